Source: an optimization exercise on an open RTL-to-GDS flow (aim: small area, a short achievable clock period and few clock cycles). Production flows keep margins and buffers that such runs may drop. Where RTL was checked, it was by simulation tests only, not by an equivalence proof against the original. Order is by start time. A run may have started before the one above it ended, and the first run may already hold edits. The series may have gaps, and a smaller design here may also do less where the tests do not look. No functional check of the RTL was part of run 2.

**flow/run.sh**
```bash
#!/bin/bash
# synth_recipe.tcl (not shown) runs the flow's synth.tcl, then flattens the netlist and writes it again
# the make line also repeats each setting of config.mk as NAME=value (left out here)
make -C /OpenROAD-flow-scripts/flow DESIGN_CONFIG=/design/flow/config.mk WORK_HOME=/design/flow/orfs CLKGATE_MAP_FILE= SYNTH_SCRIPT=/design/flow/synth_recipe.tcl finish
```
**flow/config.mk**
```make
export PLATFORM = sky130hd
export DESIGN_NAME = cvu_crc_engine
export DESIGN_NICKNAME = cvu_crc_engine
export VERILOG_FILES = /design/flow/design.v
export SDC_FILE = /design/flow/constraint.sdc
export NUM_CORES = 4
export LEC_CHECK = 0
export CAP_MARGIN = 20
export CORE_MARGIN = 2
export CORE_UTILIZATION = 30
export SETUP_SLACK_MARGIN = 0.5
export SLEW_MARGIN = 20
```
**flow/constraint.sdc**
```tcl
create_clock -name core_clock -period 22.0 [get_ports {clk}]
set_input_delay 4.4000 -clock core_clock [delete_from_list [all_inputs] [get_ports {clk}]]
set_output_delay 4.4000 -clock core_clock [all_outputs]
set_load 0.01 [all_outputs]
```
**flow/design.v**
```verilog
module cvu_crc_engine (
    input  wire        clk,
    input  wire        rst,
    output wire        ready,
    input  wire        start,
    input  wire [3:0]  preset,
    input  wire [6:0]  width,
    input  wire [63:0] poly,
    input  wire [63:0] init,
    input  wire [63:0] xorout,
    input  wire        refin,
    input  wire        refout,
    input  wire [24:0] length,
    input  wire [7:0]  control,
    input  wire [7:0]  checker_sel,
    input  wire [31:0] alive_ofs,
    input  wire [63:0] seed,
    input  wire [63:0] expect_val,
    output wire        in_ready,
    input  wire        in_valid,
    input  wire [31:0] in_data,
    input  wire        in_err,
    input  wire        alive_clr,
    input  wire [5:0]  alive_clr_id,
    output wire        done,
    output wire [63:0] result,
    output wire [7:0]  status,
    output wire [7:0]  alive
);
    localparam ST_IDLE  = 2'd0;
    localparam ST_CHECK = 2'd1;
    localparam ST_DATA  = 2'd2;
    localparam ST_FINAL = 2'd3;
    localparam S_OK       = 8'h00;
    localparam S_MISMATCH = 8'h01;
    localparam S_REPEAT   = 8'h02;
    localparam S_STALE    = 8'h03;
    localparam S_FIELD    = 8'h04;
    localparam S_MEMORY   = 8'h06;
    reg [1:0]  state;
    reg [6:0]  d_w;
    reg [63:0] d_poly;
    reg [63:0] d_init;
    reg [63:0] d_xorout;
    reg        d_refin;
    reg        d_refout;
    reg [24:0] d_len;
    reg [7:0]  d_ctrl;
    reg [7:0]  d_chk;
    reg [31:0] d_ofs;
    reg [63:0] d_seed;
    reg [63:0] d_expect;
    reg [63:0] crc;         
    reg [63:0] poly_al;     
    reg [24:0] count;       
    reg [3:0]  ctr;         
    reg        mem_err;
    reg [63:0] chk_valid;
    reg [3:0]  chk_last [0:63];
    reg        done_r;
    reg [63:0] result_r;
    reg [7:0]  status_r;
    reg [7:0]  alive_r;
    assign ready    = (state == ST_IDLE);
    assign in_ready = (state == ST_DATA);
    assign done     = done_r;
    assign result   = result_r;
    assign status   = status_r;
    assign alive    = alive_r;
    wire c_partial   = d_ctrl[2];
    wire c_seed_en   = d_ctrl[1];
    wire c_check     = d_ctrl[0];
    wire c_alive_en  = d_ctrl[4];
    wire c_alive_low = d_ctrl[3];
    reg [6:0]  p_w;
    reg [63:0] p_poly, p_init, p_xorout;
    reg        p_refin, p_refout;
    always @(*) begin
        p_w = width; p_poly = poly; p_init = init; p_xorout = xorout;
        p_refin = refin; p_refout = refout;
        case (preset)
            4'd1: begin p_w = 7'd32; p_poly = 64'h1EDC6F41; p_init = 64'hFFFFFFFF;
                        p_xorout = 64'hFFFFFFFF; p_refin = 1'b1; p_refout = 1'b1; end
            4'd2: begin p_w = 7'd16; p_poly = 64'h1021; p_init = 64'hFFFF;
                        p_xorout = 64'h0; p_refin = 1'b0; p_refout = 1'b0; end
            4'd3: begin p_w = 7'd32; p_poly = 64'h04C11DB7; p_init = 64'hFFFFFFFF;
                        p_xorout = 64'hFFFFFFFF; p_refin = 1'b1; p_refout = 1'b1; end
            4'd4: begin p_w = 7'd64; p_poly = 64'h42F0E1EBA9EA3693; p_init = 64'hFFFFFFFFFFFFFFFF;
                        p_xorout = 64'hFFFFFFFFFFFFFFFF; p_refin = 1'b1; p_refout = 1'b1; end
            4'd5: begin p_w = 7'd8; p_poly = 64'h2F; p_init = 64'hFF;
                        p_xorout = 64'hFF; p_refin = 1'b0; p_refout = 1'b0; end
            4'd6: begin p_w = 7'd15; p_poly = 64'h4599; p_init = 64'h0;
                        p_xorout = 64'h0; p_refin = 1'b0; p_refout = 1'b0; end
            4'd7: begin p_w = 7'd3; p_poly = 64'h3; p_init = 64'h0;
                        p_xorout = 64'h7; p_refin = 1'b0; p_refout = 1'b0; end
            4'd8: begin p_w = 7'd24; p_poly = 64'h864CFB; p_init = 64'hB704CE;
                        p_xorout = 64'h0; p_refin = 1'b0; p_refout = 1'b0; end
            default: ;
        endcase
    end
    wire [6:0]  shift_al = 7'd64 - d_w;
    wire [63:0] w_mask   = (d_w == 7'd64) ? {64{1'b1}} : ((64'd1 << d_w) - 64'd1);
    wire field_err = (d_ctrl[7:6] != 2'b00) ||
                     (d_chk[7:6] != 2'b00) ||
                     ((d_seed & ~w_mask) != 64'd0) ||
                     ((d_expect & ~w_mask) != 64'd0) ||
                     (c_alive_en && (d_ofs >= {7'd0, d_len}));
    wire [63:0] start_val = c_seed_en ? d_seed : d_init;
    wire [24:0] remaining = d_len - count;
    wire [2:0]  nbytes    = (remaining >= 25'd4) ? 3'd4 : remaining[2:0];
    reg [63:0] crc_next;
    reg [7:0]  b;
    reg        top;
    integer    j, i, k;
    always @(*) begin
        crc_next = crc;
        b        = 8'd0;
        top      = 1'b0;
        for (j = 0; j < 4; j = j + 1) begin
            if (j < nbytes) begin
                b = in_data[8*j +: 8];
                if (d_refin)
                    b = {b[0], b[1], b[2], b[3], b[4], b[5], b[6], b[7]};
                for (i = 7; i >= 0; i = i - 1) begin
                    top      = crc_next[63] ^ b[i];
                    crc_next = {crc_next[62:0], 1'b0};
                    if (top)
                        crc_next = crc_next ^ poly_al;
                end
            end
        end
    end
    wire        ofs_here = (d_ofs[31:2] == {7'd0, count[24:2]});
    wire [7:0]  ofs_byte = in_data[8*d_ofs[1:0] +: 8];
    wire [3:0]  ofs_ctr  = c_alive_low ? ofs_byte[3:0] : ofs_byte[7:4];
    wire [63:0] raw = crc >> shift_al;
    reg  [63:0] raw_rev;
    always @(*) begin
        for (k = 0; k < 64; k = k + 1)
            raw_rev[k] = raw[63 - k];
    end
    wire [63:0] final_val = c_partial ? raw
                          : ((d_refout ? (raw_rev >> shift_al) : raw) ^ d_xorout);
    wire [5:0]  chk_id    = d_chk[5:0];
    wire [3:0]  delta     = ctr - chk_last[chk_id];
    wire        mismatch  = c_check && (final_val != d_expect);
    always @(posedge clk) begin
        if (rst) begin
            state     <= ST_IDLE;
            done_r    <= 1'b0;
            chk_valid <= 64'd0;
        end else begin
            done_r <= 1'b0;
            case (state)
                ST_IDLE: begin
                    if (start) begin
                        d_w      <= p_w;
                        d_poly   <= p_poly;
                        d_init   <= p_init;
                        d_xorout <= p_xorout;
                        d_refin  <= p_refin;
                        d_refout <= p_refout;
                        d_len    <= length;
                        d_ctrl   <= control;
                        d_chk    <= checker_sel;
                        d_ofs    <= alive_ofs;
                        d_seed   <= seed;
                        d_expect <= expect_val;
                        state    <= ST_CHECK;
                    end
                end
                ST_CHECK: begin
                    crc     <= start_val << shift_al;
                    poly_al <= d_poly << shift_al;
                    count   <= 25'd0;
                    ctr     <= 4'd0;
                    mem_err <= 1'b0;
                    if (field_err) begin
                        result_r <= 64'd0;
                        status_r <= S_FIELD;
                        alive_r  <= 8'd0;
                        done_r   <= 1'b1;
                        state    <= ST_IDLE;
                    end else if (d_len == 25'd0) begin
                        state <= ST_FINAL;
                    end else begin
                        state <= ST_DATA;
                    end
                end
                ST_DATA: begin
                    if (in_valid) begin
                        if (in_err) begin
                            mem_err <= 1'b1;
                            state   <= ST_FINAL;
                        end else begin
                            crc   <= crc_next;
                            count <= count + {22'd0, nbytes};
                            if (ofs_here)
                                ctr <= ofs_ctr;
                            if (remaining <= 25'd4)
                                state <= ST_FINAL;
                        end
                    end
                end
                ST_FINAL: begin
                    done_r <= 1'b1;
                    state  <= ST_IDLE;
                    if (mem_err) begin
                        result_r <= 64'd0;
                        status_r <= S_MEMORY;
                        alive_r  <= 8'd0;
                    end else begin
                        result_r <= final_val;
                        if (mismatch) begin
                            status_r <= S_MISMATCH;
                            alive_r  <= c_alive_en ? {ctr, 4'd0} : 8'd0;
                        end else if (!c_alive_en) begin
                            status_r <= S_OK;
                            alive_r  <= 8'd0;
                        end else if (!chk_valid[chk_id]) begin
                            status_r          <= S_OK;
                            alive_r           <= {ctr, 4'd1};
                            chk_valid[chk_id] <= 1'b1;
                            chk_last[chk_id]  <= ctr;
                        end else if (delta == 4'd0) begin
                            status_r <= S_REPEAT;
                            alive_r  <= {ctr, 4'd3};
                        end else if (delta == 4'd1) begin
                            status_r         <= S_OK;
                            alive_r          <= {ctr, 4'd1};
                            chk_last[chk_id] <= ctr;
                        end else if (delta[3] == 1'b0) begin
                            status_r         <= S_OK;
                            alive_r          <= {ctr, 4'd2};
                            chk_last[chk_id] <= ctr;
                        end else begin
                            status_r <= S_STALE;
                            alive_r  <= {ctr, 4'd3};
                        end
                    end
                end
            endcase
            if (alive_clr)
                chk_valid[alive_clr_id] <= 1'b0;
        end
    end
endmodule
```
==> notes.md, run 1 <==
* Status: no timing/DRC/antenna violations
* Post-synthesis sequential area ratio at 29.5%
* Worst path required time at 22430 ps
* RR Startpoint: d_refin
* Clock Skews at 73.1 ps
* Vias in the first global route at 80400
* FFs w/ async S/R, synth at 0%
* Reg2Reg Depth at 49
* Vias at 88600
* Slowest stage cell, crit path: clkdlybuf4s50_1
* Final antenna-violating net count at 0
* Hold Path End: chk_valid[0]
* Post-synth EDFFs at 888
* Fmax at 48.2 MHz
* First-pass GRT wire length at 587000 um
* H-tree level count at 3
* Via density at 5.60
* Inserted Clock Buffers at 102
* Clock sink count at 961
* Largest net degree at the start of global routing at 151
* Yosys Warn Count at 1
* # DRC at 0
* Crit-path max cell delay at 620 ps
* Placement Cell Area at 105000 um2
* Worst Path Arrival at 21150 ps
* Ports at 533
* Fin crit share at 94.2%
* Grt total ovfl at 0
* Commonest non-fill, non-tap cell in the layout: nand2_1
* Core area at 317000 um2
* Commonest cells after routing, fill and taps aside: 2589 x nand2_1, 1739 x xnor2_1, 979 x nor2_1, 888 x edfxtp_1, 625 x a21oi_1
* R2R Path End: crc[12]
* Mapped Cells at 11600
* Max Cap Viol at 0
* Synth-to-Final Area Change at 13.5%
* Worst-Margin Slew at 1350 ps
* # setup viols final at 0
* Detailed-placement wirelength estimate at 301000 um
* Startpoint types: primary input
* Non-filler cells in the finished layout at 15800
* Rows at 207
* Avg WL per Cell at 26.0 um
* Clock slew at reported path FFs at 60 ps
* Worst Setup End Kind: flip-flop
* Hold-fix buffers, CTS at 0
* Post-placement cell count at 15600
* Starting DRC count in detailed routing at 12700
* Final #Nets at 12100
* Critical path fanouts, max at 18
* GPL Wtd Cong at 1.00
* RSZ-0062 raised after global routing: false
* GRT Overall Usage at 24.4%
* Initial core utilization at 30.1%
* Final WL at 411000 um
* Chip Height at 568 um
* Synth Flop Type: edfxtp_1
* Max-slew violations at 0
* Rel. slew slack at 9.74%
* Yosys cell types at 129
* Worst hold start: chk_valid[0]
* Deepest clock path buffer count at 3
* Post-Syn Area at 95500 um2
* DIE AREA at 323000 um2
* Synthesized flop and latch total at 961
* Antenna violations before repair at 17
* CTS root buf: clkbuf_16
* Quantity of I/O buffers inserted on ports at 524
* Worst setup path class: primary input to flip-flop
* Crit path time final at 20730 ps
* Hold Crit Class: flip-flop to flip-flop
* CTS tree: done
* Worst hold stages at 2
* Final Cell Area at 108000 um2
* Most frequent cell on the critical path: or3_1
* Fill count at 32600
* Layout cell share with drive strength beyond 1 at 7.76%
* Die X at 568 um
* Avg Synthesized Cell Area at 8.20 um2
* Final count of hold timing violations at 0
* Later-pin clock latency in the skew report at 790 ps
* Post-route setup TNS at 0 ps
* Worst reg2reg setup slack at 4410 ps
* Drt pass-1 iters at 6
## area by class of cell
cell class	count	area (um2)	share of cell area, %
Multi-Input combinational cell	9562	63600	58.7
Sequential cell	961	28100	26.0
Timing Repair Buffer	802	7390	6.82
Tap cell	4180	5230	4.83
Clock buffer	120	2630	2.43
Clock inverter	68	831	0.767
Inverter	119	467	0.431
Antenna cell	8	20.0	0.0185
## cell usage after synthesis, drive strengths merged, types with 83 or more instances
| cell | instances | area [um2] |
|---|---|---|
| o22ai | 83 | 526 |
| and2 | 123 | 774 |
| mux2i | 296 | 2990 |
| nand2 | 2602 | 9780 |
| o211ai | 92 | 691 |
| a21o | 182 | 1370 |
| xnor2 | 1759 | 15500 |
| a21oi | 628 | 3150 |
| inv | 115 | 432 |
| clkbuf | 667 | 2500 |
| mux4 | 244 | 5500 |
| nor2 | 993 | 3740 |
| o21ai | 578 | 2900 |
| edfxtp | 888 | 26700 |
| a211oi | 147 | 1110 |
| buf | 339 | 1390 |
| nand3 | 127 | 641 |
| xor2 | 312 | 2760 |
| nor3 | 157 | 801 |
## repair_timing
action                     4_1_cts  5_1_grt
setup endpoints to repair        0       64
setup buffers                    0        2
resized for setup                0       16
## critical path, delay by kind of cell
family / cells / cell delay (ps)
xor+xnor: 9 / 2910
buf+inv: 3 / 1100
compound gates: 15 / 5630
simple gates: 18 / 5690
mux: 4 / 1370
## routing by layer
layer	track usage [%]	up-vias	wire length (um)
met5	0	-	122
met4	13.4	18	26600
met3	4.52	887	39400
met2	36.7	5004	175000
met1	32.9	42500	169000
li1	-	40200	-
## logic make-up (layout without fill, tap and decap cells)
logic type,count (synthesis),after routing,synth area share (%)
XOR/XNOR,2117,2117,20.2
multiplexers,586,586,9.43
flip-flops,961,961,29.5
adder cells (fa/ha/maj),76,76,1.02
AO/OA/AOI/OAI,2359,2359,15.9
buffers and inverters,1125,1109,4.54
AND/OR/NAND/NOR,4417,4417,19.4
other,1,15,0.00393
## through the flow
step / utilization, % / setup slack, ps / hold WS [ps]
floorplan: - / 3630 / 468
global placement: 33.0 / 149 / 505
detailed placement: 33.0 / 164 / 501
CTS: 34.1 / 852 / 514
global route: 34.1 / 575 / 547
finish: 34.1 / 1270 / 504
## state kept, by name, indices dropped and copies added (netlist names), 3 cells and up, named ones only
register,flops
alive_r,6
chk_last,256
chk_valid,64
count,25
crc,64
ctr,4
d_chk,8
d_ctrl,7
d_expect,64
d_init,64
d_len,25
d_ofs,32
d_poly,64
d_seed,64
d_w,7
d_xorout,64
poly_al,64
result_r,64
status_r,3
## worst max-delay path by stage
stage	start	slack, ps	endpoint
floorplan	in_data[6]	3630	crc[4]
finish	in_data[0]	1270	crc[12]
detailed placement	in_data[1]	160	crc[4]
global placement	in_data[1]	150	crc[4]
CTS	in_data[1]	850	crc[4]
global route	in_data[0]	580	crc[12]
Testbench counts, summed over its fixed seeds: cycles 121,548.
Power of run 1 is left out: the tool's default activity adds up to more than one toggle a clock period on the data nets, which glitch-free logic cannot reach.
==> inputs of run 2 (changes only) <==
==> flow/design.v (replaced) <==
module cvu_crc_engine (
    input  wire        clk,
    input  wire        rst,
    output wire        ready,
    input  wire        start,
    input  wire [3:0]  preset,
    input  wire [6:0]  width,
    input  wire [63:0] poly,
    input  wire [63:0] init,
    input  wire [63:0] xorout,
    input  wire        refin,
    input  wire        refout,
    input  wire [24:0] length,
    input  wire [7:0]  control,
    input  wire [7:0]  checker_sel,
    input  wire [31:0] alive_ofs,
    input  wire [63:0] seed,
    input  wire [63:0] expect_val,
    output wire        in_ready,
    input  wire        in_valid,
    input  wire [31:0] in_data,
    input  wire        in_err,
    input  wire        alive_clr,
    input  wire [5:0]  alive_clr_id,
    output wire        done,
    output wire [63:0] result,
    output wire [7:0]  status,
    output wire [7:0]  alive
);
    localparam S_OK       = 3'd0;
    localparam S_MISMATCH = 3'd1;
    localparam S_REPEAT   = 3'd2;
    localparam S_STALE    = 3'd3;
    localparam S_FIELD    = 3'd4;
    localparam S_MEMORY   = 3'd6;
    integer i, j, n, k;
    reg [6:0]  p_w;
    reg [63:0] p_poly, p_init, p_xorout;
    reg        p_refin, p_refout;
    always @(*) begin
        p_w = width; p_poly = poly; p_init = init; p_xorout = xorout;
        p_refin = refin; p_refout = refout;
        case (preset)
            4'd1: begin p_w = 7'd32; p_poly = 64'h1EDC6F41; p_init = 64'hFFFFFFFF;
                        p_xorout = 64'hFFFFFFFF; p_refin = 1'b1; p_refout = 1'b1; end
            4'd2: begin p_w = 7'd16; p_poly = 64'h1021; p_init = 64'hFFFF;
                        p_xorout = 64'h0; p_refin = 1'b0; p_refout = 1'b0; end
            4'd3: begin p_w = 7'd32; p_poly = 64'h04C11DB7; p_init = 64'hFFFFFFFF;
                        p_xorout = 64'hFFFFFFFF; p_refin = 1'b1; p_refout = 1'b1; end
            4'd4: begin p_w = 7'd64; p_poly = 64'h42F0E1EBA9EA3693; p_init = 64'hFFFFFFFFFFFFFFFF;
                        p_xorout = 64'hFFFFFFFFFFFFFFFF; p_refin = 1'b1; p_refout = 1'b1; end
            4'd5: begin p_w = 7'd8; p_poly = 64'h2F; p_init = 64'hFF;
                        p_xorout = 64'hFF; p_refin = 1'b0; p_refout = 1'b0; end
            4'd6: begin p_w = 7'd15; p_poly = 64'h4599; p_init = 64'h0;
                        p_xorout = 64'h0; p_refin = 1'b0; p_refout = 1'b0; end
            4'd7: begin p_w = 7'd3; p_poly = 64'h3; p_init = 64'h0;
                        p_xorout = 64'h7; p_refin = 1'b0; p_refout = 1'b0; end
            4'd8: begin p_w = 7'd24; p_poly = 64'h864CFB; p_init = 64'hB704CE;
                        p_xorout = 64'h0; p_refin = 1'b0; p_refout = 1'b0; end
            default: ;
        endcase
    end
    wire [6:0] shw = 7'd64 - p_w;
    wire [63:0] in_mask = (p_w == 7'd64) ? {64{1'b1}} : ((64'd1 << p_w) - 64'd1);
    wire in_field_err = (control[7:6] != 2'b00) ||
                        (checker_sel[7:6] != 2'b00) ||
                        ((seed & ~in_mask) != 64'd0) ||
                        ((expect_val & ~in_mask) != 64'd0) ||
                        (control[4] && (alive_ofs >= {7'd0, length}));
    reg        busy;        
    reg        ph1, ph2;    
    reg        eok;         
    reg        fe;          
    reg        inr;         
    reg        allin;       
    reg        memerr;
    reg [5:0]  sh;          
    reg [1:0]  pad;         
    reg        d_refin, d_refl, d_partial, d_check, d_alive_en;
    reg [5:0]  d_chk;
    reg [22:0] cnt;         
    reg        tl;          
    reg [22:0] oc;          
    reg [2:0]  osel;        
    reg [3:0]  ctr;
    reg [63:0] crc;         
    reg [31:8] extra;       
    reg [63:0] pal;         
    reg [31:0] gs;          
    reg [63:0] ev;          
    reg [31:0] wd;          
    reg        wv;
    reg [31:8] prev;        
    reg        chk_valid_r;
    reg [3:0]  chk_last_r;
    reg        upd;
    reg [63:0] chk_valid;
    reg [3:0]  chk_last [0:63];
    reg        done_r;
    reg [63:0] result_r;    
    reg [2:0]  status_r;
    reg [7:0]  alive_r;
    assign ready    = ~busy;
    assign in_ready = inr & ~fe;
    assign done     = done_r;
    assign result   = result_r;
    assign status   = {5'd0, status_r};
    assign alive    = alive_r;
    function [63:0] rev64(input [63:0] x);
        integer q;
        for (q = 0; q < 64; q = q + 1) rev64[q] = x[63 - q];
    endfunction
    function [7:0] rev8(input [7:0] x);
        integer q;
        for (q = 0; q < 8; q = q + 1) rev8[q] = x[7 - q];
    endfunction
    reg [31:0] v, tt;
    reg [63:0] crc_step;
    always @(*) begin
        v = crc[63:32] ^ wd;        
        for (j = 0; j < 32; j = j + 1) begin
            tt[31 - j] = 1'b0;
            for (i = 0; i <= j; i = i + 1)
                tt[31 - j] = tt[31 - j] ^ (gs[j - i] & v[31 - i]);
        end
        crc_step = {crc[31:0], extra, 8'd0};
        for (j = 0; j < 32; j = j + 1)
            crc_step = crc_step ^ ({64{tt[31 - j]}} & (pal << (31 - j)));
    end
    wire [63:0] crc_next = wv ? crc_step : crc;
    wire [63:0] sha_in  = ph1 ? crc : ev;
    wire [63:0] sha_out = sha_in << sh;
    wire [95:0] sv96    = {sha_out, 32'd0} >> {pad, 3'b000};
    wire [63:0] shb_in  = ph1 ? pal : rev64(crc_next);
    wire [63:0] shb_out = shb_in << sh;
    reg [31:0] ff, gg, hh, gn;
    always @(*) begin
        ff[0] = 1'b1;
        for (k = 1; k < 32; k = k + 1) ff[k] = shb_out[64 - k];
        gg = 32'd1;
        for (n = 1; n < 32; n = n * 2) begin
            hh = 32'd0;
            for (i = 0; i < n; i = i + 1) hh[2 * i] = gg[i];
            gn = 32'd0;
            for (k = 0; k < 2 * n; k = k + 1)
                for (i = 0; i <= k; i = i + 2)
                    gn[k] = gn[k] ^ (ff[k - i] & hh[i]);
            gg = gn;
        end
    end
    wire take     = in_valid & inr & ~fe;
    wire last_bt  = (cnt == 23'd0) | ((cnt == 23'd1) & ~tl);
    reg [7:0]  wb [0:3];
    reg [31:0] wnew;
    always @(*) begin
        for (k = 0; k < 4; k = k + 1) begin
            case (pad)
                2'd0: wb[k] = in_data[8*k +: 8];
                2'd1: wb[k] = (k < 1) ? prev[8*(3+k) +: 8] : in_data[8*(k-1) +: 8];
                2'd2: wb[k] = (k < 2) ? prev[8*(2+k) +: 8] : in_data[8*(k-2) +: 8];
                default: wb[k] = (k < 3) ? prev[8*(1+k) +: 8] : in_data[8*(k-3) +: 8];
            endcase
            wnew[31 - 8*k -: 8] = d_refin ? rev8(wb[k]) : wb[k];
        end
    end
    wire [3:0] ctr_in = in_data[4*osel +: 4];
    wire refl_res  = d_refl;
    wire [63:0] res_val = (refl_res ? rev64(crc_next) : rev64(shb_out)) ^ result_r;
    wire mism      = d_check & (crc_next != ev);
    wire [3:0] delta = ctr - chk_last_r;
    wire fin_ok  = busy & eok & allin & ~memerr;
    wire fin_mem = busy & memerr;
    wire fin_fe  = busy & ph1 & fe;
    always @(posedge clk) begin
        if (rst) begin
            busy   <= 1'b0;
            ph1    <= 1'b0;
            ph2    <= 1'b0;
            eok    <= 1'b0;
            inr    <= 1'b0;
            fe     <= 1'b0;
            wv     <= 1'b0;
            memerr <= 1'b0;
            upd    <= 1'b0;
            done_r <= 1'b0;
            chk_valid <= 64'd0;
        end else begin
            done_r <= 1'b0;
            upd    <= 1'b0;
            ph1    <= 1'b0;
            ph2    <= ph1 & ~fe;
            if (ph2) eok <= 1'b1;
            if (upd) begin
                chk_valid[d_chk] <= 1'b1;
                chk_last[d_chk]  <= ctr;
            end
            if (start & ~busy) begin
                busy      <= 1'b1;
                ph1       <= 1'b1;
                eok       <= 1'b0;
                fe        <= in_field_err;
                inr       <= (length != 25'd0);
                allin     <= (length == 25'd0);
                memerr    <= 1'b0;
                sh        <= shw[5:0];
                pad       <= 2'd0 - length[1:0];
                d_refin   <= p_refin;
                d_refl    <= p_refout & ~control[2];
                d_partial <= control[2];
                d_check   <= control[0];
                d_alive_en<= control[4];
                d_chk     <= checker_sel[5:0];
                cnt       <= length[24:2];
                tl        <= (length[1:0] != 2'd0);
                oc        <= alive_ofs[24:2];
                osel      <= {alive_ofs[1:0], ~control[3]};
                crc       <= control[1] ? seed : p_init;
                pal       <= p_poly;
                ev        <= expect_val ^ (control[2] ? 64'd0 : p_xorout);
                result_r  <= control[2] ? 64'd0 : p_xorout;
                prev      <= 24'd0;
            end
            if (ph1) begin
                crc   <= sv96[95:32];
                extra <= sv96[31:8];
                pal   <= shb_out;
                gs    <= gg;
                chk_valid_r <= chk_valid[d_chk];
                chk_last_r  <= chk_last[d_chk];
            end
            if (ph2)
                ev <= d_refl ? rev64(ev) : sha_out;
            if (wv) begin
                crc   <= crc_step;
                extra <= 24'd0;
            end
            wv <= 1'b0;
            if (take) begin
                if (in_err) begin
                    memerr <= 1'b1;
                    inr    <= 1'b0;
                end else begin
                    wd   <= wnew;
                    wv   <= 1'b1;
                    prev <= in_data[31:8];
                    if (cnt != 23'd0) cnt <= cnt - 23'd1;
                    else              tl  <= 1'b0;
                    oc <= oc - 23'd1;
                    if (oc == 23'd0) ctr <= ctr_in;
                    if (last_bt) begin
                        inr   <= 1'b0;
                        allin <= 1'b1;
                    end
                end
            end
            if (fin_fe) begin
                busy     <= 1'b0;
                done_r   <= 1'b1;
                inr      <= 1'b0;
                result_r <= 64'd0;
                status_r <= S_FIELD;
                alive_r  <= 8'd0;
            end else if (fin_mem) begin
                busy     <= 1'b0;
                done_r   <= 1'b1;
                result_r <= 64'd0;
                status_r <= S_MEMORY;
                alive_r  <= 8'd0;
            end else if (fin_ok) begin
                busy     <= 1'b0;
                done_r   <= 1'b1;
                result_r <= res_val;
                if (mism) begin
                    status_r <= S_MISMATCH;
                    alive_r  <= d_alive_en ? {ctr, 4'd0} : 8'd0;
                end else if (!d_alive_en) begin
                    status_r <= S_OK;
                    alive_r  <= 8'd0;
                end else if (!chk_valid_r || delta == 4'd1) begin
                    status_r <= S_OK;
                    alive_r  <= {ctr, 4'd1};
                    upd      <= 1'b1;
                end else if (delta == 4'd0) begin
                    status_r <= S_REPEAT;
                    alive_r  <= {ctr, 4'd3};
                end else if (delta[3] == 1'b0) begin
                    status_r <= S_OK;
                    alive_r  <= {ctr, 4'd2};
                    upd      <= 1'b1;
                end else begin
                    status_r <= S_STALE;
                    alive_r  <= {ctr, 4'd3};
                end
            end
            if (alive_clr)
                chk_valid[alive_clr_id] <= 1'b0;
        end
    end
endmodule
==> run 2 against run 1 <==
  * Still clean on timing, DRC and antenna
  * Register-to-register slack better by 4800 ps
  * Flip-flop and latch count fell by 177
  * Via count fell by 0.57%
  * Non-clock buffer count is 23 higher
  * First-iteration DRC count increased by 11%
  * Die area shrank 8.0%
  * Clock skew fell by 2.4 ps
  * Wire length rose by 17%
  * Clock-buffer cell count is 19 lower
==> notes.md, run 2 <==
* Rel. slew slack at 7.37% (was 9.74%)
* Hold Path End: ph2 (was chk_valid[0])
* Rows at 198 (was 207)
* Worst Path Arrival at 14960 ps (was 21150 ps)
* # setup viols final at 0 (unchanged)
* Worst path required time at 22570 ps (was 22430 ps)
* Layout cell share with drive strength beyond 1 at 7.32% (was 7.76%)
* M1 wire length at 182000 um (was 169000 um)
* GRT Overall Usage at 31.2% (was 24.4%)
* Final WL at 479000 um (was 411000 um)
* Synthesized flop and latch total at 784 (was 961)
* Critical path fanouts, max at 38 (was 18)
* Quantity of I/O buffers inserted on ports at 524 (unchanged)
* Worst-Margin Slew at 1370 ps (was 1350 ps)
* Drt pass-1 iters at 9 (was 6)
* Core area at 291000 um2 (was 317000 um2)
* Deepest clock path buffer count at 3 (unchanged)
* Clock sink count at 784 (was 961)
* Initial core utilization at 30.2% (was 30.1%)
* Worst reg2reg setup slack at 9210 ps (was 4410 ps)
* Count leader, synth: nand2_1 (unchanged)
* DIE AREA at 297000 um2 (was 323000 um2)
* RR Startpoint: gs[11] (was d_refin)
* Clock slew at reported path FFs at 70 ps (was 60 ps)
* H-tree level count at 3 (unchanged)
* # DRC at 0 (unchanged)
* Startpoint types: primary input (unchanged)
* Post-synth top area share at 24.3% (was 27.9%)
* Largest area contributor in the netlist: edfxtp_1 (unchanged)
* GPL Wtd Cong at 1.08 (was 1.00)
* Crit path time final at 14390 ps (was 20730 ps)
* Post-synthesis sequential area ratio at 26.0% (was 29.5%)
* Clock Skews at 70.8 ps (was 73.1 ps)
* RSZ-0062 raised after global routing: false (unchanged)
* Synth-to-Final Area Change at 13.7% (was 13.5%)
* Worst Setup End Kind: flip-flop (unchanged)
* Final count of hold timing violations at 0 (unchanged)
* Final antenna-violating net count at 0 (unchanged)
* Met2 WL at 197000 um (was 175000 um)
* Ports at 533 (unchanged)
* Biggest register: chk_last (unchanged)
* Detailed-placement wirelength estimate at 357000 um (was 301000 um)
* Post-CTS sizing at 0 (unchanged)
* Fin crit share at 65.4% (was 94.2%)
* Die X at 545 um (was 568 um)
* Vias in the first global route at 79400 (was 80400)
* R2R Path End: gs[30] (was crc[12])
* Status: no timing/DRC/antenna violations (unchanged)
* Avg Synthesized Cell Area at 8.04 um2 (was 8.20 um2)
* Hold-fix buffers, CTS at 0 (unchanged)
* Grt total ovfl at 0 (unchanged)
* Avg WL per Cell at 32.1 um (was 26.0 um)
* Via density at 5.90 (was 5.60)
* Worst setup margin at 7610 ps (was 1270 ps)
* Synth Flop Type: edfxtp_1 (unchanged)
* Crit-path max cell delay at 960 ps (was 620 ps)
* Slowest stage cell, crit path: a221oi_1 (was clkdlybuf4s50_1)
* Max-slew violations at 0 (unchanged)
* Commonest cells after routing, fill and taps aside: 2586 x nand2_1, 1568 x xnor2_1, 1143 x nor2_1, 710 x edfxtp_1, 521 x clkdlybuf4s50_1 (was 2589 x nand2_1, 1739 x xnor2_1, 979 x nor2_1, 888 x edfxtp_1, 625 x a21oi_1)
* Yosys cell types at 101 (was 129)
* Worst setup path class: primary input to flip-flop (unchanged)
* Starting DRC count in detailed routing at 14100 (was 12700)
* Post-route setup TNS at 0 ps (unchanged)
* Fmax at 69.5 MHz (was 48.2 MHz)
* Top cells by area, synth: edfxtp_1 24%, xnor2_1 16%, nand2_1 11% (was edfxtp_1 28%, xnor2_1 16%, nand2_1 10%)
* Vias at 88100 (was 88600)
* Reg2Reg Depth at 32 (was 49)
* Pre-CTS WS at 7270 ps (was 164 ps)
* CTS tree: done (unchanged)
* Max Cap Viol at 0 (unchanged)
* Mapped Cells at 10900 (was 11600)
* Post-synth EDFFs at 710 (was 888)
* FFs w/ async S/R, synth at 0% (unchanged)
* Number of flip-flops in the largest register at 256 (unchanged)
* Worst hold start: fe (was chk_valid[0])
* Yosys Warn Count at 2 (was 1)
* Hold Crit Class: flip-flop to flip-flop (unchanged)
* Chip Height at 545 um (was 568 um)
* Routed wl met3 at 59800 um (was 39400 um)
* Antenna violations before repair at 42 (was 17)
* Final #Nets at 11500 (was 12100)
* Commonest cells post-synth: 2587 x nand2_1, 1584 x xnor2_1, 1156 x nor2_1 (was 2600 x nand2_1, 1755 x xnor2_1, 991 x nor2_1)
* Worst hold stages at 1 (was 2)
* Top Layer Used: met5 (unchanged)
* Largest net degree at the start of global routing at 148 (was 151)
* Later-pin clock latency in the skew report at 780 ps (was 790 ps)
* Post-Syn Area at 87800 um2 (was 95500 um2)
* Most frequent cell on the critical path: nor2_1 (was or3_1)
* First-pass GRT wire length at 657000 um (was 587000 um)
* CTS root buf: clkbuf_16 (unchanged)
* Inserted Clock Buffers at 82 (was 102)
* Post-CTS Setup Bufs at 0 (unchanged)
* Commonest non-fill, non-tap cell in the layout: nand2_1 (unchanged)
-- run 2: cell count changes after synthesis, sizes merged, moves of 159 or more --
cell	delta
a21o	-168
edfxtp	-178
nor2	+165
xnor2	-162
xnor3	+169
xor2	+159
-- run 2: metal layers --
layer	vias up	global-route usage [%]
met4	34	21.2
li1	37400	-
met3	1300	8.37
met2	6473	45.1
met1	42900	40.2
met5	-	0.308
-- run 2: worst max-delay path, delay by kind of cell --
kind            cells  cell delay, ps
simple gates       12            4500
compound gates     10            4040
buf+inv             3            1250
fa+ha+maj           1             460
xor+xnor            1             260
-- run 2: final cells by class --
cell class                      instances  area [um2]
Multi-Input combinational cell       9119       61300
Tap cell                             3900        4880
Clock buffer                          101        2120
Clock inverter                         49         559
Timing Repair Buffer                  825        7530
Antenna cell                           21        52.6
Fill cell                           30500      191000
Inverter                              135         518
Sequential cell                       784       22800
-- run 2: metrics by stage --
| step | utilization, % | hold WS (ps) | cell area, um2 | cells |
|---|---|---|---|---|
| floorplan | - | 436 | 87800 | 10900 |
| finish | 34.3 | 494 | 99800 | 14900 |
| detailed placement | 33.3 | 482 | 97000 | 14800 |
| global route | 34.3 | 525 | 99800 | 14900 |
| CTS | 34.3 | 495 | 99700 | 14900 |
| global placement | 33.3 | 481 | 97000 | 14800 |
-- run 2: worst max path at each step --
stage,from,to,slack [ps],cells past startpoint
6_report,preset[1],fe,7610,27
5_1_grt,preset[1],fe,7080,27
4_1_cts,preset[1],fe,7990,27
3_5_place_dp,preset[1],fe,7270,27
3_3_place_gp,preset[1],fe,7270,27
2_1_floorplan,preset[2],fe,11060,31
-- run 2: cell families after synthesis --
family                   Yosys count  share of synthesized area (%)
AO/OA/AOI/OAI                   1943                           14.3
XOR/XNOR                        2284                           26.4
adder cells (fa/ha/maj)           57                          0.812
buffers and inverters           1026                           4.78
flip-flops                       784                           26.0
multiplexers                     503                           8.06
other                              1                        0.00427
AND/OR/NAND/NOR                 4325                           19.8
Power of run 2 is left out for the same reason.
==> inputs of run 3 (changes only) <==
==> flow/design.v (replaced) <==
module cvu_crc_engine (
    input  wire        clk,
    input  wire        rst,
    output wire        ready,
    input  wire        start,
    input  wire [3:0]  preset,
    input  wire [6:0]  width,
    input  wire [63:0] poly,
    input  wire [63:0] init,
    input  wire [63:0] xorout,
    input  wire        refin,
    input  wire        refout,
    input  wire [24:0] length,
    input  wire [7:0]  control,
    input  wire [7:0]  checker_sel,
    input  wire [31:0] alive_ofs,
    input  wire [63:0] seed,
    input  wire [63:0] expect_val,
    output wire        in_ready,
    input  wire        in_valid,
    input  wire [31:0] in_data,
    input  wire        in_err,
    input  wire        alive_clr,
    input  wire [5:0]  alive_clr_id,
    output wire        done,
    output wire [63:0] result,
    output wire [7:0]  status,
    output wire [7:0]  alive
);
    localparam S_OK       = 3'd0;
    localparam S_MISMATCH = 3'd1;
    localparam S_REPEAT   = 3'd2;
    localparam S_STALE    = 3'd3;
    localparam S_FIELD    = 3'd4;
    localparam S_MEMORY   = 3'd6;
    integer i, j, n, k;
    function [63:0] rev64(input [63:0] x);
        integer q;
        for (q = 0; q < 64; q = q + 1) rev64[q] = x[63 - q];
    endfunction
    function [7:0] rev8(input [7:0] x);
        integer q;
        for (q = 0; q < 8; q = q + 1) rev8[q] = x[7 - q];
    endfunction
    reg        busy;        
    reg        st1, st2, st3;   
    reg        eok;         
    reg        fe;          
    reg        inr;         
    reg        allin;       
    reg        memerr;
    reg [3:0]  d_pre;
    reg [6:0]  d_w;         
    reg        d_ri, d_ro;
    reg [4:0]  d_ctl;       
    reg [5:0]  d_chk;
    reg        rsv;         
    reg [63:0] seed_r;      
    reg [22:0] cnt;         
    reg        tl;          
    reg [1:0]  pad;         
    reg [22:0] oc;          
    reg [1:0]  ob;          
    reg        o_hi;        
    reg [3:0]  ctr;
    reg        d_refin, d_refl;
    reg [63:0] crc;         
    reg [31:8] extra;       
    reg [63:0] pal;         
    reg [31:0] gs;          
    reg [63:0] ev;          
    reg [31:0] wd;          
    reg        wv;
    reg [31:8] prev;        
    reg        chk_valid_r;
    reg [3:0]  chk_last_r;
    reg        upd;
    reg        clr_q;
    reg [5:0]  clr_id_q;
    reg [63:0] chk_valid;
    reg [3:0]  chk_last [0:63];
    reg        done_r;
    reg [63:0] result_r;    
    reg [2:0]  status_r;
    reg [3:0]  alive_hi;
    reg [1:0]  alive_lo;
    assign ready    = ~busy;
    assign in_ready = inr;
    assign done     = done_r;
    assign result   = result_r;
    assign status   = {5'd0, status_r};
    assign alive    = {alive_hi, 2'b00, alive_lo};
    wire c_check    = d_ctl[0];
    wire c_seed_en  = d_ctl[1];
    wire c_partial  = d_ctl[2];
    wire c_alive_lo = d_ctl[3];
    wire c_alive_en = d_ctl[4];
    reg        p_is;
    reg [6:0]  p_w;
    reg [63:0] p_pal, p_init, p_xorout;
    reg        p_refin, p_refout;
    wire [8:1] pd;
    genvar gp;
    generate
        for (gp = 1; gp <= 8; gp = gp + 1) begin : g_pd
            assign pd[gp] = (d_pre == gp);
        end
    endgenerate
    always @(*) begin
        p_is     = |pd;
        p_w      = ({7{pd[1]}} & 7'd32) | ({7{pd[2]}} & 7'd16) | ({7{pd[3]}} & 7'd32) |
                   ({7{pd[4]}} & 7'd64) | ({7{pd[5]}} & 7'd8)  | ({7{pd[6]}} & 7'd15) |
                   ({7{pd[7]}} & 7'd3)  | ({7{pd[8]}} & 7'd24);
        p_pal    = ({64{pd[1]}} & (64'h1EDC6F41 << 32)) | ({64{pd[2]}} & (64'h1021 << 48)) |
                   ({64{pd[3]}} & (64'h04C11DB7 << 32)) | ({64{pd[4]}} & 64'h42F0E1EBA9EA3693) |
                   ({64{pd[5]}} & (64'h2F << 56))       | ({64{pd[6]}} & (64'h4599 << 49)) |
                   ({64{pd[7]}} & (64'h3 << 61))        | ({64{pd[8]}} & (64'h864CFB << 40));
        p_init   = ({64{pd[1] | pd[3]}} & 64'hFFFFFFFF) | ({64{pd[2]}} & 64'hFFFF) |
                   ({64{pd[4]}} & 64'hFFFFFFFFFFFFFFFF) | ({64{pd[5]}} & 64'hFF) |
                   ({64{pd[8]}} & 64'hB704CE);
        p_xorout = ({64{pd[1] | pd[3]}} & 64'hFFFFFFFF) | ({64{pd[4]}} & 64'hFFFFFFFFFFFFFFFF) |
                   ({64{pd[5]}} & 64'hFF) | ({64{pd[7]}} & 64'h7);
        p_refin  = pd[1] | pd[3] | pd[4];
        p_refout = pd[1] | pd[3] | pd[4];
    end
    wire [6:0] w_eff = p_is ? p_w : d_w;
    wire [63:0] sh_in  = st1 ? pal : st2 ? crc : st3 ? ev : rev64(crc);
    wire [63:0] sh_out = d_w[6] ? sh_in : ({sh_in[62:0], 1'b0} << (~d_w[5:0]));
    wire [95:0] sv96   = {sh_out, 32'd0} >> {pad, 3'b000};
    reg [31:0] v, tt;
    reg [63:0] crc_step;
    always @(*) begin
        v = crc[63:32] ^ wd;        
        for (j = 0; j < 32; j = j + 1) begin
            tt[31 - j] = 1'b0;
            for (i = 0; i <= j; i = i + 1)
                tt[31 - j] = tt[31 - j] ^ (gs[j - i] & v[31 - i]);
        end
        crc_step = {crc[31:0], extra, 8'd0};
        for (j = 0; j < 32; j = j + 1)
            crc_step = crc_step ^ ({64{tt[31 - j]}} & (pal << (31 - j)));
    end
    reg [31:0] ff, gg, hh, gn;
    always @(*) begin
        ff[0] = 1'b1;
        for (k = 1; k < 32; k = k + 1) ff[k] = pal[64 - k];
        gg = 32'd1;
        for (n = 1; n < 32; n = n * 2) begin
            hh = 32'd0;
            for (i = 0; i < n; i = i + 1) hh[2 * i] = gg[i];
            gn = 32'd0;
            for (k = 0; k < 2 * n; k = k + 1)
                for (i = 0; i <= k; i = i + 2)
                    gn[k] = gn[k] ^ (ff[k - i] & hh[i]);
            gg = gn;
        end
    end
    reg [63:0] hi_mask;     
    always @(*) begin
        for (i = 0; i < 64; i = i + 1)
            hi_mask[i] = (w_eff <= i);
    end
    wire [1:0]  len10  = 2'd0 - pad;
    wire        ofs_ge = o_hi || ({oc, ob} >= {cnt, len10});
    wire        fe_now = rsv || ((seed_r & hi_mask) != 64'd0) ||
                         ((ev & hi_mask) != 64'd0) || (c_alive_en && ofs_ge);
    wire [63:0] x_eff  = c_partial ? 64'd0 : p_is ? p_xorout : result_r;
    wire take    = in_valid & inr;
    wire last_bt = (cnt == 23'd0) | ((cnt == 23'd1) & ~tl);
    reg [7:0]  wb [0:3];
    reg [31:0] wnew;
    always @(*) begin
        for (k = 0; k < 4; k = k + 1) begin
            case (pad)
                2'd0: wb[k] = in_data[8*k +: 8];
                2'd1: wb[k] = (k < 1) ? prev[8*(3+k) +: 8] : in_data[8*(k-1) +: 8];
                2'd2: wb[k] = (k < 2) ? prev[8*(2+k) +: 8] : in_data[8*(k-2) +: 8];
                default: wb[k] = (k < 3) ? prev[8*(1+k) +: 8] : in_data[8*(k-3) +: 8];
            endcase
            wnew[31 - 8*k -: 8] = d_refin ? rev8(wb[k]) : wb[k];
        end
    end
    wire [7:0] ctr_byte = in_data[8*ob +: 8];
    wire [3:0] ctr_in   = c_alive_lo ? ctr_byte[3:0] : ctr_byte[7:4];
    wire [63:0] res_val = (d_refl ? rev64(crc) : rev64(sh_out)) ^ result_r;
    wire mism        = c_check & (crc != ev);
    wire [3:0] delta = ctr - chk_last_r;
    wire fin_fe  = st2 & fe;
    wire fin_mem = busy & memerr;
    wire fin_ok  = busy & eok & allin & ~wv & ~memerr;
    always @(posedge clk) begin
        wd     <= wnew;
        seed_r <= seed;
        if (rst) begin
            busy   <= 1'b0;
            st1    <= 1'b0;
            st2    <= 1'b0;
            st3    <= 1'b0;
            eok    <= 1'b0;
            inr    <= 1'b0;
            wv     <= 1'b0;
            memerr <= 1'b0;
            upd    <= 1'b0;
            done_r <= 1'b0;
            clr_q  <= 1'b0;
            chk_valid <= 64'd0;
        end else begin
            done_r <= 1'b0;
            upd    <= 1'b0;
            st1    <= 1'b0;
            st2    <= st1;
            st3    <= st2 & ~fe;
            if (st3) eok <= 1'b1;
            clr_q    <= alive_clr;
            clr_id_q <= alive_clr_id;
            if (upd) begin
                chk_valid[d_chk] <= 1'b1;
                chk_last[d_chk]  <= ctr;
            end
            if (clr_q)
                chk_valid[clr_id_q] <= 1'b0;
            if (start & ~busy) begin
                busy      <= 1'b1;
                st1       <= 1'b1;
            end
            if (~busy) begin
                eok       <= 1'b0;
                memerr    <= 1'b0;
                d_pre     <= preset;
                d_w       <= width;
                d_ri      <= refin;
                d_ro      <= refout;
                d_ctl     <= control[4:0];
                d_chk     <= checker_sel[5:0];
                rsv       <= (control[7:6] != 2'b00) || (checker_sel[7:6] != 2'b00);
                cnt       <= length[24:2];
                tl        <= (length[1:0] != 2'd0);
                pad       <= 2'd0 - length[1:0];
                oc        <= alive_ofs[24:2];
                ob        <= alive_ofs[1:0];
                o_hi      <= (alive_ofs[31:25] != 7'd0);
                crc       <= init;
                pal       <= poly;
                ev        <= expect_val;
                result_r  <= xorout;
                prev      <= 24'd0;
            end
            if (st1) begin
                if (p_is) d_w <= p_w;
                d_refin  <= p_is ? p_refin : d_ri;
                d_refl   <= (p_is ? p_refout : d_ro) & ~c_partial;
                pal      <= p_is ? p_pal : sh_out;
                if (c_seed_en)  crc <= seed_r;
                else if (p_is)  crc <= p_init;
                ev       <= ev ^ x_eff;
                result_r <= x_eff;
                fe       <= fe_now;
                inr      <= ((cnt != 23'd0) | tl) & ~fe_now;
                allin    <= (cnt == 23'd0) & ~tl;
                chk_valid_r <= chk_valid[d_chk];
                chk_last_r  <= chk_last[d_chk];
            end
            if (st2) begin
                crc   <= sv96[95:32];
                extra <= sv96[31:8];
                gs    <= gg;
            end
            if (st3)
                ev <= d_refl ? rev64(ev) : sh_out;
            if (wv) begin
                crc   <= crc_step;
                extra <= 24'd0;
            end
            wv <= 1'b0;
            if (take) begin
                if (in_err) begin
                    memerr <= 1'b1;
                    inr    <= 1'b0;
                end else begin
                    wv   <= 1'b1;
                    prev <= in_data[31:8];
                    if (cnt != 23'd0) cnt <= cnt - 23'd1;
                    else              tl  <= 1'b0;
                    oc <= oc - 23'd1;
                    if (oc == 23'd0) ctr <= ctr_in;
                    if (last_bt) begin
                        inr   <= 1'b0;
                        allin <= 1'b1;
                    end
                end
            end
            if (fin_fe) begin
                busy     <= 1'b0;
                done_r   <= 1'b1;
                result_r <= 64'd0;
                status_r <= S_FIELD;
                alive_hi <= 4'd0;
                alive_lo <= 2'd0;
            end else if (fin_mem) begin
                busy     <= 1'b0;
                done_r   <= 1'b1;
                memerr   <= 1'b0;
                result_r <= 64'd0;
                status_r <= S_MEMORY;
                alive_hi <= 4'd0;
                alive_lo <= 2'd0;
            end else if (fin_ok) begin
                busy     <= 1'b0;
                done_r   <= 1'b1;
                result_r <= res_val;
                alive_hi <= c_alive_en ? ctr : 4'd0;
                if (mism) begin
                    status_r <= S_MISMATCH;
                    alive_lo <= 2'd0;
                end else if (!c_alive_en) begin
                    status_r <= S_OK;
                    alive_lo <= 2'd0;
                end else if (!chk_valid_r || delta == 4'd1) begin
                    status_r <= S_OK;
                    alive_lo <= 2'd1;
                    upd      <= 1'b1;
                end else if (delta == 4'd0) begin
                    status_r <= S_REPEAT;
                    alive_lo <= 2'd3;
                end else if (delta[3] == 1'b0) begin
                    status_r <= S_OK;
                    alive_lo <= 2'd2;
                    upd      <= 1'b1;
                end else begin
                    status_r <= S_STALE;
                    alive_lo <= 2'd3;
                end
            end
        end
    end
endmodule
==> run 3 against run 2 <==
  * Critical path depth fell by 19
  * Sequential share of layout area rose by 2.0 points
  * Synthesized cell count fell by 3.6%
  * Die area fell by 2.8%
  * Cell count fell by 3.2%
  * Via count fell by 5.4%
  * Still clean on timing, DRC and antenna
  * Flip-flop and latch count rose by 83
  * Largest cell class unchanged
  * Register-to-register slack improved by 6200 ps
==> notes.md, run 3 <==
* Worst setup path class: primary input to flip-flop (unchanged)
* Core area at 283000 um2 (was 291000 um2)
* Compound-Gate Fraction of Synth Area at 12.4% (was 14.3%)
* Worst Path Arrival at 7190 ps (was 14960 ps)
* GPL Wtd Cong at 1.08 (about the same)
* Xor/xnor share of the synthesized area at 26.8% (was 26.4%)
* Yosys Warn Count at 2 (unchanged)
* Chip Height at 537 um (was 545 um)
* Yosys cell types at 85 (was 101)
* Count leader, synth: nand2_1 (unchanged)
* Rel. slew slack at 8.40% (was 7.37%)
* Detailed-placement wirelength estimate at 313000 um (was 357000 um)
* Crit path time final at 6840 ps (was 14390 ps)
* Adder-cell share of the synthesized area at 0.769% (was 0.812%)
* Vias in the first global route at 74900 (was 79400)
* Clock Skews at 78.0 ps (was 70.8 ps)
* Largest family of logic cells by synthesized area: XOR/XNOR gates (unchanged)
* Post-CTS sizing at 0 (unchanged)
* Commonest cells after routing, fill and taps aside: 2388 x nand2_1, 1802 x xnor2_1, 949 x nor2_1, 696 x edfxtp_1, 523 x clkdlybuf4s50_1 (was 2586 x nand2_1, 1568 x xnor2_1, 1143 x nor2_1, 710 x edfxtp_1, 521 x clkdlybuf4s50_1)
* Fin crit share at 31.1% (was 65.4%)
* Avg Synthesized Cell Area at 8.10 um2 (was 8.04 um2)
* Post-Syn Area at 85300 um2 (was 87800 um2)
* Reg2Reg Depth at 14 (was 32)
* Synthesized flop and latch total at 867 (was 784)
* Largest net degree at the start of global routing at 107 (was 148)
* Post-CTS Setup Bufs at 0 (unchanged)
* Worst path required time at 22350 ps (was 22570 ps)
* Fill count at 29500 (was 30500)
* Later-pin clock latency in the skew report at 790 ps (was 780 ps)
* RR Startpoint: crc[40] (was gs[11])
* Synth-to-Final Area Change at 14.6% (was 13.7%)
* Post-synth EDFFs at 696 (was 710)
* Synth Flop Type: edfxtp_1 (unchanged)
* Hold Path End: eok (was ph2)
* Fmax at 146 MHz (was 69.5 MHz)
* Simple-gate share of the synthesized area at 18.2% (was 19.8%)
* Critical path fanouts, max at 65 (was 38)
* Clock slew at reported path FFs at 60 ps (was 70 ps)
* Via density at 5.77 (was 5.90)
* Antenna violations before repair at 77 (was 42)
* Final #Nets at 11100 (was 11500)
* First-pass GRT wire length at 606000 um (was 657000 um)
* Max Cap Viol at 0 (unchanged)
* Final antenna-violating net count at 0 (unchanged)
* Final count of hold timing violations at 0 (unchanged)
* Number of flip-flops in the largest register at 256 (unchanged)
* Quantity of I/O buffers inserted on ports at 524 (unchanged)
* Post-synthesis sequential area ratio at 28.5% (was 26.0%)
* Ports at 533 (unchanged)
* Worst-Margin Slew at 1370 ps (about the same)
* Max-slew violations at 0 (unchanged)
* Hold-fix buffers, CTS at 0 (unchanged)
* CTS tree: done (unchanged)
* CTS root buf: clkbuf_16 (unchanged)
* Deepest clock path buffer count at 3 (unchanged)
* # setup viols final at 0 (unchanged)
* Drt pass-1 iters at 11 (was 9)
* Layout cell share with drive strength beyond 1 at 7.52% (was 7.32%)
* Inserted Clock Buffers at 90 (was 82)
* Commonest cells post-synth: 2388 x nand2_1, 1821 x xnor2_1, 956 x nor2_1 (was 2587 x nand2_1, 1584 x xnor2_1, 1156 x nor2_1)
* Worst hold stages at 2 (was 1)
* Avg WL per Cell at 30.5 um (was 32.1 um)
* FFs w/ async S/R, synth at 0% (unchanged)
* Rows at 195 (was 198)
* Hold Crit Class: flip-flop to flip-flop (unchanged)
* Commonest non-fill, non-tap cell in the layout: nand2_1 (unchanged)
* DIE AREA at 289000 um2 (was 297000 um2)
* Worst hold start: eok (was fe)
* R2R Path End: crc[29] (was gs[30])
* Top cells by area, synth: edfxtp_1 24%, xnor2_1 19%, nand2_1 11% (was edfxtp_1 24%, xnor2_1 16%, nand2_1 11%)
* Worst reg2reg setup slack at 15380 ps (was 9210 ps)
* Final WL at 440000 um (was 479000 um)
* H-tree level count at 3 (unchanged)
* GRT Overall Usage at 29.3% (was 31.2%)
* Vias at 83400 (was 88100)
* Worst Setup End Kind: flip-flop (unchanged)
* Starting DRC count in detailed routing at 12800 (was 14100)
* Post-synth top area share at 24.5% (was 24.3%)
* RSZ-0062 raised after global routing: false (unchanged)
* Status: no timing/DRC/antenna violations (unchanged)
* Die X at 537 um (was 545 um)
* Post-route setup TNS at 0 ps (unchanged)
* Startpoint types: primary input (unchanged)
* Clock sink count at 867 (was 784)
* Mapped Cells at 10500 (was 10900)
* Grt total ovfl at 0 (unchanged)
* Initial core utilization at 30.2% (about the same)
* Proportion of synthesized area in mux cells at 8.09% (was 8.06%)
* Largest area contributor in the netlist: edfxtp_1 (unchanged)
* Biggest register: chk_last (unchanged)
* # DRC at 0 (unchanged)
[run 3: cell types whose count changed in the layout (fill, tap and decap cells not counted), moves of 51 or more]
cell,change
a211oi_1,-76
a221o_1,+51
a221oi_1,+57
a22oi_1,-110
dfxtp_1,+95
mux2i_1,+146
mux4_2,-77
nand2_1,-198
nand3_1,-79
nor2_1,-194
o211ai_1,-75
o21ai_0,-100
xnor2_1,+234
xnor3_1,-121
[run 3: cell families after synthesis]
family / after synthesis
flops: 867
buf+inv: 1082
compound gates: 1650
fa+ha+maj: 52
simple gates: 3862
other cells: 1
mux: 580
xor+xnor: 2436
[run 3: how the worst max path moves through the flow]
stage	startpoint	to	slack, ps	cells after the start
after CTS	rst	ev[4]	15190	8
after detailed placement	rst	ev[59]	14470	8
after global routing	rst	ev[4]	15070	8
after global placement	rst	ev[59]	14440	8
after floorplan	rst	chk_valid[40]	12420	5
final	rst	ev[4]	15160	8
[run 3: cell type report]
type                            instances  area [um2]  share of cell area [%]
Clock buffer                          109        2420                    2.47
Multi-Input combinational cell       8587       57000                    58.3
Timing Repair Buffer                  864        7820                    8.00
Inverter                              165         637                   0.651
Tap cell                             3743        4680                    4.79
Sequential cell                       867       24300                    24.9
Clock inverter                         60         753                   0.770
Antenna cell                           56         140                   0.143
[run 3: layer usage]
metal	up-vias	routed length (um)	global-route usage, %
li1	35600	-	-
met1	40200	164000	37.0
met2	6202	181000	41.5
met3	1371	59500	10.3
met5	-	314	0
met4	28	35300	20.5
[run 3: critical path, stage by stage]
cell and delay, ps:
buf_4 270, buf_4 340, nor2_4 120, nor2_1 90, inv_2 50, buf_4 780, a21o_2 330, buf_4 690
[run 3: through the flow]
step / worst slack [ps] / util, % / std cells / area, um2 / hold WS, ps
floorplan: 12420 / - / 10500 / 85300 / 448
global placement: 14440 / 33.4 / 14200 / 94300 / 464
detailed placement: 14470 / 33.4 / 14200 / 94300 / 469
CTS: 15190 / 34.5 / 14400 / 97500 / 484
global route: 15070 / 34.6 / 14400 / 97700 / 505
finish: 15160 / 34.6 / 14500 / 97800 / 478
Testbench counts for the RTL of run 3, summed over its fixed seeds: cycles 129,731.
Power of run 3 is left out for the same reason.
==> inputs of run 4 (changes only) <==
--- a/flow/design.v
+++ b/flow/design.v
@@ -43,6 +43,7 @@
         for (q = 0; q < 8; q = q + 1) rev8[q] = x[7 - q];
     endfunction
     reg        busy;        
+    reg        rdy;         
     reg        st1, st2, st3;   
     reg        eok;         
     reg        fe;          
@@ -84,7 +85,7 @@
     reg [2:0]  status_r;
     reg [3:0]  alive_hi;
     reg [1:0]  alive_lo;
-    assign ready    = ~busy;
+    assign ready    = rdy;
     assign in_ready = inr;
     assign done     = done_r;
     assign result   = result_r;
@@ -148,8 +149,8 @@
         for (n = 1; n < 32; n = n * 2) begin
             hh = 32'd0;
             for (i = 0; i < n; i = i + 1) hh[2 * i] = gg[i];
-            gn = 32'd0;
-            for (k = 0; k < 2 * n; k = k + 1)
+            gn = gg;                
+            for (k = n; k < 2 * n; k = k + 1)
                 for (i = 0; i <= k; i = i + 2)
                     gn[k] = gn[k] ^ (ff[k - i] & hh[i]);
             gg = gn;
@@ -188,16 +189,18 @@
     wire fin_fe  = st2 & fe;
     wire fin_mem = busy & memerr;
     wire fin_ok  = busy & eok & allin & ~wv & ~memerr;
+    wire upd_ok  = ~mism & c_alive_en & (~chk_valid_r | (delta != 4'd0 & ~delta[3]));
+    wire [22:0] cnt_dec = (cnt == 23'd0) ? cnt : cnt - 23'd1;
     always @(posedge clk) begin
-        wd     <= wnew;
-        seed_r <= seed;
         if (rst) begin
             busy   <= 1'b0;
+            rdy    <= 1'b1;
             st1    <= 1'b0;
             st2    <= 1'b0;
             st3    <= 1'b0;
             eok    <= 1'b0;
             inr    <= 1'b0;
+            allin  <= 1'b0;
             wv     <= 1'b0;
             memerr <= 1'b0;
             upd    <= 1'b0;
@@ -205,131 +208,127 @@
             clr_q  <= 1'b0;
             chk_valid <= 64'd0;
         end else begin
-            done_r <= 1'b0;
-            upd    <= 1'b0;
-            st1    <= 1'b0;
+            st1    <= start & ~busy;
             st2    <= st1;
             st3    <= st2 & ~fe;
-            if (st3) eok <= 1'b1;
-            clr_q    <= alive_clr;
-            clr_id_q <= alive_clr_id;
-            if (upd) begin
-                chk_valid[d_chk] <= 1'b1;
-                chk_last[d_chk]  <= ctr;
-            end
-            if (clr_q)
-                chk_valid[clr_id_q] <= 1'b0;
+            clr_q  <= alive_clr;
+            wv     <= take;
+            upd    <= fin_ok & upd_ok;
+            done_r <= fin_fe | fin_mem | fin_ok;
+            if (~busy)    eok <= 1'b0;
+            else if (st3) eok <= 1'b1;
             if (start & ~busy) begin
-                busy      <= 1'b1;
-                st1       <= 1'b1;
-            end
-            if (~busy) begin
-                eok       <= 1'b0;
-                memerr    <= 1'b0;
-                d_pre     <= preset;
-                d_w       <= width;
-                d_ri      <= refin;
-                d_ro      <= refout;
-                d_ctl     <= control[4:0];
-                d_chk     <= checker_sel[5:0];
-                rsv       <= (control[7:6] != 2'b00) || (checker_sel[7:6] != 2'b00);
-                cnt       <= length[24:2];
-                tl        <= (length[1:0] != 2'd0);
-                pad       <= 2'd0 - length[1:0];
-                oc        <= alive_ofs[24:2];
-                ob        <= alive_ofs[1:0];
-                o_hi      <= (alive_ofs[31:25] != 7'd0);
-                crc       <= init;
-                pal       <= poly;
-                ev        <= expect_val;
-                result_r  <= xorout;
-                prev      <= 24'd0;
+                busy <= 1'b1;
+                rdy  <= 1'b0;
+            end else if (fin_fe | fin_mem | fin_ok) begin
+                busy <= 1'b0;
+                rdy  <= 1'b1;
             end
+            if (~busy | fin_mem)    memerr <= 1'b0;
+            else if (take & in_err) memerr <= 1'b1;
             if (st1) begin
-                if (p_is) d_w <= p_w;
-                d_refin  <= p_is ? p_refin : d_ri;
-                d_refl   <= (p_is ? p_refout : d_ro) & ~c_partial;
-                pal      <= p_is ? p_pal : sh_out;
-                if (c_seed_en)  crc <= seed_r;
-                else if (p_is)  crc <= p_init;
-                ev       <= ev ^ x_eff;
-                result_r <= x_eff;
-                fe       <= fe_now;
-                inr      <= ((cnt != 23'd0) | tl) & ~fe_now;
-                allin    <= (cnt == 23'd0) & ~tl;
-                chk_valid_r <= chk_valid[d_chk];
-                chk_last_r  <= chk_last[d_chk];
-            end
-            if (st2) begin
-                crc   <= sv96[95:32];
-                extra <= sv96[31:8];
-                gs    <= gg;
-            end
-            if (st3)
-                ev <= d_refl ? rev64(ev) : sh_out;
-            if (wv) begin
-                crc   <= crc_step;
-                extra <= 24'd0;
+                inr   <= ((cnt != 23'd0) | tl) & ~fe_now;
+                allin <= (cnt == 23'd0) & ~tl;
+            end else if (take & (in_err | last_bt)) begin
+                inr   <= 1'b0;
+                allin <= 1'b1;
             end
-            wv <= 1'b0;
-            if (take) begin
-                if (in_err) begin
-                    memerr <= 1'b1;
-                    inr    <= 1'b0;
-                end else begin
-                    wv   <= 1'b1;
-                    prev <= in_data[31:8];
-                    if (cnt != 23'd0) cnt <= cnt - 23'd1;
-                    else              tl  <= 1'b0;
-                    oc <= oc - 23'd1;
-                    if (oc == 23'd0) ctr <= ctr_in;
-                    if (last_bt) begin
-                        inr   <= 1'b0;
-                        allin <= 1'b1;
-                    end
-                end
-            end
-            if (fin_fe) begin
-                busy     <= 1'b0;
-                done_r   <= 1'b1;
-                result_r <= 64'd0;
-                status_r <= S_FIELD;
-                alive_hi <= 4'd0;
+            if (upd)
+                chk_valid[d_chk] <= 1'b1;
+            if (clr_q)
+                chk_valid[clr_id_q] <= 1'b0;
+        end
+    end
+    always @(posedge clk) begin
+        wd          <= wnew;
+        seed_r      <= seed;
+        gs          <= gg;          
+        chk_valid_r <= chk_valid[d_chk];
+        chk_last_r  <= chk_last[d_chk];
+        clr_id_q    <= alive_clr_id;
+        if (upd)
+            chk_last[d_chk] <= ctr;
+        if (~busy) begin
+            d_pre     <= preset;
+            d_w       <= width;
+            d_ri      <= refin;
+            d_ro      <= refout;
+            d_ctl     <= control[4:0];
+            d_chk     <= checker_sel[5:0];
+            rsv       <= (control[7:6] != 2'b00) || (checker_sel[7:6] != 2'b00);
+            tl        <= (length[1:0] != 2'd0);
+            pad       <= 2'd0 - length[1:0];
+            ob        <= alive_ofs[1:0];
+            o_hi      <= (alive_ofs[31:25] != 7'd0);
+        end else if (st1) begin
+            if (p_is) d_w <= p_w;
+        end else if (take & (cnt == 23'd0)) begin
+            tl <= 1'b0;
+        end
+        if (st1) begin
+            d_refin <= p_is ? p_refin : d_ri;
+            d_refl  <= (p_is ? p_refout : d_ro) & ~c_partial;
+            fe      <= fe_now;
+        end
+        if (~busy) begin
+            cnt  <= length[24:2];
+            oc   <= alive_ofs[24:2];
+            prev <= 24'd0;
+        end else if (take) begin
+            cnt  <= cnt_dec;
+            oc   <= oc - 23'd1;
+            prev <= in_data[31:8];
+        end
+        if (take & (oc == 23'd0))
+            ctr <= ctr_in;
+        if (~busy)    pal <= poly;
+        else if (st1) pal <= p_is ? p_pal : sh_out;
+        if (~busy)
+            crc <= init;
+        else if (st1) begin
+            if (c_seed_en)  crc <= seed_r;
+            else if (p_is)  crc <= p_init;
+        end else if (st2)
+            crc <= sv96[95:32];
+        else if (wv)
+            crc <= crc_step;
+        if (st2)      extra <= sv96[31:8];
+        else if (wv)  extra <= 24'd0;
+        if (~busy)    ev <= expect_val;
+        else if (st1) ev <= ev ^ x_eff;
+        else if (st3) ev <= d_refl ? rev64(ev) : sh_out;
+        if (~busy)
+            result_r <= xorout;
+        else if (st1)
+            result_r <= x_eff;
+        else if (fin_fe | fin_mem)
+            result_r <= 64'd0;
+        else if (fin_ok)
+            result_r <= res_val;
+        if (fin_fe | fin_mem) begin
+            status_r <= fin_fe ? S_FIELD : S_MEMORY;
+            alive_hi <= 4'd0;
+            alive_lo <= 2'd0;
+        end else if (fin_ok) begin
+            alive_hi <= c_alive_en ? ctr : 4'd0;
+            if (mism) begin
+                status_r <= S_MISMATCH;
                 alive_lo <= 2'd0;
-            end else if (fin_mem) begin
-                busy     <= 1'b0;
-                done_r   <= 1'b1;
-                memerr   <= 1'b0;
-                result_r <= 64'd0;
-                status_r <= S_MEMORY;
-                alive_hi <= 4'd0;
+            end else if (!c_alive_en) begin
+                status_r <= S_OK;
                 alive_lo <= 2'd0;
-            end else if (fin_ok) begin
-                busy     <= 1'b0;
-                done_r   <= 1'b1;
-                result_r <= res_val;
-                alive_hi <= c_alive_en ? ctr : 4'd0;
-                if (mism) begin
-                    status_r <= S_MISMATCH;
-                    alive_lo <= 2'd0;
-                end else if (!c_alive_en) begin
-                    status_r <= S_OK;
-                    alive_lo <= 2'd0;
-                end else if (!chk_valid_r || delta == 4'd1) begin
-                    status_r <= S_OK;
-                    alive_lo <= 2'd1;
-                    upd      <= 1'b1;
-                end else if (delta == 4'd0) begin
-                    status_r <= S_REPEAT;
-                    alive_lo <= 2'd3;
-                end else if (delta[3] == 1'b0) begin
-                    status_r <= S_OK;
-                    alive_lo <= 2'd2;
-                    upd      <= 1'b1;
-                end else begin
-                    status_r <= S_STALE;
-                    alive_lo <= 2'd3;
-                end
+            end else if (!chk_valid_r || delta == 4'd1) begin
+                status_r <= S_OK;
+                alive_lo <= 2'd1;
+            end else if (delta == 4'd0) begin
+                status_r <= S_REPEAT;
+                alive_lo <= 2'd3;
+            end else if (delta[3] == 1'b0) begin
+                status_r <= S_OK;
+                alive_lo <= 2'd2;
+            end else begin
+                status_r <= S_STALE;
+                alive_lo <= 2'd3;
             end
         end
     end
==> flow/flow/run.sh (new file) <==
#!/bin/bash
set -euo pipefail
bash standard.sh SETUP_SLACK_MARGIN=16 MATCH_CELL_FOOTPRINT=0 finish > flow_make.log 2>&1
==> flow/standard.sh (new file) <==
#!/bin/bash
# synth_recipe.tcl (not shown) runs the flow's synth.tcl, then flattens the netlist and writes it again
# the make line also repeats each setting of config.mk as NAME=value (left out here)
make -C /OpenROAD-flow-scripts/flow DESIGN_CONFIG=/design/flow/config.mk WORK_HOME=/design/flow/orfs CLKGATE_MAP_FILE= SYNTH_SCRIPT=/design/flow/synth_recipe.tcl "${@:-finish}"
removed: flow/run.sh
==> run 4 against run 3 <==
  * Setup slack gained 670 ps
  * Non-clock buffer count rose by 51
  * Area after synthesis down 3.5%
  * Global-route usage up 2.2 points
  * Cell count shrank 3.6%
  * Wire length rose by 3.4%
  * Clock skew increased by 16 ps
  * Critical path depth grew 8
  * Die area down 3.5%
  * Core utilization up 0.52 points
  * Flip-flop and latch count up 1
  * Critical path type is now flip-flop to flip-flop
==> notes.md, run 4 <==
* Status: no timing/DRC/antenna violations (unchanged)
* CTS tree: done (unchanged)
* Vias in the first global route at 73600 (was 74900)
* Clock sink count at 868 (was 867)
* Worst-Margin Slew at 1280 ps (was 1370 ps)
* Detailed-placement wirelength estimate at 331000 um (was 313000 um)
* Quantity of I/O buffers inserted on ports at 524 (unchanged)
* Largest net degree at the start of global routing at 113 (was 107)
* Fill count at 28300 (was 29500)
* Mapped Cells at 10000 (was 10500)
* Hold Crit Class: flip-flop to flip-flop (unchanged)
* Inserted Clock Buffers at 104 (was 90)
* Critical path fanouts, max at 32 (was 65)
* Worst Setup End Kind: flip-flop (unchanged)
* Worst setup path class: flip-flop to flip-flop (was primary input to flip-flop)
* Synth-to-Final Area Change at 16.7% (was 14.6%)
* GPL Wtd Cong at 1.08 (about the same)
* Commonest non-fill, non-tap cell in the layout: nand2_1 (unchanged)
* Die X at 528 um (was 537 um)
* Via density at 5.76 (was 5.77)
* Largest area contributor in the netlist: edfxtp_1 (unchanged)
* Final antenna-violating net count at 0 (unchanged)
* GRT Overall Usage at 31.5% (was 29.3%)
* CTS root buf: clkbuf_16 (unchanged)
* H-tree level count at 3 (unchanged)
* Reg2Reg Depth at 16 (was 14)
* Clock Skews at 93.5 ps (was 78.0 ps)
* Final WL at 455000 um (was 440000 um)
* Antenna violations before repair at 65 (was 77)
* Avg Synthesized Cell Area at 8.20 um2 (was 8.10 um2)
* Synthesized flop and latch total at 868 (was 867)
* Worst path required time at 22410 ps (was 22350 ps)
* Rows at 192 (was 195)
* Post-Syn Area at 82300 um2 (was 85300 um2)
* Later-pin clock latency in the skew report at 840 ps (was 790 ps)
* Vias at 80200 (was 83400)
* Post-route setup TNS at 0 ps (unchanged)
* Synth Flop Type: edfxtp_1 (unchanged)
* Max Cap Viol at 0 (unchanged)
* # setup viols final at 0 (unchanged)
* Commonest cells after routing, fill and taps aside: 2248 x nand2_1, 1799 x xnor2_1, 958 x nor2_1, 623 x edfxtp_1, 518 x a21oi_1 (was 2388 x nand2_1, 1802 x xnor2_1, 949 x nor2_1, 696 x edfxtp_1, 523 x clkdlybuf4s50_1)
* Number of flip-flops in the largest register at 256 (unchanged)
* Layout cell share with drive strength beyond 1 at 8.79% (was 7.52%)
* Chip Height at 528 um (was 537 um)
* First-pass GRT wire length at 620000 um (was 606000 um)
* Commonest cells post-synth: 2250 x nand2_1, 1821 x xnor2_1, 962 x nor2_1 (was 2388 x nand2_1, 1821 x xnor2_1, 956 x nor2_1)
* Max-slew violations at 0 (unchanged)
* Post-synth EDFFs at 623 (was 696)
* Core area at 273000 um2 (was 283000 um2)
* Fin crit share at 28.1% (was 31.1%)
* Worst Path Arrival at 6590 ps (was 7190 ps)
* Ports at 533 (unchanged)
* Post-synth top area share at 22.7% (was 24.5%)
* Starting DRC count in detailed routing at 11900 (was 12800)
* Deepest clock path buffer count at 3 (unchanged)
* Rel. slew slack at 13.2% (was 8.40%)
* RSZ-0062 raised after global routing: false (unchanged)
* Startpoint types: flip-flop (was primary input)
* Avg WL per Cell at 32.7 um (was 30.5 um)
* Crit path time final at 6180 ps (was 6840 ps)
* Grt total ovfl at 0 (unchanged)
* Final #Nets at 10700 (was 11100)
* Biggest register: chk_last (unchanged)
* Clock slew at reported path FFs at 70 ps (was 60 ps)
* Initial core utilization at 30.1% (was 30.2%)
* Post-synthesis sequential area ratio at 28.7% (was 28.5%)
* Yosys Warn Count at 2 (unchanged)
* Yosys cell types at 84 (was 85)
* DIE AREA at 279000 um2 (was 289000 um2)
* FFs w/ async S/R, synth at 0% (unchanged)
* Fmax at 162 MHz (was 146 MHz)
* Worst hold stages at 2 (unchanged)
* Final count of hold timing violations at 0 (unchanged)
* Count leader, synth: nand2_1 (unchanged)
* Drt pass-1 iters at 8 (was 11)
* Top cells by area, synth: edfxtp_1 23%, xnor2_1 19%, nand2_1 10% (was edfxtp_1 24%, xnor2_1 19%, nand2_1 11%)
* # DRC at 0 (unchanged)
## run 4: worst paths after layout
kind | startpoint | end | slack, ps
worst max register to register | crc[54] | crc[19] | 15820
worst min-delay path | prev[15] | prev[15] | 450
worst max-delay path | crc[54] | crc[19] | 15820
worst min register to register | prev[15] | prev[15] | 450
## run 4: final cells by class
type / count / area [um2] / share of cell area (%)
antenna: 34 / 85.1 / 0.0886
clock buffer: 125 / 2730 / 2.84
clock inverter: 72 / 942 / 0.981
inverter: 166 / 647 / 0.673
multi-input combinational: 8163 / 55100 / 57.3
sequential: 868 / 23600 / 24.6
tap: 3589 / 4490 / 4.67
timing repair buffer: 915 / 8490 / 8.84
## run 4: worst max-delay path, stage by stage (launching register included)
cell and delay [ps]:
edfxtp_1 730, xnor2_2 410, buf_4 330, nor2_1 80, xnor2_1 220, xnor2_1 160, xnor3_1 280, xnor3_2 400
buf_4 430, buf_4 520, nand2_1 140, xnor2_1 220, xnor2_1 140, xnor3_1 430, xnor2_1 170, xnor2_1 590
o221ai_1 400
## run 4: cell families after synthesis
family                     Yosys count  share of synthesized area [%]
other                                1                        0.00456
and+or+nand+nor                   3604                           17.4
adders and majority gates           51                          0.784
buffers and inverters             1017                           5.17
AOI/OAI and AO/OA                 1650                           12.8
xor gates and xnor gates          2428                           28.3
DFF                                868                           28.7
muxes                              422                           6.79
## run 4: per-stage QoR
| step | util (%) | cell area [um2] | setup WS (ps) | hold slack [ps] | std cells |
|---|---|---|---|---|---|
| 2_1_floorplan | - | 82300 | 16040 | 433 | 10000 |
| 3_3_place_gp | 33.4 | 91400 | 15410 | 439 | 13700 |
| 3_5_place_dp | 33.5 | 91500 | 15430 | 444 | 13700 |
| 4_1_cts | 35.0 | 95600 | 15970 | 453 | 13900 |
| 5_1_grt | 35.1 | 96000 | 16000 | 472 | 13900 |
| 6_report | 35.1 | 96100 | 15820 | 450 | 13900 |
## run 4: what timing repair did
| action | CTS | global route |
|---|---|---|
| hold endpoints to repair | 0 | 0 |
| pin swaps | 2 | 0 |
| gates cloned | 1 | 0 |
| setup endpoints to repair | 118 | 23 |
| resized for setup | 108 | 24 |
| setup buffers | 23 | 14 |
| hold buffers | 0 | 0 |
## run 4: per-layer routing
metal	wire, um	global-route usage (%)	vias to the layer above
li1	-	-	34100
met5	113	0	-
met2	185000	44.5	5774
met3	59700	10.7	1125
met4	34600	20.2	16
met1	176000	40.7	39100
Testbench counts for the RTL of run 4, summed over its fixed seeds: cycles 129,731.
Power of run 4 is left out for the same reason.
==> inputs of run 5 (changes only) <==
--- a/flow/design.v
+++ b/flow/design.v
@@ -70,7 +70,7 @@
     reg [63:0] pal;         
     reg [31:0] gs;          
     reg [63:0] ev;          
-    reg [31:0] wd;          
+    reg [31:0] vr;          
     reg        wv;
     reg [31:8] prev;        
     reg        chk_valid_r;
@@ -125,13 +125,15 @@
         p_refout = pd[1] | pd[3] | pd[4];
     end
     wire [6:0] w_eff = p_is ? p_w : d_w;
-    wire [63:0] sh_in  = st1 ? pal : st2 ? crc : st3 ? ev : rev64(crc);
+    wire        sh_fin = ~(st1 | st2 | st3);
+    wire [63:0] sh_in  = ({64{st1}} & pal) | ({64{st2}} & crc) | ({64{st3}} & ev) |
+                         ({64{sh_fin}} & rev64(crc));
     wire [63:0] sh_out = d_w[6] ? sh_in : ({sh_in[62:0], 1'b0} << (~d_w[5:0]));
     wire [95:0] sv96   = {sh_out, 32'd0} >> {pad, 3'b000};
     reg [31:0] v, tt;
     reg [63:0] crc_step;
     always @(*) begin
-        v = crc[63:32] ^ wd;        
+        v = vr;                     
         for (j = 0; j < 32; j = j + 1) begin
             tt[31 - j] = 1'b0;
             for (i = 0; i <= j; i = i + 1)
@@ -240,7 +242,6 @@
         end
     end
     always @(posedge clk) begin
-        wd          <= wnew;
         seed_r      <= seed;
         gs          <= gg;          
         chk_valid_r <= chk_valid[d_chk];
@@ -283,28 +284,30 @@
             ctr <= ctr_in;
         if (~busy)    pal <= poly;
         else if (st1) pal <= p_is ? p_pal : sh_out;
-        if (~busy)
+        vr <= (wv ? crc_step[63:32] : st2 ? sv96[95:64] : crc[63:32]) ^ wnew;
+        if (wv)
+            crc <= crc_step;
+        else if (st2)
+            crc <= sv96[95:32];
+        else if (~busy)
             crc <= init;
         else if (st1) begin
             if (c_seed_en)  crc <= seed_r;
             else if (p_is)  crc <= p_init;
-        end else if (st2)
-            crc <= sv96[95:32];
-        else if (wv)
-            crc <= crc_step;
-        if (st2)      extra <= sv96[31:8];
-        else if (wv)  extra <= 24'd0;
+        end
+        if (wv)       extra <= 24'd0;
+        else if (st2) extra <= sv96[31:8];
         if (~busy)    ev <= expect_val;
         else if (st1) ev <= ev ^ x_eff;
         else if (st3) ev <= d_refl ? rev64(ev) : sh_out;
-        if (~busy)
+        if (fin_ok)
+            result_r <= res_val;
+        else if (fin_fe | fin_mem)
+            result_r <= 64'd0;
+        else if (~busy)
             result_r <= xorout;
         else if (st1)
             result_r <= x_eff;
-        else if (fin_fe | fin_mem)
-            result_r <= 64'd0;
-        else if (fin_ok)
-            result_r <= res_val;
         if (fin_fe | fin_mem) begin
             status_r <= fin_fe ? S_FIELD : S_MEMORY;
             alive_hi <= 4'd0;
==> flow/flow/run.sh (replaced) <==
#!/bin/bash
# Layout flow: the standard layout (standard.sh runs the standard
# synthesis and the ORFS steps unchanged) with three settings changed:
#  - timing repair aims at a setup slack of 16.5 ns instead of 0.5 ns, so it
#    keeps shortening paths after the 22 ns clock is met;
#  - repair may swap a cell for one with another footprint;
set -euo pipefail
bash standard.sh SETUP_SLACK_MARGIN=16.5 MATCH_CELL_FOOTPRINT=0 \
    "BUFFER_PORTS_ARGS=-buffer_cell sky130_fd_sc_hd__buf_1" finish > flow_make.log 2>&1
==> run 5 against run 4 <==
  * Sequential share of layout area grew 1.1 points
  * Register-to-register slack better by 410 ps
  * Flip-flop and latch count is the same
  * Area after synthesis down 1.2%
  * First-iteration DRC count increased by 7.8%
  * Clock-buffer cell count shrank 13
  * Setup slack improved by 390 ps
  * Critical path type is now flip-flop to output pin
  * Critical endpoint is now result[27]
  * Highest routed layer unchanged
==> notes.md, run 5 <==
* Status: no timing/DRC/antenna violations (unchanged)
* Hold Crit Class: flip-flop to flip-flop (unchanged)
* Post-synth EDFFs at 599 (was 623)
* Crit-path max cell delay at 470 ps (was 730 ps)
* Number of flip-flops in the largest register at 256 (unchanged)
* Deepest clock path buffer count at 3 (unchanged)
* DIE AREA at 275000 um2 (was 279000 um2)
* Startpoint types: flip-flop (unchanged)
* Max Cap Viol at 0 (unchanged)
* GRT Overall Usage at 30.6% (was 31.5%)
* Worst-Margin Slew at 1300 ps (was 1280 ps)
* Largest area contributor in the netlist: edfxtp_1 (unchanged)
* Final WL at 441000 um (was 455000 um)
* Avg WL per Cell at 31.7 um (was 32.7 um)
* Initial core utilization at 30.1% (about the same)
* RSZ-0062 raised after global routing: true (was false)
* Worst path required time at 17600 ps (was 22410 ps)
* Detailed-placement wirelength estimate at 312000 um (was 331000 um)
* Crit path buffers/inverters at 1 (was 3)
* Fill count at 28400 (was 28300)
* Final count of hold timing violations at 0 (unchanged)
* Fin crit share at 26.3% (was 28.1%)
* Worst setup path class: flip-flop to output pin (was flip-flop to flip-flop)
* Count leader, synth: nand2_1 (unchanged)
* Ports at 533 (unchanged)
* Chip Height at 525 um (was 528 um)
* Post-route setup TNS at 0 ps (unchanged)
* Hold-fix buffers, CTS at 0 (unchanged)
* CTS root buf: clkbuf_16 (unchanged)
* Post-synth top area share at 22.1% (was 22.7%)
* Core area at 270000 um2 (was 273000 um2)
* Vias in the first global route at 72400 (was 73600)
* # DRC at 0 (unchanged)
* First-pass GRT wire length at 602000 um (was 620000 um)
* Post-Syn Area at 81300 um2 (was 82300 um2)
* Biggest register: chk_last (unchanged)
* CP Cell Sequence: buf_6 (was xnor2_2, buf_4, nor2_1, xnor2_1, xnor2_1, xnor3_1, xnor3_2, buf_4, buf_4, nand2_1, xnor2_1, xnor2_1, xnor3_1, xnor2_1, xnor2_1, o221ai_1)
* Inserted Clock Buffers at 88 (was 104)
* Layout cell share with drive strength beyond 1 at 9.49% (was 8.79%)
* Top cells by area, synth: edfxtp_1 22%, xnor2_1 18%, nand2_1 12% (was edfxtp_1 23%, xnor2_1 19%, nand2_1 10%)
* Clock slew at reported path FFs at 70 ps (about the same)
* Commonest non-fill, non-tap cell in the layout: nand2_1 (unchanged)
* Commonest cells post-synth: 2579 x nand2_1, 1684 x xnor2_1, 652 x nor2_1 (was 2250 x nand2_1, 1821 x xnor2_1, 962 x nor2_1)
* Synth Flop Type: edfxtp_1 (unchanged)
* Worst setup margin at 16220 ps (was 15820 ps)
* Critical path fanouts, max at 2 (was 32)
* Final #Nets at 10700 (about the same)
* Starting DRC count in detailed routing at 12800 (was 11900)
* Quantity of I/O buffers inserted on ports at 524 (unchanged)
* Avg Synthesized Cell Area at 8.09 um2 (was 8.20 um2)
* Post-synthesis sequential area ratio at 28.7% (about the same)
* Area occupied by multi-input gates at 53900 um2 (was 55100 um2)
* Drt pass-1 iters at 11 (was 8)
* # setup viols final at 0 (unchanged)
* FFs w/ async S/R, synth at 0% (unchanged)
* Clock sink count at 868 (unchanged)
* Worst reg2reg setup slack at 16230 ps (was 15820 ps)
* Antenna violations before repair at 68 (was 65)
* Pre-CTS WS at 15630 ps (was 15430 ps)
* Rows at 191 (was 192)
* Yosys Warn Count at 2 (unchanged)
* Worst Setup End Kind: output pin (was flip-flop)
* Slowest stage cell, crit path: edfxtp_1 (unchanged)
* Commonest cells after routing, fill and taps aside: 2574 x nand2_1, 1676 x xnor2_1, 646 x nor2_1, 602 x xor2_1, 599 x edfxtp_1 (was 2248 x nand2_1, 1799 x xnor2_1, 958 x nor2_1, 623 x edfxtp_1, 518 x a21oi_1)
* Grt total ovfl at 0 (unchanged)
* H-tree level count at 3 (unchanged)
* Synth-to-Final Area Change at 12.2% (was 16.7%)
* Max-slew violations at 0 (unchanged)
* Crit path time final at 5780 ps (was 6180 ps)
* Register Area at 23400 um2 (was 23600 um2)
* Vias at 80000 (was 80200)
* Worst Path Arrival at 1380 ps (was 6590 ps)
* Yosys cell types at 98 (was 84)
* CP delay by family, top: flip-flops (was XOR/XNOR gates)
* Final antenna-violating net count at 0 (unchanged)
* Rel. slew slack at 13.0% (was 13.2%)
* CTS tree: done (unchanged)
* Fmax at 173 MHz (was 162 MHz)
* Later-pin clock latency in the skew report at 780 ps (was 840 ps)
* Clock Skews at 68.7 ps (was 93.5 ps)
* Synthesized flop and latch total at 868 (unchanged)
* Via density at 5.74 (was 5.76)
* Die X at 525 um (was 528 um)
* Mapped Cells at 10000 (about the same)
* Largest net degree at the start of global routing at 109 (was 113)
* GPL Wtd Cong at 1.10 (was 1.08)
[run 5: metal layers]
metal | vias up | wire length (um) | track usage, %
li1 | 34200 | - | -
met1 | 38900 | 168000 | 38.6
met2 | 5633 | 182000 | 43.9
met3 | 1219 | 52900 | 9.40
met4 | 36 | 37900 | 22.4
met5 | - | 435 | 0.190
[run 5: cells by family (layout without fill, tap and decap cells)]
| family | Yosys count | in the layout | share of synthesized area, % |
|---|---|---|---|
| buf+inv | 1012 | 1273 | 5.61 |
| compound gates | 1740 | 1740 | 13.7 |
| xor+xnor | 2412 | 2412 | 28.1 |
| mux | 308 | 308 | 5.16 |
| flops | 868 | 868 | 28.7 |
| simple gates | 3651 | 3651 | 17.9 |
| other cells | 1 | 53 | 0.00461 |
| fa+ha+maj | 52 | 52 | 0.806 |
[run 5: final cells by class]
class	count	share of cell area, %
multi-input cells	8170	59.1
flip-flops and latches	868	25.7
clock buffers	112	2.70
clock inverters	51	0.750
inverters	140	0.585
diodes	46	0.126
repair buffers	970	6.18
well taps	3570	4.89
[run 5: worst paths after layout]
path,from,end,depth (start not counted)
setup / recovery,result_r[27],result[27],1
hold / removal,fe,st3,1
setup reg to reg,st3,vr[16],14
hold reg to reg,fe,st3,1
[run 5: timing repair]
action / 4_1_cts / 5_1_grt
pin swaps: 4 / 0
resized for setup: 176 / 52
endpoints found under the setup margin: 153 / 123
setup buffers: 52 / 31
[run 5: per-stage QoR]
step / instances / util [%] / area (um2) / hold slack, ps
floorplan: 10100 / - / 81300 / 417
global placement: 13600 / 32.1 / 86700 / 432
detailed placement: 13600 / 32.1 / 86700 / 428
CTS: 13800 / 33.6 / 90700 / 438
global route: 13900 / 33.7 / 91200 / 456
finish: 13900 / 33.8 / 91300 / 439
Testbench counts for the RTL of run 5, summed over its fixed seeds: cycles 129,731.
Power of run 5 is left out for the same reason.
==> inputs of run 6 (changes only) <==
--- a/flow/design.v
+++ b/flow/design.v
@@ -56,7 +56,7 @@
     reg [4:0]  d_ctl;       
     reg [5:0]  d_chk;
     reg        rsv;         
-    reg [63:0] seed_r;      
+    reg [63:48] seed_hi;    
     reg [22:0] cnt;         
     reg        tl;          
     reg [1:0]  pad;         
@@ -165,6 +165,7 @@
     end
     wire [1:0]  len10  = 2'd0 - pad;
     wire        ofs_ge = o_hi || ({oc, ob} >= {cnt, len10});
+    wire [63:0] seed_r = {seed_hi, extra, prev};
     wire        fe_now = rsv || ((seed_r & hi_mask) != 64'd0) ||
                          ((ev & hi_mask) != 64'd0) || (c_alive_en && ofs_ge);
     wire [63:0] x_eff  = c_partial ? 64'd0 : p_is ? p_xorout : result_r;
@@ -242,7 +243,7 @@
         end
     end
     always @(posedge clk) begin
-        seed_r      <= seed;
+        seed_hi     <= seed[63:48];
         gs          <= gg;          
         chk_valid_r <= chk_valid[d_chk];
         chk_last_r  <= chk_last[d_chk];
@@ -274,6 +275,8 @@
         if (~busy) begin
             cnt  <= length[24:2];
             oc   <= alive_ofs[24:2];
+            prev <= seed[23:0];
+        end else if (st1) begin
             prev <= 24'd0;
         end else if (take) begin
             cnt  <= cnt_dec;
@@ -295,8 +298,9 @@
             if (c_seed_en)  crc <= seed_r;
             else if (p_is)  crc <= p_init;
         end
-        if (wv)       extra <= 24'd0;
-        else if (st2) extra <= sv96[31:8];
+        if (wv)         extra <= 24'd0;
+        else if (st2)   extra <= sv96[31:8];
+        else if (~busy) extra <= seed[47:24];
         if (~busy)    ev <= expect_val;
         else if (st1) ev <= ev ^ x_eff;
         else if (st3) ev <= d_refl ? rev64(ev) : sh_out;
==> run 6 against run 5 <==
  * Largest cell class unchanged
  * Global-route usage rose by 4.5 points
  * Sequential share of layout area fell by 0.84 points
  * Critical path type unchanged
  * Still clean on timing, DRC and antenna
  * Design area grew 0.23%
==> notes.md, run 6 <==
* Status: no timing/DRC/antenna violations (unchanged)
* Hold Crit Class: flip-flop to flip-flop (unchanged)
* Core area at 268000 um2 (was 270000 um2)
* CTS tree: done (unchanged)
* Rows at 190 (was 191)
* # DRC at 0 (unchanged)
* Critical path fanouts, max at 1 (was 2)
* H-tree level count at 3 (unchanged)
* Post-Syn Area at 80700 um2 (was 81300 um2)
* Fmax at 170 MHz (was 173 MHz)
* Ports at 533 (unchanged)
* Post-route setup TNS at 0 ps (unchanged)
* Top Layer Used: met5 (unchanged)
* First-pass GRT wire length at 666000 um (was 602000 um)
* Commonest cells after routing, fill and taps aside: 2563 x nand2_1, 1674 x xnor2_1, 632 x nor2_1, 623 x edfxtp_1, 568 x xor2_1 (was 2574 x nand2_1, 1676 x xnor2_1, 646 x nor2_1, 602 x xor2_1, 599 x edfxtp_1)
* Final antenna-violating net count at 0 (unchanged)
* Routed wl met3 at 69300 um (was 52900 um)
* Post-synthesis sequential area ratio at 28.1% (was 28.7%)
* Crit path to: status[0] (was result[27])
* Max-slew violations at 0 (unchanged)
* Mapped Cells at 10000 (about the same)
* Synth-to-Final Area Change at 13.4% (was 12.2%)
* Fill count at 28200 (was 28400)
* Initial core utilization at 30.1% (about the same)
* Slowest stage cell, crit path: edfxtp_1 (unchanged)
* Detailed-placement wirelength estimate at 356000 um (was 312000 um)
* FFs w/ async S/R, synth at 0% (unchanged)
* M1 wire length at 187000 um (was 168000 um)
* # setup viols final at 0 (unchanged)
* Vias in the first global route at 74600 (was 72400)
* Worst path depth at 1 (unchanged)
* Deepest clock path buffer count at 3 (unchanged)
* Grt total ovfl at 0 (unchanged)
* Final #Nets at 10700 (about the same)
* Worst reg2reg setup slack at 16200 ps (was 16230 ps)
* Largest area contributor in the netlist: edfxtp_1 (unchanged)
* DIE AREA at 273000 um2 (was 275000 um2)
* Crit path time final at 5870 ps (was 5780 ps)
* Avg WL per Cell at 35.9 um (was 31.7 um)
* Commonest cells post-synth: 2568 x nand2_1, 1688 x xnor2_1, 641 x nor2_1 (was 2579 x nand2_1, 1684 x xnor2_1, 652 x nor2_1)
* GPL Wtd Cong at 1.11 (was 1.10)
* RSZ-0062 raised after global routing: true (unchanged)
* Worst setup path class: flip-flop to output pin (unchanged)
* Top cells by area, synth: edfxtp_1 23%, xnor2_1 18%, nand2_1 12% (was edfxtp_1 22%, xnor2_1 18%, nand2_1 12%)
* GRT Overall Usage at 35.2% (was 30.6%)
* Reg2Reg Depth at 11 (was 14)
* Max Cap Viol at 0 (unchanged)
* Post-synth top area share at 23.2% (was 22.1%)
* Yosys Warn Count at 2 (unchanged)
* Commonest non-fill, non-tap cell in the layout: nand2_1 (unchanged)
* Number of flip-flops in the largest register at 256 (unchanged)
* Later-pin clock latency in the skew report at 830 ps (was 780 ps)
* Avg Synthesized Cell Area at 8.05 um2 (was 8.09 um2)
* Startpoint types: flip-flop (unchanged)
* Yosys cell types at 94 (was 98)
* Synthesized flop and latch total at 820 (was 868)
* Final WL at 500000 um (was 441000 um)
* Clock Skews at 98.8 ps (was 68.7 ps)
* Synth Flop Type: edfxtp_1 (unchanged)
* CTS root buf: clkbuf_16 (unchanged)
* Crit path buffers/inverters at 1 (unchanged)
* Drt pass-1 iters at 12 (was 11)
* Vias at 83600 (was 80000)
* Worst path required time at 17600 ps (about the same)
* Final count of hold timing violations at 0 (unchanged)
* RR Startpoint: st2 (was st3)
* Biggest register: chk_last (unchanged)
* Met2 WL at 198000 um (was 182000 um)
* R2R Path End: crc[10] (was vr[16])
* Worst Path Arrival at 1470 ps (was 1380 ps)
* CP delay by family, top: flip-flops (unchanged)
* Clock sink count at 820 (was 868)
* Die X at 523 um (was 525 um)
* Count leader, synth: nand2_1 (unchanged)
* Fin crit share at 26.7% (was 26.3%)
* Antenna violations before repair at 102 (was 68)
* Chip Height at 523 um (was 525 um)
* CP Cell Sequence: buf_1 (was buf_6)
* Worst-Margin Slew at 1370 ps (was 1300 ps)
* Crit path from: status_r[0] (was result_r[27])
* Tightest hold margin at 461 ps (was 439 ps)
* Post-synth EDFFs at 623 (was 599)
* Starting DRC count in detailed routing at 15300 (was 12800)
* Quantity of I/O buffers inserted on ports at 524 (unchanged)
* Clock slew at reported path FFs at 60 ps (was 70 ps)
* Via density at 6.00 (was 5.74)
* Inserted Clock Buffers at 98 (was 88)
* Rel. slew slack at 8.29% (was 13.0%)
* Worst Setup End Kind: output pin (unchanged)
* Crit-path max cell delay at 500 ps (was 470 ps)
* Layout cell share with drive strength beyond 1 at 9.79% (was 9.49%)
* Largest net degree at the start of global routing at 139 (was 109)
-- run 6: cell count changes after synthesis, sizes merged, moves of 29 or more --
cell | before | now
mux2i | 174 | 210
xor2 | 602 | 568
clkbuf | 486 | 515
o22ai | 95 | 140
a211oi | 57 | 87
mux4 | 83 | 34
a311oi | 3 | 41
o21ai | 359 | 300
dfxtp | 269 | 197
nor3 | 150 | 102
-- run 6: per-layer routing --
layer  global-route usage, %  vias to the layer above
met2                    49.0                     6826
li1                        -                    34400
met5                   0.140                        -
met3                    12.4                     1580
met1                    44.6                    40700
met4                    25.2                       44
-- run 6: stage by stage --
| stage | cells | setup slack (ps) | area (um2) | utilization (%) |
|---|---|---|---|---|
| 2_1_floorplan | 10000 | 16340 | 80700 | - |
| 3_3_place_gp | 13600 | 15590 | 86500 | 32.3 |
| 3_5_place_dp | 13600 | 15660 | 86500 | 32.3 |
| 4_1_cts | 13800 | 16080 | 90800 | 33.9 |
| 5_1_grt | 13900 | 16120 | 91400 | 34.1 |
| 6_report | 13900 | 16130 | 91500 | 34.2 |
-- run 6: worst min-delay path by stage --
stage,start,to,slack [ps],cells after the start
after CTS,eok,eok,460,2
after detailed placement,eok,eok,450,2
after global placement,eok,eok,440,2
after floorplan,eok,eok,430,2
after global routing,eok,eok,480,2
final,eok,eok,460,2
-- run 6: repair_timing --
action / in CTS / in global routing
setup buffers: 62 / 36
setup endpoints to repair: 191 / 156
pin swaps: 7 / 5
cloned: 1 / 1
gates resized for setup: 185 / 97
hold buffers: 0 / 0
-- run 6: worst register-to-register path: stages, from the launching register on --
cell and delay (ps):
dfxtp_4 470, buf_4 450, a222oi_1 900, o21ai_2 390, mux2_2 370, mux4_2 490, a22o_1 400, a22o_1 660
mux2_2 510, mux2_2 310, a211oi_1 340, a21oi_1 150
-- run 6: layout make-up --
class / count / area [um2] / share of cell area [%]
antenna: 47 / 118 / 0.129
clock buffer: 124 / 2680 / 2.93
clock inverter: 59 / 633 / 0.692
inverter: 138 / 528 / 0.577
multi-input combinational: 8189 / 54500 / 59.5
sequential: 820 / 22700 / 24.8
tap: 3552 / 4440 / 4.86
timing repair buffer: 1000 / 5890 / 6.44
-- run 6: cells by family (layout without fill, tap and decap cells) --
kind of cell | after synthesis | in the layout | synth area share, %
and+or+nand+nor | 3591 | 3591 | 17.7
AOI/OAI and AO/OA | 1838 | 1838 | 15.0
xor gates and xnor gates | 2406 | 2407 | 28.6
adders and majority gates | 52 | 52 | 0.814
other | 1 | 54 | 0.00465
muxes | 294 | 294 | 4.25
buffers and inverters | 1016 | 1321 | 5.48
DFF | 820 | 820 | 28.1
Testbench counts for the RTL of run 6, summed over its fixed seeds: cycles 129,731.
Power of run 6 is left out for the same reason.

port drivers added, routing unchanged:
The results above use ideal ports. As a check the final layouts listed here were re-extracted and re-timed, cells and wires unchanged.
Step 1, drivers: a clkbuf_16 drives clk and a buf_2 each remaining input, both assumed.
Step 2 adds t to the input delays and takes it off the output delays; t is the mean of the earliest and latest rising clock arrival at the registers after step 1. Input paths then give back, and output paths get back, about the clock's delay inside the block.
Slacks: ideal / step 1 / step 2; pairs: ideal / step 1.
run	shift t [ns]	setup slack, ns	worst setup path at the end	latest minus earliest clock arrival (ns)	pins driven straight from the clock port
run 1	0.861	1.273 / 1.339 / 0.478	input to register	0.075 / 0.076	1
run 2	0.829	7.609 / 7.667 / 6.838	input to register	0.071 / 0.070	1
run 3	0.849	15.156 / 15.225 / 14.376	input to register	0.078 / 0.078	1
run 4	0.885	15.823 / 15.823 / 15.429	input to register	0.094 / 0.093	1
run 5	0.837	16.217 / 16.129 / 15.930	input to register	0.069 / 0.069	1
run 6	0.871	16.130 / 16.040 / 15.792	input to register	0.098 / 0.099	1
After both steps every run listed still meets setup and hold. The setup slack of run 1, which loses most, moves by +0.066 ns with the drivers and by -0.795 ns with both steps.
